This design comes from an exercise in tuning for small area, a short achievable clock period and few clock cycles per item on the open sky130 flow, not from production work. The RTL was checked by simulation tests, not by an equivalence proof against the original design. Runs are listed by start time; runs that overlapped did not see each other's results, and the first one shown may already differ from the original design. The series may have gaps, and a smaller design here may also do less where the tests do not look.

==> design.v <==
module wm_div #(
    parameter NW = 8,    
    parameter DW = 8     
) (
    input  wire          clk,
    input  wire          load,
    input  wire [NW-1:0] num,
    input  wire [DW-1:0] den,
    output reg  [NW-1:0] quo,
    output reg  [DW:0]   rem,
    output wire          done
);
    localparam CW = $clog2(NW + 1);
    reg [DW-1:0] den_r;
    reg [CW-1:0] cnt;
    wire [DW+1:0] trial = {rem, quo[NW-1]};
    wire [DW+1:0] diff  = trial - {2'b00, den_r};
    assign done = (cnt == 0);
    always @(posedge clk) begin
        if (load) begin
            quo   <= num;
            rem   <= {(DW+1){1'b0}};
            den_r <= den;
            cnt   <= NW[CW-1:0];
        end else if (cnt != 0) begin
            cnt <= cnt - 1'b1;
            if (!diff[DW+1]) begin
                rem <= diff[DW:0];
                quo <= {quo[NW-2:0], 1'b1};
            end else begin
                rem <= trial[DW:0];
                quo <= {quo[NW-2:0], 1'b0};
            end
        end
    end
endmodule
module wire_step (
    input  wire               clk,
    input  wire               rst,
    input  wire               in_valid,
    output wire               in_ready,
    input  wire signed [16:0] code,      
    input  wire        [15:0] res,       
    input  wire        [15:0] cc,        
    input  wire        [15:0] cs,        
    input  wire        [15:0] rcs,       
    input  wire        [15:0] rsa,       
    input  wire        [7:0]  tlim,      
    input  wire signed [21:0] ta,        
    input  wire signed [21:0] tc,        
    input  wire signed [21:0] ts,        
    output wire               out_valid,
    input  wire               out_ready,
    output reg  signed [21:0] tc_new,
    output reg  signed [21:0] ts_new,
    output reg                trip
);
    localparam [67:0] K   = 68'd163840000000000000000;
    localparam [70:0] K10 = 71'd1638400000000000000000;
    localparam NWT = 112;    
    localparam DWT = 101;    
    localparam NWS = 49;     
    localparam DWS = 49;     
    localparam [2:0] S_IDLE = 3'd0, S_MUL1 = 3'd1, S_MUL2 = 3'd2, S_MUL3 = 3'd3,
                     S_LOAD = 3'd4, S_DIV  = 3'd5, S_FIX  = 3'd6, S_DONE = 3'd7;
    reg [2:0] state;
    reg        [16:0] mag_r;
    reg        [15:0] res_r, cc_r, cs_r, rcs_r, rsa_r;
    reg        [7:0]  tlim_r;
    reg signed [21:0] ta_r, tc_r, ts_r;
    reg        [33:0] sq;        
    reg        [31:0] rr;        
    reg signed [33:0] x;         
    reg        [31:0] d1;        
    reg        [31:0] ds1;       
    reg signed [22:0] e;         
    reg signed [22:0] f;         
    reg        [65:0]  h;        
    reg        [99:0]  dt;       
    reg signed [44:0]  ns;       
    reg        [47:0]  ds;       
    reg signed [111:0] nt;       
    reg                div_load;
    reg  [NWT-1:0]     num_t;
    reg  [DWT-1:0]     den_t;
    reg  [NWS-1:0]     num_s;
    reg  [DWS-1:0]     den_s;
    reg                neg_t, neg_s;
    wire [NWT-1:0]     quo_t;
    wire [DWT:0]       rem_t;
    wire [NWS-1:0]     quo_s;
    wire [DWS:0]       rem_s;
    wire               done_t, done_s;
    wm_div #(.NW(NWT), .DW(DWT)) u_div_t (
        .clk(clk), .load(div_load), .num(num_t), .den(den_t),
        .quo(quo_t), .rem(rem_t), .done(done_t)
    );
    wm_div #(.NW(NWS), .DW(DWS)) u_div_s (
        .clk(clk), .load(div_load), .num(num_s), .den(den_s),
        .quo(quo_s), .rem(rem_s), .done(done_s)
    );
    wire signed [113:0] mt     = $signed({nt, 1'b0}) + $signed({14'd0, dt});
    wire signed [50:0]  ms     = $signed({ns, 1'b0}) + $signed({3'd0, ds});
    wire        [113:0] mt_abs = mt[113] ? -mt : mt;
    wire        [50:0]  ms_abs = ms[50] ? -ms : ms;
    wire signed [NWT+1:0] qt = neg_t ? -$signed({2'b00, quo_t} + (rem_t != 0))
                                     :  $signed({2'b00, quo_t});
    wire signed [NWS+1:0] qs = neg_s ? -$signed({2'b00, quo_s} + (rem_s != 0))
                                     :  $signed({2'b00, quo_s});
    wire signed [NWT+2:0] tc_full = qt + tc_r;
    wire signed [NWS+2:0] ts_full = qs + ts_r;
    localparam signed [21:0] TMAX = 22'sh1FFFFF;
    localparam signed [21:0] TMIN = -22'sh200000;
    assign in_ready  = (state == S_IDLE);
    assign out_valid = (state == S_DONE);
    always @(posedge clk) begin
        div_load <= 1'b0;
        if (rst) begin
            state <= S_IDLE;
        end else begin
            case (state)
            S_IDLE: if (in_valid) begin
                mag_r  <= code[16] ? -code : code;
                res_r  <= res;
                cc_r   <= cc;
                cs_r   <= cs;
                rcs_r  <= rcs;
                rsa_r  <= rsa;
                tlim_r <= tlim;
                ta_r   <= ta;
                tc_r   <= tc;
                ts_r   <= ts;
                state  <= S_MUL1;
            end
            S_MUL1: begin
                sq    <= mag_r * mag_r;
                rr    <= res_r * rcs_r;
                x     <= 34'sd102400000 + 34'sd393 * (tc_r - 34'sd20480);
                d1    <= rcs_r * cc_r;
                ds1   <= rcs_r * rsa_r;
                e     <= tc_r - ts_r;
                f     <= ts_r - ta_r;
                state <= S_MUL2;
            end
            S_MUL2: begin
                h     <= sq * rr;
                dt    <= K * d1;
                ns    <= 45'sd10 * (e * $signed({1'b0, rsa_r}) - f * $signed({1'b0, rcs_r}));
                ds    <= ds1 * cs_r;
                state <= S_MUL3;
            end
            S_MUL3: begin
                nt    <= ($signed({1'b0, h}) * x) * 112'sd1024 - e * $signed({1'b0, K10});
                state <= S_LOAD;
            end
            S_LOAD: begin
                num_t    <= mt_abs[NWT-1:0];
                den_t    <= {dt, 1'b0};
                neg_t    <= mt[113];
                num_s    <= ms_abs[NWS-1:0];
                den_s    <= {ds, 1'b0};
                neg_s    <= ms[50];
                div_load <= 1'b1;
                state    <= S_DIV;
            end
            S_DIV: if (!div_load && done_t && done_s) state <= S_FIX;
            S_FIX: begin
                tc_new <= (tc_full > TMAX) ? TMAX : (tc_full < TMIN) ? TMIN : tc_full[21:0];
                ts_new <= (ts_full > TMAX) ? TMAX : (ts_full < TMIN) ? TMIN : ts_full[21:0];
                trip   <= tc_full > $signed({1'b0, tlim_r, 10'd0});
                state  <= S_DONE;
            end
            S_DONE: if (out_ready) state <= S_IDLE;
            default: state <= S_IDLE;
            endcase
        end
    end
endmodule
==> run.sh <==
#!/bin/bash
# synth_recipe.tcl (not shown) runs the flow's synth.tcl, then flattens the netlist and writes it again
# the make line also repeats each setting of config.mk as NAME=value (left out here)
make -C /OpenROAD-flow-scripts/flow DESIGN_CONFIG=/design/flow/config.mk WORK_HOME=/design/flow/orfs CLKGATE_MAP_FILE= SYNTH_SCRIPT=/design/flow/synth_recipe.tcl finish
==> config.mk <==
export PLATFORM = sky130hd
export DESIGN_NAME = wire_step
export DESIGN_NICKNAME = wire_step
export VERILOG_FILES = /design/flow/design.v
export SDC_FILE = /design/flow/constraint.sdc
export NUM_CORES = 4
export LEC_CHECK = 0
export CAP_MARGIN = 20
export CORE_MARGIN = 2
export CORE_UTILIZATION = 40
export SLEW_MARGIN = 20
==> constraint.sdc <==
create_clock -name core_clock -period 20.0 [get_ports {clk}]
set_input_delay 4.0000 -clock core_clock [delete_from_list [all_inputs] [get_ports {clk}]]
set_output_delay 4.0000 -clock core_clock [all_outputs]
set_load 0.01 [all_outputs]
==> impl_metrics.yaml, run 1 <==
die:
  die_w_um: 881.7
  num_rows: 322
  fp.coreArea_mm2: 0.7683
  dieArea_mm2: 0.7773
  initial_core_util_pct: 40.10
  die_y_um: 881.7
  io_pins: 222
drt:
  drt_iter0_markers: 17910
  drc: 0
  vias: 228700
  via_per_inst: 5.321
  wire_per_inst_um: 22.69
  ant_nets: 0
  dr.pass1.iters: 6
  drt_wl_total_mm: 975.2
layout:
  fin_nets: 41480
  syn_to_final_growth_pct: 6.492
  final_cell_count_no_fill: 42980
  drive_gt1_share_pct: 2.801
synthesis:
  synth_cell_types: 109
  synth_flop_cell: "edfxtp_1"
  async_flop_share_pct: 0
  ys_ff_latch: 1472
  ys_seq_area_share_pct: 13.80
  ys_warn_count: 3
  syn_area_mm2: 0.3081
  syn-instance-count: 33100
  synth-edff-count: 1303
  avgSynthCellArea_um2: 9.308
clock_network:
  cts_resized: 0
  cts_htree_levels: 4
  cts_num_sinks: 1472
  root_buffer: "clkbuf_16"
  clk_pin_slew_ps: 70
  cts_setup_buffers: 0
  clockBufferDepth: 4
  numCtsBuffers: 199
  hold_buffers: 0
  clkLatencyLatePin_ps: 1040
  cts_tree: "built"
setup_path:
  endpoint_kind: "flop"
  r2r_end: "nt[108]"
  critPathMaxStageDelay_ps: 770
  path_max_fanout: 43
  path_class: "flop to flop"
  path_common_cell: "fa_1"
  slowest_stage: "edfxtp_1"
  reg2regPathDepth: 45
  start_kind: "flop"
  required_ps: 20770
  worstPathArrival_ps: 14620
  regToRegSetupSlack_ps: 6150
  r2r_start: "x[4]"
sta:
  fin_crit_sh_pct: 69.26
  slew_viol_final: 0
  rsz0062_at_grt: "false"
  fin_ws_ps: 6148
  setup_violations: 0
  fmax_mhz: 72.19
  worst_pin_slew_ps: 1278
  maxSlewHeadroom_pct: 14.77
  min_period_ps: 13850
  fin_skew_ps: 109.5
  hold_viol: 0
  setup_tns_ps: 0
place:
  dp_cells: 42580
  gp_congestion: 0.9523
  hpwl_mm: 770.9
  dp_worst_setup_slack_ps: 6494
  port_buffers: 221
global_routing:
  track_usage_pct: 25.20
  grt.overflow.total: 0
  grt_pass1_vias: 242800
  grt_max_degree: 159
  antenna_found_initial: 79
  grt_pass1_wl_mm: 1497
flow_run:
  maxCapViolCount: 0
worst_hold_path:
  min-delay-start: "den_s[24]"
  whs_endpoint: "u_div_s.den_r[24]"
  worst_hold_path_type: "flop to flop"
  hold_path_depth: 0
status:
  outcome: "no timing/DRC/antenna violations"
synth_stat cells, types with 68 or more instances:
cell type / count / area share (%)
o31ai_1: 72 / 0.18
xor2_1: 420 / 1.2
ha_1: 2972 / 12
edfxtp_1: 1303 / 13
a211oi_1: 161 / 0.39
o21a_1: 150 / 0.37
nand3_1: 265 / 0.43
inv_1: 6873 / 8.4
mux2i_1: 127 / 0.41
a21boi_0: 68 / 0.17
a31oi_1: 145 / 0.29
o211ai_1: 73 / 0.18
dfxtp_1: 169 / 1.1
nand2_1: 4449 / 5.4
and3_1: 159 / 0.32
a21o_1: 683 / 1.7
nor2_1: 916 / 1.1
nand2b_1: 174 / 0.35
and2_1: 2119 / 4.3
fa_1: 5754 / 37
nand4_1: 185 / 0.38
o21bai_1: 205 / 0.50
o21ai_0: 943 / 1.5
nor4_1: 95 / 0.19
clkbuf_1: 1294 / 1.6
nor2b_1: 167 / 0.34
a21oi_1: 1217 / 2.0
xnor2_1: 871 / 2.5
nor3_1: 231 / 0.38
cell usage in the layout (no fill, tap or decap), types with 73 or more instances in the layout:
| cell | instances |
|---|---|
| nand2_1 | 4448 |
| o21ai_0 | 943 |
| dfxtp_1 | 168 |
| edfxtp_1 | 1303 |
| a31oi_1 | 144 |
| nor3_1 | 230 |
| nor2b_1 | 167 |
| o21a_1 | 150 |
| nand4_1 | 185 |
| xor2_1 | 419 |
| xnor2_1 | 866 |
| nand3_1 | 265 |
| ha_1 | 2972 |
| buf_4 | 400 |
| inv_1 | 6871 |
| clkdlybuf4s50_1 | 221 |
| and3_1 | 159 |
| a21o_1 | 683 |
| a211oi_1 | 161 |
| mux2i_1 | 127 |
| and2_1 | 2116 |
| nand2b_1 | 174 |
| nor2_1 | 910 |
| fa_1 | 5754 |
| clkbuf_16 | 205 |
| nor4_1 | 94 |
| o211ai_1 | 73 |
| a21oi_1 | 1217 |
| o21bai_1 | 205 |
kinds of logic (layout without fill, tap and decap cells):
logic type	Yosys count	in the layout	synth area share (%)
adders and majority gates	8726	8726	49.45
other	0	31	0
muxes	138	138	0.4528
DFF	1472	1472	13.80
and+or+nand+nor	9054	9054	13.95
buffers and inverters	8230	7866	10.07
AOI/OAI and AO/OA	4193	4193	8.612
xor gates and xnor gates	1291	1291	3.670
worst max-delay path by stage:
stage | startpoint | end | slack, ps | cells after the start
final | x[4] | nt[108] | 6150 | 45
after global routing | x[9] | nt[108] | 5440 | 44
after CTS | x[4] | nt[111] | 6420 | 38
after detailed placement | x[4] | nt[111] | 6490 | 38
after global placement | x[4] | nt[108] | 6240 | 41
after floorplan | rst | den_s[10] | 3760 | 2
worst max-delay path: cells and delay by family, from the launching register on:
family | cells | cell delay [ps]
buffers and inverters | 7 | 1030
adders and majority gates | 10 | 4850
xor gates and xnor gates | 2 | 310
DFF | 1 | 770
AOI/OAI and AO/OA | 20 | 5330
and+or+nand+nor | 6 | 1270
per-stage QoR:
step	instance area [um^2]	hold WS, ps	utilization [%]
5_1_grt	328100	421.7	42.70
2_1_floorplan	308100	400.3	-
3_5_place_dp	321100	404.5	41.79
6_report	328100	396.3	42.71
4_1_cts	328000	397.6	42.69
3_3_place_gp	321000	400.5	41.78
routing by layer:
layer	wire (um)	vias to the layer above	GRT usage (%)
met5	103	-	0
met4	43440	16	9.149
met3	66770	1553	3.686
met2	451200	7984	41.31
met1	413600	117000	34.05
li1	-	102100	-
state kept, by name, summed over array words and instances (netlist names), 49 cells and up:
name           cells
u_div_t.quo      112
nt               102
u_div_t.rem      102
num_t            101
den_t             70
dt                70
u_div_t.den_r     70
h                 66
u_div_s.rem       50
num_s             49
u_div_s.quo       49
area by class of cell:
type,count,area [um^2]
Fill cell,74880,440200
Multi-Input combinational cell,23400,234700
Sequential cell,1472,42510
Inverter,6875,25810
Tap cell,10210,12770
Timing Repair Buffer,627,5348
Clock buffer,229,5239
Clock inverter,135,1652
Antenna cell,31,77.57
Testbench counts, summed over its fixed seeds: cycles 484,000, steps 4,000.
Power of run 1 is not shown: default switching activity piles up to over one toggle a cycle in this logic, so the estimate is an artifact.
==> run 2: changes to the inputs <==
==> design.v (replaced) <==
module wm_div #(
    parameter W = 8,     
    parameter N = 8,     
    parameter S = 1      
) (
    input  wire [W+N-1:0] si,
    input  wire [W-1:0]   d,
    output wire [W+N-1:0] so
);
    wire [W+N-1:0] st [0:S];
    assign st[0] = si;
    genvar i;
    generate
        for (i = 0; i < S; i = i + 1) begin : g_step
            wire [W:0]   t    = {st[i][W+N-1:N], st[i][N-1]};
            wire [W+1:0] diff = {1'b0, t} - {2'b00, d};
            wire         ge   = ~diff[W+1];
            wire [W-1:0] rn   = ge ? diff[W-1:0] : t[W-1:0];
            if (N > 1) begin : g_n
                assign st[i+1] = {rn, st[i][N-2:0], ge};
            end else begin : g_1
                assign st[i+1] = {rn, ge};
            end
        end
    endgenerate
    assign so = st[S];
endmodule
module wire_step (
    input  wire               clk,
    input  wire               rst,
    input  wire               in_valid,
    output wire               in_ready,
    input  wire signed [16:0] code,      
    input  wire        [15:0] res,       
    input  wire        [15:0] cc,        
    input  wire        [15:0] cs,        
    input  wire        [15:0] rcs,       
    input  wire        [15:0] rsa,       
    input  wire        [7:0]  tlim,      
    input  wire signed [21:0] ta,        
    input  wire signed [21:0] tc,        
    input  wire signed [21:0] ts,        
    output wire               out_valid,
    input  wire               out_ready,
    output reg  signed [21:0] tc_new,
    output reg  signed [21:0] ts_new,
    output reg                trip
);
    localparam [37:0] F16 = 38'd152587890625;       
    localparam KA = 5, KB = 6, KC = 6, KD = 6, KE = 4;    
    localparam JA = 5, JB = 6, JC = 6, JD = 3;            
    localparam FA = 3, FB = 5, FC = 5, FD = 5, FE = 4;    
    localparam NST = 13;                  
    localparam CAP = NST + 2;             
    localparam DF  = CAP - 1;             
    localparam PW  = 4;                   
    localparam CW  = 4;                   
    reg [NST-1:0] v;                      
    reg           rdy_r;
    assign in_ready = rdy_r;
    wire in_fire = in_valid & rdy_r;
    reg signed [16:0] c0;
    reg        [15:0] res0, cc0, cs0;
    reg        [9:0]  rcs0;
    reg        [13:0] rsa0;
    reg        [7:0]  tl0;
    reg signed [21:0] ta0, tc0, ts0;
    always @(posedge clk) begin
        c0 <= code; res0 <= res; cc0 <= cc; cs0 <= cs;
        rcs0 <= rcs[9:0]; rsa0 <= rsa[13:0]; tl0 <= tlim;
        ta0 <= ta; tc0 <= tc; ts0 <= ts;
    end
    wire        n0  = c0[16];
    wire [15:0] a0  = n0 ? ~c0[15:0] : c0[15:0];           
    wire [32:0] c2w = a0 * a0 + (n0 ? {a0, 1'b1} : 17'd0);
    wire signed [30:0] tcx = tc0;
    wire signed [30:0] Xw  = 31'sd94351360 + (tcx <<< 9) - (tcx <<< 7) + (tcx <<< 3) + tcx;
    wire signed [22:0] es  = ts0 - tc0;
    wire signed [22:0] fs  = ta0 - ts0;
    wire signed [27:0] E1w = (es <<< 4) + (es <<< 2);      
    wire signed [27:0] F1w = (fs <<< 4) + (fs <<< 2);      
    reg        [32:0] c2_1;
    reg signed [30:0] X1;
    reg signed [27:0] E1, F1;
    reg        [15:0] res1, cc1, cs1;
    reg        [9:0]  rcs1;
    reg        [13:0] rsa1;
    reg        [7:0]  tl1;
    reg signed [21:0] tc1, ts1;
    always @(posedge clk) begin
        c2_1 <= c2w; X1 <= Xw; E1 <= E1w; F1 <= F1w;
        res1 <= res0; cc1 <= cc0; cs1 <= cs0; rcs1 <= rcs0; rsa1 <= rsa0;
        tl1 <= tl0; tc1 <= tc0; ts1 <= ts0;
    end
    wire [48:0] A2w = c2_1 * res1;
    wire [26:0] Eu  = E1[27] ? ~E1[26:0] : E1[26:0];
    wire [26:0] Fu  = F1[27] ? ~F1[26:0] : F1[26:0];
    wire [36:0] ks2w;
    wire [33:0] js2w;
    wm_div #(.W(10), .N(27), .S(KA)) u_k2 (.si({10'd0, Eu}), .d(rcs1), .so(ks2w));
    wm_div #(.W(14), .N(20), .S(JA)) u_j2 (.si({7'd0, Fu}),  .d(rsa1), .so(js2w));
    reg        [48:0] A2;
    reg signed [30:0] X2;
    reg        [36:0] ks2;
    reg        [33:0] js2;
    reg               nE2, nF2;
    reg        [15:0] cc2, cs2;
    reg        [9:0]  rcs2;
    reg        [13:0] rsa2;
    reg        [7:0]  tl2;
    reg signed [21:0] tc2, ts2;
    always @(posedge clk) begin
        A2 <= A2w; X2 <= X1; ks2 <= ks2w; js2 <= js2w; nE2 <= E1[27]; nF2 <= F1[27];
        cc2 <= cc1; cs2 <= cs1; rcs2 <= rcs1; rsa2 <= rsa1;
        tl2 <= tl1; tc2 <= tc1; ts2 <= ts1;
    end
    wire [79:0] H3w = A2 * X2[29:0] - (X2[30] ? {1'b0, A2, 30'd0} : 80'd0);
    wire [36:0] ks3w;
    wire [33:0] js3w;
    wm_div #(.W(10), .N(27), .S(KB)) u_k3 (.si(ks2), .d(rcs2), .so(ks3w));
    wm_div #(.W(14), .N(20), .S(JB)) u_j3 (.si(js2), .d(rsa2), .so(js3w));
    reg        [79:0] H3;
    reg        [36:0] ks3;
    reg        [33:0] js3;
    reg               nE3, nF3;
    reg        [15:0] cc3, cs3;
    reg        [9:0]  rcs3;
    reg        [13:0] rsa3;
    reg        [7:0]  tl3;
    reg signed [21:0] tc3, ts3;
    always @(posedge clk) begin
        H3 <= H3w; ks3 <= ks3w; js3 <= js3w; nE3 <= nE2; nF3 <= nF2;
        cc3 <= cc2; cs3 <= cs2; rcs3 <= rcs2; rsa3 <= rsa2;
        tl3 <= tl2; tc3 <= tc2; ts3 <= ts2;
    end
    wire        nH3 = H3[79];
    wire [58:0] U   = nH3 ? ~H3[77:19] : H3[77:19];
    wire [23:0] Uhi = U[58:35];
    wire [49:0] Uh  = {26'd0, Uhi};
    wire [49:0] UM  = (Uh << 24) - (Uh << 21) + (Uh << 19) - (Uh << 17) + (Uh << 15) + (Uh << 13)
                    - (Uh << 11) - (Uh << 9) - (Uh << 7) + (Uh << 4) + (Uh << 2);
    wire [36:0] ks4w;
    wire [33:0] js4w;
    wm_div #(.W(10), .N(27), .S(KC)) u_k4 (.si(ks3), .d(rcs3), .so(ks4w));
    wm_div #(.W(14), .N(20), .S(JC)) u_j4 (.si(js3), .d(rsa3), .so(js4w));
    reg        [21:0] Qe4;
    reg        [38:0] U4;
    reg        [18:0] r2_4;
    reg               nH4;
    reg        [36:0] ks4;
    reg        [33:0] js4;
    reg               nE4, nF4;
    reg        [15:0] cc4, cs4;
    reg        [9:0]  rcs4;
    reg        [13:0] rsa4;
    reg        [7:0]  tl4;
    reg signed [21:0] tc4, ts4;
    always @(posedge clk) begin
        Qe4 <= UM[47:26]; U4 <= U[38:0]; r2_4 <= H3[18:0]; nH4 <= nH3;
        ks4 <= ks4w; js4 <= js4w; nE4 <= nE3; nF4 <= nF3;
        cc4 <= cc3; cs4 <= cs3; rcs4 <= rcs3; rsa4 <= rsa3;
        tl4 <= tl3; tc4 <= tc3; ts4 <= ts3;
    end
    wire [38:0] Qx  = {17'd0, Qe4};
    wire [38:0] r5  = U4 - (Qx << 37) - (Qx << 34) + (Qx << 31) - (Qx << 27) + (Qx << 24)
                    + (Qx << 20) - (Qx << 17) - (Qx << 15) + (Qx << 12) + (Qx << 6) - Qx;
    wire [39:0] dd  = {1'b0, r5} - {2'b00, F16};
    wire [39:0] dd2 = {1'b0, r5} - {1'b0, F16, 1'b0};
    wire        ge5 = ~dd[39];
    wire [21:0] Qp  = Qe4 + ge5;                           
    wire signed [22:0] Qh5w  = nH4 ? ~{1'b0, Qp} : {1'b0, Qp};
    wire        [37:0] nsx5w = nH4 ? (ge5 ? dd[37:0] : r5[37:0]) : (ge5 ? ~dd2[37:0] : ~dd[37:0]);
    wire [36:0] ks5w;
    wire [33:0] js5w;
    wm_div #(.W(10), .N(27), .S(KD)) u_k5 (.si(ks4), .d(rcs4), .so(ks5w));
    wm_div #(.W(14), .N(20), .S(JD)) u_j5 (.si(js4), .d(rsa4), .so(js5w));
    reg signed [22:0] Qh5;
    reg        [37:0] nsx5;
    reg        [18:0] r2_5;
    reg        [36:0] ks5;
    reg        [33:0] js5;
    reg               nE5, nF5;
    reg        [15:0] cc5, cs5;
    reg        [9:0]  rcs5;
    reg        [13:0] rsa5;
    reg        [7:0]  tl5;
    reg signed [21:0] tc5, ts5;
    always @(posedge clk) begin
        Qh5 <= Qh5w; nsx5 <= nsx5w; r2_5 <= r2_4;
        ks5 <= ks5w; js5 <= js5w; nE5 <= nE4; nF5 <= nF4;
        cc5 <= cc4; cs5 <= cs4; rcs5 <= rcs4; rsa5 <= rsa4;
        tl5 <= tl4; tc5 <= tc4; ts5 <= ts4;
    end
    wire [36:0] ks6w;
    wm_div #(.W(10), .N(27), .S(KE)) u_k6 (.si(ks5), .d(rcs5), .so(ks6w));
    wire signed [27:0] k6w  = nE5 ? ~{1'b0, ks6w[26:0]} : {1'b0, ks6w[26:0]};
    wire        [9:0]  m6w  = nE5 ? rcs5 + ~ks6w[36:27] : ks6w[36:27];
    wire signed [20:0] k26w = nF5 ? ~{1'b0, js5[19:0]} : {1'b0, js5[19:0]};
    wire        [13:0] m26w = nF5 ? rsa5 + ~js5[33:20] : js5[33:20];
    reg signed [22:0] Qh6;
    reg        [37:0] nsx6;
    reg        [18:0] r2_6;
    reg signed [27:0] k6;
    reg        [9:0]  m6;
    reg signed [20:0] k26;
    reg        [13:0] m26;
    reg        [15:0] cc6, cs6;
    reg        [9:0]  rcs6;
    reg        [13:0] rsa6;
    reg        [7:0]  tl6;
    reg signed [21:0] tc6, ts6;
    always @(posedge clk) begin
        Qh6 <= Qh5; nsx6 <= nsx5; r2_6 <= r2_5;
        k6 <= k6w; m6 <= m6w; k26 <= k26w; m26 <= m26w;
        cc6 <= cc5; cs6 <= cs5; rcs6 <= rcs5; rsa6 <= rsa5;
        tl6 <= tl5; tc6 <= tc5; ts6 <= ts5;
    end
    wire [56:0] nR  = {nsx6, ~r2_6};
    wire [67:0] mx  = {58'd0, m6};
    wire [67:0] dif = (mx << 56) + (mx << 53) - (mx << 50) + (mx << 46) - (mx << 43) - (mx << 39)
                    + (mx << 36) + (mx << 34) - (mx << 31) - (mx << 25) + (mx << 19)
                    - nR * rcs6 - rcs6;
    wire        cmp7w = ~dif[67];
    wire [23:0] p1  = m26 * rcs6;
    wire [23:0] p2  = m6 * rsa6;
    wire        lt7w = p1 < p2;
    wire signed [27:0] Nt7w = k6 + Qh6 + $signed({12'd0, cc6});
    wire signed [27:0] Ns7w = k26 - k6 + $signed({12'd0, cs6});
    reg signed [27:0] Nt7, Ns7;
    reg               cmp7, lt7;
    reg        [15:0] cc7, cs7;
    reg        [7:0]  tl7;
    reg signed [21:0] tc7, ts7;
    always @(posedge clk) begin
        Nt7 <= Nt7w; Ns7 <= Ns7w; cmp7 <= cmp7w; lt7 <= lt7w;
        cc7 <= cc6; cs7 <= cs6; tl7 <= tl6; tc7 <= tc6; ts7 <= ts6;
    end
    wire signed [27:0] Nt8 = Nt7 + $signed({27'd0, cmp7});
    wire signed [27:0] Ns8 = Ns7 - $signed({27'd0, lt7});
    wire        nT8 = Nt8[27];
    wire        nS8 = Ns8[27];
    wire [25:0] Vt  = nT8 ? ~Nt8[26:1] : Nt8[26:1];
    wire [25:0] Vs  = nS8 ? ~Ns8[26:1] : Ns8[26:1];
    wire        oT8 = {12'd0, Vt[25:22]} >= cc7;         
    wire        oS8 = {12'd0, Vs[25:22]} >= cs7;
    wire [37:0] ft8w, fs8w;
    wm_div #(.W(16), .N(22), .S(FA)) u_ft8 (.si({12'd0, Vt}), .d(cc7), .so(ft8w));
    wm_div #(.W(16), .N(22), .S(FA)) u_fs8 (.si({12'd0, Vs}), .d(cs7), .so(fs8w));
    reg        [37:0] ft8, fs8;
    reg               nT8r, nS8r, oT8r, oS8r;
    reg        [15:0] cc8, cs8;
    reg        [7:0]  tl8;
    reg signed [21:0] tc8, ts8;
    always @(posedge clk) begin
        ft8 <= ft8w; fs8 <= fs8w; nT8r <= nT8; nS8r <= nS8; oT8r <= oT8; oS8r <= oS8;
        cc8 <= cc7; cs8 <= cs7; tl8 <= tl7; tc8 <= tc7; ts8 <= ts7;
    end
    wire [37:0] ft9w, fs9w;
    wm_div #(.W(16), .N(22), .S(FB)) u_ft9 (.si(ft8), .d(cc8), .so(ft9w));
    wm_div #(.W(16), .N(22), .S(FB)) u_fs9 (.si(fs8), .d(cs8), .so(fs9w));
    reg        [37:0] ft9, fs9;
    reg               nT9, nS9, oT9, oS9;
    reg        [15:0] cc9, cs9;
    reg        [7:0]  tl9;
    reg signed [21:0] tc9, ts9;
    always @(posedge clk) begin
        ft9 <= ft9w; fs9 <= fs9w; nT9 <= nT8r; nS9 <= nS8r; oT9 <= oT8r; oS9 <= oS8r;
        cc9 <= cc8; cs9 <= cs8; tl9 <= tl8; tc9 <= tc8; ts9 <= ts8;
    end
    wire [37:0] ft10w, fs10w;
    wm_div #(.W(16), .N(22), .S(FC)) u_ft10 (.si(ft9), .d(cc9), .so(ft10w));
    wm_div #(.W(16), .N(22), .S(FC)) u_fs10 (.si(fs9), .d(cs9), .so(fs10w));
    reg        [37:0] ft10, fs10;
    reg               nT10, nS10, oT10, oS10;
    reg        [15:0] cc10, cs10;
    reg        [7:0]  tl10;
    reg signed [21:0] tc10, ts10;
    always @(posedge clk) begin
        ft10 <= ft10w; fs10 <= fs10w; nT10 <= nT9; nS10 <= nS9; oT10 <= oT9; oS10 <= oS9;
        cc10 <= cc9; cs10 <= cs9; tl10 <= tl9; tc10 <= tc9; ts10 <= ts9;
    end
    wire [37:0] ft11w, fs11w;
    wm_div #(.W(16), .N(22), .S(FD)) u_ft11 (.si(ft10), .d(cc10), .so(ft11w));
    wm_div #(.W(16), .N(22), .S(FD)) u_fs11 (.si(fs10), .d(cs10), .so(fs11w));
    reg        [37:0] ft11, fs11;
    reg               nT11, nS11, oT11, oS11;
    reg        [15:0] cc11, cs11;
    reg        [7:0]  tl11;
    reg signed [21:0] tc11, ts11;
    always @(posedge clk) begin
        ft11 <= ft11w; fs11 <= fs11w; nT11 <= nT10; nS11 <= nS10; oT11 <= oT10; oS11 <= oS10;
        cc11 <= cc10; cs11 <= cs10; tl11 <= tl10; tc11 <= tc10; ts11 <= ts10;
    end
    wire [37:0] ft12w, fs12w;
    wm_div #(.W(16), .N(22), .S(FE)) u_ft12 (.si(ft11), .d(cc11), .so(ft12w));
    wm_div #(.W(16), .N(22), .S(FE)) u_fs12 (.si(fs11), .d(cs11), .so(fs12w));
    reg        [21:0] qt12, qs12;
    reg               nT12, nS12, oT12, oS12;
    reg        [7:0]  tl12;
    reg signed [21:0] tc12, ts12;
    always @(posedge clk) begin
        qt12 <= ft12w[21:0]; qs12 <= fs12w[21:0];
        nT12 <= nT11; nS12 <= nS11; oT12 <= oT11; oS12 <= oS11;
        tl12 <= tl11; tc12 <= tc11; ts12 <= ts11;
    end
    localparam signed [23:0] TMAX = 24'sh1FFFFF;
    localparam signed [23:0] TMIN = -24'sh200000;
    wire signed [22:0] qt  = nT12 ? ~{1'b0, qt12} : {1'b0, qt12};
    wire signed [22:0] qs  = nS12 ? ~{1'b0, qs12} : {1'b0, qs12};
    wire signed [23:0] tcp = tc12 + qt;
    wire signed [23:0] tsp = ts12 + qs;
    wire [21:0] tc_r = oT12 ? (nT12 ? 22'h200000 : 22'h1FFFFF)
                     : (tcp > TMAX) ? 22'h1FFFFF : (tcp < TMIN) ? 22'h200000 : tcp[21:0];
    wire [21:0] ts_r = oS12 ? (nS12 ? 22'h200000 : 22'h1FFFFF)
                     : (tsp > TMAX) ? 22'h1FFFFF : (tsp < TMIN) ? 22'h200000 : tsp[21:0];
    wire        tr_r = oT12 ? ~nT12 : (tcp > $signed({6'd0, tl12, 10'd0}));
    wire [44:0] pdata = {tr_r, ts_r, tc_r};
    wire        pv = v[NST-1];
    always @(posedge clk) begin
        if (rst) v <= {NST{1'b0}};
        else     v <= {v[NST-2:0], in_fire};
    end
    reg [44:0]   mem [0:DF-1];
    reg [PW-1:0] wp, rp;
    reg [PW-1:0] fcnt;
    reg          ov_r;
    reg [CW-1:0] cnt;
    assign out_valid = ov_r;
    wire out_fire  = ov_r & out_ready;
    wire head_take = ~ov_r | out_ready;
    wire fne       = (fcnt != 0);
    wire [PW-1:0] wp_n = (wp == DF - 1) ? {PW{1'b0}} : wp + 1'b1;
    wire [PW-1:0] rp_n = (rp == DF - 1) ? {PW{1'b0}} : rp + 1'b1;
    wire          wr   = pv & (fne | ~head_take);
    always @(posedge clk) begin
        if (wr) mem[wp] <= pdata;
        if (head_take & (fne | pv)) {trip, ts_new, tc_new} <= fne ? mem[rp] : pdata;
    end
    wire [CW-1:0] cnt_p = cnt + 1'b1;
    wire [CW-1:0] cnt_m = cnt - 1'b1;
    always @(posedge clk) begin
        if (rst) begin
            wp <= 0; rp <= 0; fcnt <= 0; ov_r <= 1'b0; cnt <= 0; rdy_r <= 1'b1;
        end else begin
            if (wr) wp <= wp_n;
            if (head_take & fne) rp <= rp_n;
            ov_r <= head_take ? (fne | pv) : 1'b1;
            case ({wr, head_take & fne})
            2'b10: fcnt <= fcnt + 1'b1;
            2'b01: fcnt <= fcnt - 1'b1;
            default: ;
            endcase
            case ({in_fire, out_fire})
            2'b10: begin cnt <= cnt_p; rdy_r <= (cnt_p < CAP); end
            2'b01: begin cnt <= cnt_m; rdy_r <= (cnt_m < CAP); end
            default: rdy_r <= (cnt < CAP);
            endcase
        end
    end
endmodule
--- a/config.mk
+++ b/config.mk
@@ -7,2 +7,3 @@
 export LEC_CHECK = 0
+export ABC_CLOCK_PERIOD_IN_PS = 5000
 export CAP_MARGIN = 20
==> impl_metrics.yaml, run 2 <==
status:
  outcome: "no timing/DRC/antenna violations"
die:
  io_pins: 222
  dieArea_mm2: 0.6973
  num_rows: 305
  initial_core_util_pct: 40.11
  die_w_um: 835.0
  die_y_um: 835.0
  fp.coreArea_mm2: 0.6888
layout:
  fillers: 65410
  drive_gt1_share_pct: 7.355
  reg_top3: "mem (630), H3 (79), A2 (49)"
  fin_nets: 34200
  final_cell_mix: "inv_1, fa_1, nand2_1"
  largest_reg_flops: 630
  syn_to_final_growth_pct: 9.116
  mostFrequentLayoutCell: "inv_1"
  top_register: "mem"
sta:
  hold_viol: 0
  setup_violations: 0
  fin_skew_ps: 101.5
  rsz0062_at_grt: "false"
  fmax_mhz: 53.95
  min_period_ps: 18530
  maxSlewHeadroom_pct: 22.53
  setup_tns_ps: 0
  fin_crit_sh_pct: 92.67
  worst_pin_slew_ps: 1160
  slew_viol_final: 0
synthesis:
  synth_top_area_share_pct: 23.28
  ys_warn_count: 10
  yosysTopAreaCell: "fa_1"
  synth_flop_cell: "dfxtp_1"
  yosysMostFrequentCell: "inv_1"
  synth_area_leaders: "fa_1, dfxtp_1, ha_1"
  avgSynthCellArea_um2: 9.838
  syn-instance-count: 28080
  synth-edff-count: 675
  async_flop_share_pct: 0
  ys_seq_area_share_pct: 26.34
  syn_area_mm2: 0.2763
  ys_ff_latch: 3297
  synth_cell_types: 114
  synth_commonest_cells: "inv_1, fa_1, nand2_1"
global_routing:
  grt.overflow.total: 0
  grt_max_degree: 63
  grt_pass1_wl_mm: 1117
  antenna_found_initial: 54
  track_usage_pct: 20.02
  grt_pass1_vias: 200400
setup_path:
  cp.depth: 77
  crit_buf_inv: 11
  reg2regPathDepth: 77
  cp_top_family: "compound AO/OA/AOI/OAI gates"
  path_common_cell: "o21ai_0"
  slowest_stage: "dfxtp_1"
  path_max_fanout: 20
  critPathMaxStageDelay_ps: 660
  path_class: "flop to flop"
  start_kind: "flop"
  required_ps: 20860
  endpoint_kind: "flop"
  worstPathArrival_ps: 19400
drt:
  wire_per_inst_um: 18.81
  vias: 193600
  drt_wl_total_mm: 707.7
  via_per_inst: 5.146
  drc: 0
  drt_iter0_markers: 11270
  dr.pass1.iters: 6
  ant_nets: 0
place:
  gp_congestion: 0.8842
  port_buffers: 213
  hpwl_mm: 540.6
clock_network:
  cts_num_sinks: 3297
  root_buffer: "clkbuf_16"
  numCtsBuffers: 359
  cts_htree_levels: 5
  clockBufferDepth: 4
  cts_tree: "built"
  clkLatencyLatePin_ps: 1040
  clk_pin_slew_ps: 60
worst_hold_path:
  worst_hold_path_type: "flop to flop"
  hold_path_depth: 0
flow_run:
  maxCapViolCount: 0
run 2: cell count changes after synthesis, moves of 318 or more:
cell	change
a21o_1	-318
and2_1	-1434
clkbuf_1	-631
dfxtp_1	+2453
edfxtp_1	-628
fa_1	-2542
inv_1	-2303
mux2_2	+736
nand2_1	-1355
nor2_1	+417
run 2: layer usage:
metal / up-vias / routed length, um / global-route usage (%) / part of all wire (%)
li1: 91200 / - / - / -
met1: 95970 / 302700 / 25.92 / 43
met2: 5101 / 329500 / 33.63 / 47
met3: 1266 / 42610 / 3.126 / 6.0
met4: 26 / 32670 / 7.867 / 4.6
met5: - / 169 / 0 / 0.024
run 2: cells by family after synthesis:
family | synth area share [%]
and+or+nand+nor | 11.85
other | 0.002719
xor gates and xnor gates | 4.591
adders and majority gates | 35.68
buffers and inverters | 7.370
AOI/OAI and AO/OA | 9.052
muxes | 5.110
DFF | 26.34
run 2: what timing repair did:
| action | 4_1_cts | 5_1_grt |
|---|---|---|
| gates resized for setup | 0 | 1 |
| hold buffers | 0 | 0 |
| setup endpoints to repair | 0 | 14 |
| setup buffers | 0 | 2 |
run 2: layout make-up:
cell class	instances	area (um^2)	area share [%]
multi-input cells	19400	183400	60.86
flip-flops and latches	3297	72890	24.18
inverters	4586	17220	5.712
well taps	9210	11520	3.823
clock buffers	468	10120	3.356
repair buffers	428	3766	1.249
clock inverters	194	2419	0.8024
diodes	26	65.06	0.02158
run 2: through the flow:
stage	cell area [um^2]	utilization (%)	hold slack, ps	std cells	setup WS (ps)
after global placement	288800	41.92	309.5	36920	1452
after detailed placement	288800	41.92	311.8	36920	1410
after global routing	301400	43.75	279.1	37590	124.7
after floorplan	276300	-	309.6	28100	4043
final	301400	43.76	267.4	37610	1465
after CTS	301300	43.74	279.2	37580	1292
run 2: path summary, 6_finish.rpt:
kind                start       to  slack [ps]
setup / recovery  rsa3[1]  js4[26]        1470
hold / removal     tl7[6]   tl8[6]         270
setup reg to reg  rsa3[1]  js4[26]        1470
hold reg to reg    tl7[6]   tl8[6]         270
Testbench counts for the RTL of run 2, summed over its fixed seeds: cycles 4,112, steps 4,000.
Power of run 2 is left out for the same reason.
==> run 3: changes to the inputs <==
--- a/design.v
+++ b/design.v
@@ -7,2 +7,3 @@
     input  wire [W-1:0]   d,
+    input  wire [W+1:0]   d3,
     output wire [W+N-1:0] so
@@ -14,10 +15,14 @@
         for (i = 0; i < S; i = i + 1) begin : g_step
-            wire [W:0]   t    = {st[i][W+N-1:N], st[i][N-1]};
-            wire [W+1:0] diff = {1'b0, t} - {2'b00, d};
-            wire         ge   = ~diff[W+1];
-            wire [W-1:0] rn   = ge ? diff[W-1:0] : t[W-1:0];
-            if (N > 1) begin : g_n
-                assign st[i+1] = {rn, st[i][N-2:0], ge};
-            end else begin : g_1
-                assign st[i+1] = {rn, ge};
+            wire [W+1:0] t  = {st[i][W+N-1:N], st[i][N-1:N-2]};
+            wire [W+2:0] s1 = {1'b0, t} - {3'b000, d};
+            wire [W+2:0] s2 = {1'b0, t} - {2'b00, d, 1'b0};
+            wire [W+2:0] s3 = {1'b0, t} - {1'b0, d3};
+            wire         g1 = ~s1[W+2];
+            wire         g2 = ~s2[W+2];
+            wire         g3 = ~s3[W+2];
+            wire [W-1:0] rn = g3 ? s3[W-1:0] : g2 ? s2[W-1:0] : g1 ? s1[W-1:0] : t[W-1:0];
+            if (N > 2) begin : g_n
+                assign st[i+1] = {rn, st[i][N-3:0], g2, g3 | (g1 & ~g2)};
+            end else begin : g_2
+                assign st[i+1] = {rn, g2, g3 | (g1 & ~g2)};
             end
@@ -49,10 +54,7 @@
     localparam [37:0] F16 = 38'd152587890625;       
-    localparam KA = 5, KB = 6, KC = 6, KD = 6, KE = 4;    
-    localparam JA = 5, JB = 6, JC = 6, JD = 3;            
-    localparam FA = 3, FB = 5, FC = 5, FD = 5, FE = 4;    
     localparam NST = 13;                  
-    localparam CAP = NST + 2;             
+    localparam CAP = NST + 3;             
     localparam DF  = CAP - 1;             
     localparam PW  = 4;                   
-    localparam CW  = 4;                   
+    localparam CW  = 5;                   
     reg [NST-1:0] v;                      
@@ -81,8 +83,20 @@
     wire signed [27:0] F1w = (fs <<< 4) + (fs <<< 2);      
+    wire        [11:0] rcs3w = {rcs0, 1'b0} + rcs0;
+    wire        [15:0] rsa3w = {rsa0, 1'b0} + rsa0;
+    wire [26:0] Eu  = E1w[27] ? ~E1w[26:0] : E1w[26:0];
+    wire [26:0] Fu  = F1w[27] ? ~F1w[26:0] : F1w[26:0];
+    wire [37:0] ks1w;
+    wire [33:0] js1w;
+    wm_div #(.W(10), .N(28), .S(1)) u_k1 (.si({11'd0, Eu}), .d(rcs0), .d3(rcs3w), .so(ks1w));
+    wm_div #(.W(14), .N(20), .S(1)) u_j1 (.si({7'd0, Fu}),  .d(rsa0), .d3(rsa3w), .so(js1w));
     reg        [32:0] c2_1;
     reg signed [30:0] X1;
-    reg signed [27:0] E1, F1;
+    reg        [37:0] ks1;
+    reg        [33:0] js1;
+    reg               nE1, nF1;
     reg        [15:0] res1, cc1, cs1;
     reg        [9:0]  rcs1;
+    reg        [11:0] rcs3_1;
     reg        [13:0] rsa1;
+    reg        [15:0] rsa3_1;
     reg        [7:0]  tl1;
@@ -90,4 +104,6 @@
     always @(posedge clk) begin
-        c2_1 <= c2w; X1 <= Xw; E1 <= E1w; F1 <= F1w;
-        res1 <= res0; cc1 <= cc0; cs1 <= cs0; rcs1 <= rcs0; rsa1 <= rsa0;
+        c2_1 <= c2w; X1 <= Xw; ks1 <= ks1w; js1 <= js1w; nE1 <= E1w[27]; nF1 <= F1w[27];
+        res1 <= res0; cc1 <= cc0; cs1 <= cs0;
+        rcs1 <= rcs0; rcs3_1 <= rcs3w;
+        rsa1 <= rsa0; rsa3_1 <= rsa3w;
         tl1 <= tl0; tc1 <= tc0; ts1 <= ts0;
@@ -95,11 +111,9 @@
     wire [48:0] A2w = c2_1 * res1;
-    wire [26:0] Eu  = E1[27] ? ~E1[26:0] : E1[26:0];
-    wire [26:0] Fu  = F1[27] ? ~F1[26:0] : F1[26:0];
-    wire [36:0] ks2w;
+    wire [37:0] ks2w;
     wire [33:0] js2w;
-    wm_div #(.W(10), .N(27), .S(KA)) u_k2 (.si({10'd0, Eu}), .d(rcs1), .so(ks2w));
-    wm_div #(.W(14), .N(20), .S(JA)) u_j2 (.si({7'd0, Fu}),  .d(rsa1), .so(js2w));
+    wm_div #(.W(10), .N(28), .S(3)) u_k2 (.si(ks1), .d(rcs1), .d3(rcs3_1), .so(ks2w));
+    wm_div #(.W(14), .N(20), .S(2)) u_j2 (.si(js1), .d(rsa1), .d3(rsa3_1), .so(js2w));
     reg        [48:0] A2;
     reg signed [30:0] X2;
-    reg        [36:0] ks2;
+    reg        [37:0] ks2;
     reg        [33:0] js2;
@@ -108,3 +122,5 @@
     reg        [9:0]  rcs2;
+    reg        [11:0] rcs3_2;
     reg        [13:0] rsa2;
+    reg        [15:0] rsa3_2;
     reg        [7:0]  tl2;
@@ -112,4 +128,4 @@
     always @(posedge clk) begin
-        A2 <= A2w; X2 <= X1; ks2 <= ks2w; js2 <= js2w; nE2 <= E1[27]; nF2 <= F1[27];
-        cc2 <= cc1; cs2 <= cs1; rcs2 <= rcs1; rsa2 <= rsa1;
+        A2 <= A2w; X2 <= X1; ks2 <= ks2w; js2 <= js2w; nE2 <= nE1; nF2 <= nF1;
+        cc2 <= cc1; cs2 <= cs1; rcs2 <= rcs1; rcs3_2 <= rcs3_1; rsa2 <= rsa1; rsa3_2 <= rsa3_1;
         tl2 <= tl1; tc2 <= tc1; ts2 <= ts1;
@@ -117,8 +133,8 @@
     wire [79:0] H3w = A2 * X2[29:0] - (X2[30] ? {1'b0, A2, 30'd0} : 80'd0);
-    wire [36:0] ks3w;
+    wire [37:0] ks3w;
     wire [33:0] js3w;
-    wm_div #(.W(10), .N(27), .S(KB)) u_k3 (.si(ks2), .d(rcs2), .so(ks3w));
-    wm_div #(.W(14), .N(20), .S(JB)) u_j3 (.si(js2), .d(rsa2), .so(js3w));
+    wm_div #(.W(10), .N(28), .S(3)) u_k3 (.si(ks2), .d(rcs2), .d3(rcs3_2), .so(ks3w));
+    wm_div #(.W(14), .N(20), .S(2)) u_j3 (.si(js2), .d(rsa2), .d3(rsa3_2), .so(js3w));
     reg        [79:0] H3;
-    reg        [36:0] ks3;
+    reg        [37:0] ks3;
     reg        [33:0] js3;
@@ -127,3 +143,5 @@
     reg        [9:0]  rcs3;
+    reg        [11:0] rcs3_3;
     reg        [13:0] rsa3;
+    reg        [15:0] rsa3_3;
     reg        [7:0]  tl3;
@@ -132,3 +150,3 @@
         H3 <= H3w; ks3 <= ks3w; js3 <= js3w; nE3 <= nE2; nF3 <= nF2;
-        cc3 <= cc2; cs3 <= cs2; rcs3 <= rcs2; rsa3 <= rsa2;
+        cc3 <= cc2; cs3 <= cs2; rcs3 <= rcs2; rcs3_3 <= rcs3_2; rsa3 <= rsa2; rsa3_3 <= rsa3_2;
         tl3 <= tl2; tc3 <= tc2; ts3 <= ts2;
@@ -141,6 +159,6 @@
                     - (Uh << 11) - (Uh << 9) - (Uh << 7) + (Uh << 4) + (Uh << 2);
-    wire [36:0] ks4w;
+    wire [37:0] ks4w;
     wire [33:0] js4w;
-    wm_div #(.W(10), .N(27), .S(KC)) u_k4 (.si(ks3), .d(rcs3), .so(ks4w));
-    wm_div #(.W(14), .N(20), .S(JC)) u_j4 (.si(js3), .d(rsa3), .so(js4w));
+    wm_div #(.W(10), .N(28), .S(3)) u_k4 (.si(ks3), .d(rcs3), .d3(rcs3_3), .so(ks4w));
+    wm_div #(.W(14), .N(20), .S(2)) u_j4 (.si(js3), .d(rsa3), .d3(rsa3_3), .so(js4w));
     reg        [21:0] Qe4;
@@ -149,3 +167,3 @@
     reg               nH4;
-    reg        [36:0] ks4;
+    reg        [37:0] ks4;
     reg        [33:0] js4;
@@ -154,3 +172,5 @@
     reg        [9:0]  rcs4;
+    reg        [11:0] rcs3_4;
     reg        [13:0] rsa4;
+    reg        [15:0] rsa3_4;
     reg        [7:0]  tl4;
@@ -160,3 +180,3 @@
         ks4 <= ks4w; js4 <= js4w; nE4 <= nE3; nF4 <= nF3;
-        cc4 <= cc3; cs4 <= cs3; rcs4 <= rcs3; rsa4 <= rsa3;
+        cc4 <= cc3; cs4 <= cs3; rcs4 <= rcs3; rcs3_4 <= rcs3_3; rsa4 <= rsa3; rsa3_4 <= rsa3_3;
         tl4 <= tl3; tc4 <= tc3; ts4 <= ts3;
@@ -172,6 +192,6 @@
     wire        [37:0] nsx5w = nH4 ? (ge5 ? dd[37:0] : r5[37:0]) : (ge5 ? ~dd2[37:0] : ~dd[37:0]);
-    wire [36:0] ks5w;
+    wire [37:0] ks5w;
     wire [33:0] js5w;
-    wm_div #(.W(10), .N(27), .S(KD)) u_k5 (.si(ks4), .d(rcs4), .so(ks5w));
-    wm_div #(.W(14), .N(20), .S(JD)) u_j5 (.si(js4), .d(rsa4), .so(js5w));
+    wm_div #(.W(10), .N(28), .S(2)) u_k5 (.si(ks4), .d(rcs4), .d3(rcs3_4), .so(ks5w));
+    wm_div #(.W(14), .N(20), .S(2)) u_j5 (.si(js4), .d(rsa4), .d3(rsa3_4), .so(js5w));
     reg signed [22:0] Qh5;
@@ -179,3 +199,3 @@
     reg        [18:0] r2_5;
-    reg        [36:0] ks5;
+    reg        [37:0] ks5;
     reg        [33:0] js5;
@@ -184,3 +204,5 @@
     reg        [9:0]  rcs5;
+    reg        [11:0] rcs3_5;
     reg        [13:0] rsa5;
+    reg        [15:0] rsa3_5;
     reg        [7:0]  tl5;
@@ -190,11 +212,13 @@
         ks5 <= ks5w; js5 <= js5w; nE5 <= nE4; nF5 <= nF4;
-        cc5 <= cc4; cs5 <= cs4; rcs5 <= rcs4; rsa5 <= rsa4;
+        cc5 <= cc4; cs5 <= cs4; rcs5 <= rcs4; rcs3_5 <= rcs3_4; rsa5 <= rsa4; rsa3_5 <= rsa3_4;
         tl5 <= tl4; tc5 <= tc4; ts5 <= ts4;
     end
-    wire [36:0] ks6w;
-    wm_div #(.W(10), .N(27), .S(KE)) u_k6 (.si(ks5), .d(rcs5), .so(ks6w));
-    wire signed [27:0] k6w  = nE5 ? ~{1'b0, ks6w[26:0]} : {1'b0, ks6w[26:0]};
-    wire        [9:0]  m6w  = nE5 ? rcs5 + ~ks6w[36:27] : ks6w[36:27];
-    wire signed [20:0] k26w = nF5 ? ~{1'b0, js5[19:0]} : {1'b0, js5[19:0]};
-    wire        [13:0] m26w = nF5 ? rsa5 + ~js5[33:20] : js5[33:20];
+    wire [37:0] ks6w;
+    wm_div #(.W(10), .N(28), .S(2)) u_k6 (.si(ks5), .d(rcs5), .d3(rcs3_5), .so(ks6w));
+    wire signed [27:0] k6w  = nE5 ? ~ks6w[27:0] : ks6w[27:0];
+    wire        [9:0]  m6w  = nE5 ? rcs5 + ~ks6w[37:28] : ks6w[37:28];
+    wire [33:0] js6w;
+    wm_div #(.W(14), .N(20), .S(1)) u_j6 (.si(js5), .d(rsa5), .d3(rsa3_5), .so(js6w));
+    wire signed [20:0] k26w = nF5 ? ~{1'b0, js6w[19:0]} : {1'b0, js6w[19:0]};
+    wire        [13:0] m26w = nF5 ? rsa5 + ~js6w[33:20] : js6w[33:20];
     reg signed [22:0] Qh6;
@@ -231,2 +255,3 @@
     reg        [15:0] cc7, cs7;
+    reg        [17:0] cc3_7, cs3_7;
     reg        [7:0]  tl7;
@@ -235,3 +260,4 @@
         Nt7 <= Nt7w; Ns7 <= Ns7w; cmp7 <= cmp7w; lt7 <= lt7w;
-        cc7 <= cc6; cs7 <= cs6; tl7 <= tl6; tc7 <= tc6; ts7 <= ts6;
+        cc7 <= cc6; cs7 <= cs6; cc3_7 <= {cc6, 1'b0} + cc6; cs3_7 <= {cs6, 1'b0} + cs6;
+        tl7 <= tl6; tc7 <= tc6; ts7 <= ts6;
     end
@@ -246,4 +272,4 @@
     wire [37:0] ft8w, fs8w;
-    wm_div #(.W(16), .N(22), .S(FA)) u_ft8 (.si({12'd0, Vt}), .d(cc7), .so(ft8w));
-    wm_div #(.W(16), .N(22), .S(FA)) u_fs8 (.si({12'd0, Vs}), .d(cs7), .so(fs8w));
+    wm_div #(.W(16), .N(22), .S(2)) u_ft8 (.si({12'd0, Vt}), .d(cc7), .d3(cc3_7), .so(ft8w));
+    wm_div #(.W(16), .N(22), .S(2)) u_fs8 (.si({12'd0, Vs}), .d(cs7), .d3(cs3_7), .so(fs8w));
     reg        [37:0] ft8, fs8;
@@ -251,2 +277,3 @@
     reg        [15:0] cc8, cs8;
+    reg        [17:0] cc3_8, cs3_8;
     reg        [7:0]  tl8;
@@ -255,7 +282,8 @@
         ft8 <= ft8w; fs8 <= fs8w; nT8r <= nT8; nS8r <= nS8; oT8r <= oT8; oS8r <= oS8;
-        cc8 <= cc7; cs8 <= cs7; tl8 <= tl7; tc8 <= tc7; ts8 <= ts7;
+        cc8 <= cc7; cs8 <= cs7; cc3_8 <= cc3_7; cs3_8 <= cs3_7;
+        tl8 <= tl7; tc8 <= tc7; ts8 <= ts7;
     end
     wire [37:0] ft9w, fs9w;
-    wm_div #(.W(16), .N(22), .S(FB)) u_ft9 (.si(ft8), .d(cc8), .so(ft9w));
-    wm_div #(.W(16), .N(22), .S(FB)) u_fs9 (.si(fs8), .d(cs8), .so(fs9w));
+    wm_div #(.W(16), .N(22), .S(2)) u_ft9 (.si(ft8), .d(cc8), .d3(cc3_8), .so(ft9w));
+    wm_div #(.W(16), .N(22), .S(2)) u_fs9 (.si(fs8), .d(cs8), .d3(cs3_8), .so(fs9w));
     reg        [37:0] ft9, fs9;
@@ -263,2 +291,3 @@
     reg        [15:0] cc9, cs9;
+    reg        [17:0] cc3_9, cs3_9;
     reg        [7:0]  tl9;
@@ -267,7 +296,8 @@
         ft9 <= ft9w; fs9 <= fs9w; nT9 <= nT8r; nS9 <= nS8r; oT9 <= oT8r; oS9 <= oS8r;
-        cc9 <= cc8; cs9 <= cs8; tl9 <= tl8; tc9 <= tc8; ts9 <= ts8;
+        cc9 <= cc8; cs9 <= cs8; cc3_9 <= cc3_8; cs3_9 <= cs3_8;
+        tl9 <= tl8; tc9 <= tc8; ts9 <= ts8;
     end
     wire [37:0] ft10w, fs10w;
-    wm_div #(.W(16), .N(22), .S(FC)) u_ft10 (.si(ft9), .d(cc9), .so(ft10w));
-    wm_div #(.W(16), .N(22), .S(FC)) u_fs10 (.si(fs9), .d(cs9), .so(fs10w));
+    wm_div #(.W(16), .N(22), .S(2)) u_ft10 (.si(ft9), .d(cc9), .d3(cc3_9), .so(ft10w));
+    wm_div #(.W(16), .N(22), .S(2)) u_fs10 (.si(fs9), .d(cs9), .d3(cs3_9), .so(fs10w));
     reg        [37:0] ft10, fs10;
@@ -275,2 +305,3 @@
     reg        [15:0] cc10, cs10;
+    reg        [17:0] cc3_10, cs3_10;
     reg        [7:0]  tl10;
@@ -279,7 +310,8 @@
         ft10 <= ft10w; fs10 <= fs10w; nT10 <= nT9; nS10 <= nS9; oT10 <= oT9; oS10 <= oS9;
-        cc10 <= cc9; cs10 <= cs9; tl10 <= tl9; tc10 <= tc9; ts10 <= ts9;
+        cc10 <= cc9; cs10 <= cs9; cc3_10 <= cc3_9; cs3_10 <= cs3_9;
+        tl10 <= tl9; tc10 <= tc9; ts10 <= ts9;
     end
     wire [37:0] ft11w, fs11w;
-    wm_div #(.W(16), .N(22), .S(FD)) u_ft11 (.si(ft10), .d(cc10), .so(ft11w));
-    wm_div #(.W(16), .N(22), .S(FD)) u_fs11 (.si(fs10), .d(cs10), .so(fs11w));
+    wm_div #(.W(16), .N(22), .S(2)) u_ft11 (.si(ft10), .d(cc10), .d3(cc3_10), .so(ft11w));
+    wm_div #(.W(16), .N(22), .S(2)) u_fs11 (.si(fs10), .d(cs10), .d3(cs3_10), .so(fs11w));
     reg        [37:0] ft11, fs11;
@@ -287,2 +319,3 @@
     reg        [15:0] cc11, cs11;
+    reg        [17:0] cc3_11, cs3_11;
     reg        [7:0]  tl11;
@@ -291,9 +324,12 @@
         ft11 <= ft11w; fs11 <= fs11w; nT11 <= nT10; nS11 <= nS10; oT11 <= oT10; oS11 <= oS10;
-        cc11 <= cc10; cs11 <= cs10; tl11 <= tl10; tc11 <= tc10; ts11 <= ts10;
+        cc11 <= cc10; cs11 <= cs10; cc3_11 <= cc3_10; cs3_11 <= cs3_10;
+        tl11 <= tl10; tc11 <= tc10; ts11 <= ts10;
     end
     wire [37:0] ft12w, fs12w;
-    wm_div #(.W(16), .N(22), .S(FE)) u_ft12 (.si(ft11), .d(cc11), .so(ft12w));
-    wm_div #(.W(16), .N(22), .S(FE)) u_fs12 (.si(fs11), .d(cs11), .so(fs12w));
-    reg        [21:0] qt12, qs12;
+    wm_div #(.W(16), .N(22), .S(2)) u_ft12 (.si(ft11), .d(cc11), .d3(cc3_11), .so(ft12w));
+    wm_div #(.W(16), .N(22), .S(2)) u_fs12 (.si(fs11), .d(cs11), .d3(cs3_11), .so(fs12w));
+    reg        [37:0] ft12, fs12;
     reg               nT12, nS12, oT12, oS12;
+    reg        [15:0] cc12, cs12;
+    reg        [17:0] cc3_12, cs3_12;
     reg        [7:0]  tl12;
@@ -301,6 +337,11 @@
     always @(posedge clk) begin
-        qt12 <= ft12w[21:0]; qs12 <= fs12w[21:0];
-        nT12 <= nT11; nS12 <= nS11; oT12 <= oT11; oS12 <= oS11;
+        ft12 <= ft12w; fs12 <= fs12w; nT12 <= nT11; nS12 <= nS11; oT12 <= oT11; oS12 <= oS11;
+        cc12 <= cc11; cs12 <= cs11; cc3_12 <= cc3_11; cs3_12 <= cs3_11;
         tl12 <= tl11; tc12 <= tc11; ts12 <= ts11;
     end
+    wire [37:0] ft13w, fs13w;
+    wm_div #(.W(16), .N(22), .S(1)) u_ft13 (.si(ft12), .d(cc12), .d3(cc3_12), .so(ft13w));
+    wm_div #(.W(16), .N(22), .S(1)) u_fs13 (.si(fs12), .d(cs12), .d3(cs3_12), .so(fs13w));
+    wire [21:0] qt12 = ft13w[21:0];
+    wire [21:0] qs12 = fs13w[21:0];
     localparam signed [23:0] TMAX = 24'sh1FFFFF;
@@ -331,8 +372,8 @@
     wire fne       = (fcnt != 0);
+    wire rd        = head_take & fne;
     wire [PW-1:0] wp_n = (wp == DF - 1) ? {PW{1'b0}} : wp + 1'b1;
     wire [PW-1:0] rp_n = (rp == DF - 1) ? {PW{1'b0}} : rp + 1'b1;
-    wire          wr   = pv & (fne | ~head_take);
     always @(posedge clk) begin
-        if (wr) mem[wp] <= pdata;
-        if (head_take & (fne | pv)) {trip, ts_new, tc_new} <= fne ? mem[rp] : pdata;
+        if (pv) mem[wp] <= pdata;
+        if (rd) {trip, ts_new, tc_new} <= mem[rp];
     end
@@ -344,6 +385,6 @@
         end else begin
-            if (wr) wp <= wp_n;
-            if (head_take & fne) rp <= rp_n;
-            ov_r <= head_take ? (fne | pv) : 1'b1;
-            case ({wr, head_take & fne})
+            if (pv) wp <= wp_n;
+            if (rd) rp <= rp_n;
+            ov_r <= head_take ? fne : 1'b1;
+            case ({pv, rd})
             2'b10: fcnt <= fcnt + 1'b1;
==> impl_metrics.yaml, run 3 <==
status:
  outcome: "no timing/DRC/antenna violations"
setup_path:
  path_common_cell: "fa_1"
  r2r_start: "X2[9]"
  slowest_stage: "o41ai_1"
  regToRegSetupSlack_ps: 9900
  r2r_end: "H3[77]"
  path_class: "flop to flop"
  required_ps: 20850
  reg2regPathDepth: 30
  path_max_fanout: 26
  critPathMaxStageDelay_ps: 770
  worstPathArrival_ps: 10950
  endpoint_kind: "flop"
  start_kind: "flop"
synthesis:
  avgSynthCellArea_um2: 9.642
  yosysMostFrequentCell: "inv_1"
  synth_mux_area_share_pct: 2.639
  synth_commonest_cells: "inv_1, ha_1, fa_1"
  synth_compound_area_share_pct: 11.57
  synth-edff-count: 720
  synth_flop_cell: "dfxtp_1"
  synth_area_leaders: "fa_1, dfxtp_1, ha_1"
  syn-instance-count: 32320
  async_flop_share_pct: 0
  synth_top_area_share_pct: 20.92
  yosysTopAreaCell: "fa_1"
  ys_seq_area_share_pct: 26.44
  synth_cell_types: 106
  ys_ff_latch: 3757
  synthSimpleGateAreaFrac_pct: 12.00
  syn_area_mm2: 0.3117
  ys_warn_count: 8
  synth_comb_area_leader: "adder cells"
  synthAdderAreaFrac_pct: 34.65
  synth_xor_area_share_pct: 5.575
clock_network:
  cts_htree_levels: 5
  cts_setup_buffers: 0
  root_buffer: "clkbuf_16"
  numCtsBuffers: 410
  clockBufferDepth: 4
  clkLatencyLatePin_ps: 1130
  cts_resized: 0
  clk_pin_slew_ps: 60
  hold_buffers: 0
  cts_num_sinks: 3757
  cts_tree: "built"
layout:
  largest_reg_flops: 675
  fillers: 74120
  drive_gt1_share_pct: 4.907
  final_cell_mix: "inv_1, ha_1, fa_1"
  multiInputGateArea_mm2: 0.2075
  top_register: "mem"
  mostFrequentLayoutCell: "inv_1"
  syn_to_final_growth_pct: 9.247
  fin_nets: 39140
  reg_top3: "mem (675), H3 (79), A2 (49)"
  ff_latch_area_mm2: 0.08259
die:
  die_w_um: 886.7
  io_pins: 222
  dieArea_mm2: 0.7862
  initial_core_util_pct: 40.08
  die_y_um: 886.7
  fp.coreArea_mm2: 0.7775
  num_rows: 324
global_routing:
  antenna_found_initial: 80
  grt.overflow.total: 0
  grt_pass1_wl_mm: 1333
  grt_max_degree: 111
  track_usage_pct: 21.37
  grt_pass1_vias: 234700
drt:
  drt_wl_total_mm: 853.7
  wire_per_inst_um: 19.86
  vias: 225300
  dr.pass1.iters: 9
  drt_iter0_markers: 13840
  via_per_inst: 5.241
  drc: 0
  ant_nets: 0
sta:
  maxSlewHeadroom_pct: 23.47
  min_period_ps: 10100
  setup_tns_ps: 0
  slew_viol_final: 0
  worst_pin_slew_ps: 1146
  rsz0062_at_grt: "false"
  fin_skew_ps: 154.2
  fin_crit_sh_pct: 50.50
  fmax_mhz: 99.00
  hold_viol: 0
  setup_violations: 0
worst_hold_path:
  min-delay-start: "cs3[14]"
  worst_hold_path_type: "flop to flop"
  hold_path_depth: 0
  whs_endpoint: "cs4[14]"
flow_run:
  maxCapViolCount: 0
place:
  port_buffers: 213
  hpwl_mm: 666.1
  gp_congestion: 0.9045
-- run 3: per-stage QoR --
step | instances | worst slack (ps) | area [um^2] | hold WS [ps] | utilization (%)
floorplan | 32330 | 11570 | 311700 | 309.6 | -
global placement | 42140 | 10130 | 325700 | 309.5 | 41.89
detailed placement | 42140 | 10080 | 325700 | 311.8 | 41.89
CTS | 42910 | 10040 | 340300 | 175.5 | 43.76
global route | 42940 | 9005 | 340400 | 173.0 | 43.77
finish | 42990 | 9899 | 340500 | 182.2 | 43.79
-- run 3: worst max-delay path by stage --
| stage | start | to | slack, ps | cells after the start |
|---|---|---|---|---|
| 2_1_floorplan | X2[4] | H3[74] | 11570 | 30 |
| 6_report | X2[9] | H3[77] | 9900 | 30 |
| 5_1_grt | rcs3_3[0] | ks4[28] | 9010 | 36 |
| 3_5_place_dp | X2[7] | H3[77] | 10080 | 29 |
| 3_3_place_gp | X2[7] | H3[79] | 10130 | 29 |
| 4_1_cts | X2[9] | H3[79] | 10040 | 30 |
-- run 3: routing by layer --
| metal | track usage [%] | routed length, um | vias to the layer above |
|---|---|---|---|
| met5 | 0 | 106 | - |
| met1 | 27.50 | 365100 | 111300 |
| li1 | - | - | 106700 |
| met2 | 36.07 | 400900 | 5854 |
| met4 | 9.081 | 40180 | 16 |
| met3 | 2.975 | 47370 | 1461 |
-- run 3: kinds of logic after synthesis --
family	Yosys count
XOR/XNOR	1984
AND/OR/NAND/NOR	7824
buffers and inverters	5880
other	2
adder cells (fa/ha/maj)	6678
multiplexers	590
AO/OA/AOI/OAI	5607
flip-flops	3757
-- run 3: final cells by class --
type	instances	area share, %
Clock buffer	531	3.379
Clock inverter	238	0.9051
Multi-Input combinational cell	22690	60.93
Inverter	4930	5.435
Sequential cell	3757	24.26
Antenna cell	81	0.05953
Timing Repair Buffer	499	1.259
Tap cell	10270	3.774
-- run 3: critical path, delay by kind of cell, from the launching register on --
family | cells | cell delay (ps)
buffers and inverters | 7 | 1130
and+or+nand+nor | 3 | 860
xor gates and xnor gates | 1 | 150
AOI/OAI and AO/OA | 10 | 2980
adders and majority gates | 9 | 4460
DFF | 1 | 310
Testbench counts for the RTL of run 3, summed over its fixed seeds: cycles 4,120, steps 4,000.
Power of run 3 is left out for the same reason.
==> run 4: changes to the inputs <==
--- a/design.v
+++ b/design.v
@@ -32,2 +32,62 @@
 endmodule
+module wm_mul #(
+    parameter NA = 8,
+    parameter NB = 8,
+    parameter NR = 16
+) (
+    input  wire [NA-1:0] a,
+    input  wire [NB-1:0] b,
+    output wire [NR-1:0] p
+);
+    localparam ND = (NB + 1) / 2;
+    wire [2*ND:0] bx = {{(2*ND-NB){b[NB-1]}}, b, 1'b0};
+    wire [NR-1:0] acc [0:ND];
+    function [NR-1:0] kconst(input integer dummy);
+        integer j;
+        begin
+            kconst = {NR{1'b0}};
+            for (j = 0; j < ND; j = j + 1)
+                if (NA + 1 + 2 * j < NR) kconst = kconst - ({{(NR-1){1'b0}}, 1'b1} << (NA + 1 + 2 * j));
+        end
+    endfunction
+    assign acc[0] = kconst(0);
+    genvar i;
+    generate
+        for (i = 0; i < ND; i = i + 1) begin : g_row
+            wire x2 = bx[2*i+2], x1 = bx[2*i+1], x0 = bx[2*i];
+            wire one = x1 ^ x0;
+            wire two = (x2 & ~x1 & ~x0) | (~x2 & x1 & x0);
+            wire [NA:0] m  = ({(NA+1){one}} & {1'b0, a}) | ({(NA+1){two}} & {a, 1'b0});
+            wire [NA:0] xm = m ^ {(NA+1){x2}};
+            wire [NR-1:0] row = {{(NR-NA-2){1'b0}}, ~x2, xm};
+            wire [NR-1:0] ngb = {{(NR-1){1'b0}}, x2};
+            assign acc[i+1] = acc[i] + (row << (2 * i)) + (ngb << (2 * i));
+        end
+    endgenerate
+    assign p = acc[ND];
+endmodule
+module wm_sq #(
+    parameter N = 16
+) (
+    input  wire [N-1:0]  a,
+    input  wire          n,
+    output wire [2*N:0]  p
+);
+    wire [2*N:0] acc [0:N];
+    assign acc[0] = n ? {{N{1'b0}}, a, 1'b1} : {(2*N+1){1'b0}};    
+    genvar i;
+    generate
+        for (i = 0; i < N; i = i + 1) begin : g_row
+            wire [2*N:0] row;
+            if (i < N - 1) begin : g_x
+                wire [N-2-i:0] x = a[N-1:i+1] & {(N-1-i){a[i]}};
+                assign row = ({{(N+i+2){1'b0}}, x} << (2 * i + 2)) | ({{(2*N){1'b0}}, a[i]} << (2 * i));
+            end else begin : g_d
+                assign row = {{(2*N){1'b0}}, a[i]} << (2 * i);
+            end
+            assign acc[i+1] = acc[i] + row;
+        end
+    endgenerate
+    assign p = acc[N];
+endmodule
 module wire_step (
@@ -76,3 +136,4 @@
     wire [15:0] a0  = n0 ? ~c0[15:0] : c0[15:0];           
-    wire [32:0] c2w = a0 * a0 + (n0 ? {a0, 1'b1} : 17'd0);
+    wire [32:0] c2w;
+    wm_sq #(.N(16)) u_sq (.a(a0), .n(n0), .p(c2w));
     wire signed [30:0] tcx = tc0;
@@ -110,6 +171,7 @@
     end
-    wire [48:0] A2w = c2_1 * res1;
+    wire [48:0] A2w;
+    wm_mul #(.NA(33), .NB(17), .NR(49)) u_mA (.a(c2_1), .b({1'b0, res1}), .p(A2w));
     wire [37:0] ks2w;
     wire [33:0] js2w;
-    wm_div #(.W(10), .N(28), .S(3)) u_k2 (.si(ks1), .d(rcs1), .d3(rcs3_1), .so(ks2w));
+    wm_div #(.W(10), .N(28), .S(2)) u_k2 (.si(ks1), .d(rcs1), .d3(rcs3_1), .so(ks2w));
     wm_div #(.W(14), .N(20), .S(2)) u_j2 (.si(js1), .d(rsa1), .d3(rsa3_1), .so(js2w));
@@ -132,3 +194,4 @@
     end
-    wire [79:0] H3w = A2 * X2[29:0] - (X2[30] ? {1'b0, A2, 30'd0} : 80'd0);
+    wire [79:0] H3w;
+    wm_mul #(.NA(49), .NB(31), .NR(80)) u_mH (.a(A2), .b(X2), .p(H3w));
     wire [37:0] ks3w;
@@ -194,3 +257,3 @@
     wire [33:0] js5w;
-    wm_div #(.W(10), .N(28), .S(2)) u_k5 (.si(ks4), .d(rcs4), .d3(rcs3_4), .so(ks5w));
+    wm_div #(.W(10), .N(28), .S(3)) u_k5 (.si(ks4), .d(rcs4), .d3(rcs3_4), .so(ks5w));
     wm_div #(.W(14), .N(20), .S(2)) u_j5 (.si(js4), .d(rsa4), .d3(rsa3_4), .so(js5w));
--- a/config.mk
+++ b/config.mk
@@ -10,3 +10,3 @@
 export CORE_MARGIN = 2
-export CORE_UTILIZATION = 40
+export CORE_UTILIZATION = 50
 export SLEW_MARGIN = 20
==> impl_metrics.yaml, run 4 <==
worst_hold_path:
  min-delay-start: "cs5[3]"
  hold_path_depth: 0
  worst_hold_path_type: "flop to flop"
  whs_endpoint: "cs6[3]"
setup_path:
  start_kind: "flop"
  r2r_start: "X2[9]"
  reg2regPathDepth: 30
  critPathMaxStageDelay_ps: 970
  required_ps: 20890
  path_max_fanout: 66
  path_class: "flop to flop"
  path_common_cell: "fa_1"
  slowest_stage: "o41ai_1"
  worstPathArrival_ps: 12000
  endpoint_kind: "flop"
  r2r_end: "H3[77]"
  startpoint: "X2[9]"
  regToRegSetupSlack_ps: 8890
global_routing:
  antenna_found_initial: 57
  grt_pass1_wl_mm: 1385
  track_usage_pct: 27.96
  grt_max_degree: 209
  grt_pass1_vias: 241300
  grt.overflow.total: 0
sta:
  hold_viol: 0
  fin_crit_sh_pct: 55.54
  setup_violations: 0
  maxSlewHeadroom_pct: 21.51
  slew_viol_final: 0
  setup_tns_ps: 0
  worst_pin_slew_ps: 1177
  fmax_mhz: 90.02
  fin_skew_ps: 99.20
  rsz0062_at_grt: "false"
  min_period_ps: 11110
clock_network:
  cts_resized: 0
  clk_pin_slew_ps: 70
  numCtsBuffers: 406
  clockBufferDepth: 4
  clkLatencyLatePin_ps: 1060
  hold_buffers: 0
  cts_num_sinks: 3757
  cts_setup_buffers: 0
  cts_tree: "built"
  cts_htree_levels: 5
  root_buffer: "clkbuf_16"
synthesis:
  synth_commonest_cells: "inv_1, ha_1, dfxtp_1"
  synth_top_area_share_pct: 19.69
  yosysTopAreaCell: "dfxtp_1"
  synth_flop_cell: "dfxtp_1"
  synth_area_leaders: "dfxtp_1, fa_1, ha_1"
  avgSynthCellArea_um2: 9.024
  syn_area_mm2: 0.3087
  synth_cell_types: 108
  ys_ff_latch: 3757
  ys_seq_area_share_pct: 26.70
  async_flop_share_pct: 0
  synth-edff-count: 720
  ys_warn_count: 11
  yosysMostFrequentCell: "inv_1"
  syn-instance-count: 34210
place:
  dpl_cell_area_mm2: 0.3183
  hpwl_mm: 669.8
  port_buffers: 213
  gp_congestion: 0.9414
drt:
  met2_length_mm: 407.9
  dr.pass1.iters: 7
  wl_met3_mm: 63.40
  vias: 243300
  ant_nets: 0
  drt_wl_total_mm: 895.0
  drc: 0
  via_per_inst: 5.798
  drt_iter0_markers: 20040
  top_layer: "met5"
  wl_met1_mm: 382.0
  wire_per_inst_um: 21.33
flow_run:
  maxCapViolCount: 0
layout:
  reg_top3: "mem (675), H3 (79), A2 (49)"
  mostFrequentLayoutCell: "inv_1"
  final_cell_mix: "inv_1, ha_1, dfxtp_1"
  fin_nets: 39320
  fillers: 55540
  largest_reg_flops: 675
  drive_gt1_share_pct: 5.267
  top_register: "mem"
  syn_to_final_growth_pct: 7.682
  design_area_mm2: 0.3324
  final_util_pct: 54.04
die:
  num_rows: 288
  die_w_um: 789.8
  die_y_um: 789.8
  fp.coreArea_mm2: 0.6151
  dieArea_mm2: 0.6237
  io_pins: 222
  initial_core_util_pct: 50.19
status:
  outcome: "no timing/DRC/antenna violations"
==> run 4: through the flow <==
stage	std cells	worst slack (ps)	hold WS, ps
final	41970	8891	249.6
after floorplan	34210	11240	309.6
after detailed placement	41180	9021	311.8
after global placement	41180	9191	308.8
after global routing	41940	8467	251.5
after CTS	41930	9075	230.0
==> run 4: worst max path at each step <==
stage	endpoint	slack (ps)	cells after the start
floorplan	ks3[29]	11240	42
global placement	H3[79]	9190	30
detailed placement	H3[79]	9020	30
CTS	H3[77]	9070	30
global route	ks4[37]	8470	41
finish	H3[77]	8890	30
==> run 4: critical path, delay by kind of cell (launching register included) <==
kind | cells | cell delay [ps]
buf+inv | 5 | 2080
fa+ha+maj | 7 | 3780
xor+xnor | 2 | 330
compound gates | 12 | 3490
flops | 1 | 820
simple gates | 4 | 390
==> run 4: final cells by class <==
type / instances / area [um^2] / share of cell area, %
multi-input combinational: 24550 / 204600 / 61.55
sequential: 3757 / 82620 / 24.85
inverter: 4091 / 15360 / 4.619
clock buffer: 523 / 11390 / 3.425
tap: 8120 / 10160 / 3.056
timing repair buffer: 667 / 5579 / 1.678
clock inverter: 228 / 2614 / 0.7863
antenna: 35 / 87.58 / 0.02635
==> run 4: per-layer routing <==
metal	global-route usage, %	vias up
met5	0	-
met2	46.01	8288
li1	-	115700
met4	11.33	10
met1	36.80	117500
met3	4.427	1844
==> run 4: kinds of logic after synthesis <==
kind of cell / count (synthesis) / share of synthesized area [%]
flops: 3757 / 26.70
xor+xnor: 1981 / 5.620
mux: 631 / 2.802
simple gates: 7335 / 10.90
compound gates: 8769 / 17.83
buf+inv: 5903 / 7.193
fa+ha+maj: 5833 / 28.96
Testbench counts for the RTL of run 4, summed over its fixed seeds: cycles 4,120, steps 4,000.
Power of run 4 is left out for the same reason.
==> run 5: changes to the inputs <==
--- a/design.v
+++ b/design.v
@@ -114,5 +114,5 @@
     localparam [37:0] F16 = 38'd152587890625;       
-    localparam NST = 13;                  
+    localparam NST = 14;                  
     localparam CAP = NST + 3;             
-    localparam DF  = CAP - 1;             
+    localparam DF  = 16;                  
     localparam PW  = 4;                   
@@ -128,3 +128,4 @@
     reg        [7:0]  tl0;
-    reg signed [21:0] ta0, tc0, ts0;
+    reg signed [21:0] tc0, ts0;
+    reg signed [22:0] es0, fs0;           
     always @(posedge clk) begin
@@ -132,3 +133,3 @@
         rcs0 <= rcs[9:0]; rsa0 <= rsa[13:0]; tl0 <= tlim;
-        ta0 <= ta; tc0 <= tc; ts0 <= ts;
+        tc0 <= tc; ts0 <= ts; es0 <= ts - tc; fs0 <= ta - ts;
     end
@@ -140,6 +141,4 @@
     wire signed [30:0] Xw  = 31'sd94351360 + (tcx <<< 9) - (tcx <<< 7) + (tcx <<< 3) + tcx;
-    wire signed [22:0] es  = ts0 - tc0;
-    wire signed [22:0] fs  = ta0 - ts0;
-    wire signed [27:0] E1w = (es <<< 4) + (es <<< 2);      
-    wire signed [27:0] F1w = (fs <<< 4) + (fs <<< 2);      
+    wire signed [27:0] E1w = (es0 <<< 4) + (es0 <<< 2);    
+    wire signed [27:0] F1w = (fs0 <<< 4) + (fs0 <<< 2);    
     wire        [11:0] rcs3w = {rcs0, 1'b0} + rcs0;
@@ -150,3 +149,3 @@
     wire [33:0] js1w;
-    wm_div #(.W(10), .N(28), .S(1)) u_k1 (.si({11'd0, Eu}), .d(rcs0), .d3(rcs3w), .so(ks1w));
+    wm_div #(.W(10), .N(28), .S(2)) u_k1 (.si({11'd0, Eu}), .d(rcs0), .d3(rcs3w), .so(ks1w));
     wm_div #(.W(14), .N(20), .S(1)) u_j1 (.si({7'd0, Fu}),  .d(rsa0), .d3(rsa3w), .so(js1w));
@@ -167,4 +166,3 @@
         res1 <= res0; cc1 <= cc0; cs1 <= cs0;
-        rcs1 <= rcs0; rcs3_1 <= rcs3w;
-        rsa1 <= rsa0; rsa3_1 <= rsa3w;
+        rcs1 <= rcs0; rcs3_1 <= rcs3w; rsa1 <= rsa0; rsa3_1 <= rsa3w;
         tl1 <= tl0; tc1 <= tc0; ts1 <= ts0;
@@ -194,9 +192,12 @@
     end
-    wire [79:0] H3w;
-    wm_mul #(.NA(49), .NB(31), .NR(80)) u_mH (.a(A2), .b(X2), .p(H3w));
+    wire [63:0] P1w;
+    wire [63:0] P2w;
+    wm_mul #(.NA(49), .NB(16), .NR(64)) u_mH1 (.a(A2), .b({1'b0, X2[14:0]}), .p(P1w));
+    wm_mul #(.NA(49), .NB(16), .NR(64)) u_mH2 (.a(A2), .b(X2[30:15]), .p(P2w));
     wire [37:0] ks3w;
     wire [33:0] js3w;
-    wm_div #(.W(10), .N(28), .S(3)) u_k3 (.si(ks2), .d(rcs2), .d3(rcs3_2), .so(ks3w));
+    wm_div #(.W(10), .N(28), .S(2)) u_k3 (.si(ks2), .d(rcs2), .d3(rcs3_2), .so(ks3w));
     wm_div #(.W(14), .N(20), .S(2)) u_j3 (.si(js2), .d(rsa2), .d3(rsa3_2), .so(js3w));
-    reg        [79:0] H3;
+    reg        [63:0] P1_3;
+    reg        [63:0] P2_3;
     reg        [37:0] ks3;
@@ -212,3 +213,3 @@
     always @(posedge clk) begin
-        H3 <= H3w; ks3 <= ks3w; js3 <= js3w; nE3 <= nE2; nF3 <= nF2;
+        P1_3 <= P1w; P2_3 <= P2w; ks3 <= ks3w; js3 <= js3w; nE3 <= nE2; nF3 <= nF2;
         cc3 <= cc2; cs3 <= cs2; rcs3 <= rcs2; rcs3_3 <= rcs3_2; rsa3 <= rsa2; rsa3_3 <= rsa3_2;
@@ -216,14 +217,10 @@
     end
-    wire        nH3 = H3[79];
-    wire [58:0] U   = nH3 ? ~H3[77:19] : H3[77:19];
-    wire [23:0] Uhi = U[58:35];
-    wire [49:0] Uh  = {26'd0, Uhi};
-    wire [49:0] UM  = (Uh << 24) - (Uh << 21) + (Uh << 19) - (Uh << 17) + (Uh << 15) + (Uh << 13)
-                    - (Uh << 11) - (Uh << 9) - (Uh << 7) + (Uh << 4) + (Uh << 2);
+    wire [79:0] H4w = {16'd0, P1_3} + ({{16{P2_3[63]}}, P2_3} << 15);
+    wire        nH4w = H4w[79];
+    wire [58:0] U4w  = nH4w ? ~H4w[77:19] : H4w[77:19];
     wire [37:0] ks4w;
     wire [33:0] js4w;
-    wm_div #(.W(10), .N(28), .S(3)) u_k4 (.si(ks3), .d(rcs3), .d3(rcs3_3), .so(ks4w));
+    wm_div #(.W(10), .N(28), .S(2)) u_k4 (.si(ks3), .d(rcs3), .d3(rcs3_3), .so(ks4w));
     wm_div #(.W(14), .N(20), .S(2)) u_j4 (.si(js3), .d(rsa3), .d3(rsa3_3), .so(js4w));
-    reg        [21:0] Qe4;
-    reg        [38:0] U4;
+    reg        [58:0] U4;
     reg        [18:0] r2_4;
@@ -241,3 +238,3 @@
     always @(posedge clk) begin
-        Qe4 <= UM[47:26]; U4 <= U[38:0]; r2_4 <= H3[18:0]; nH4 <= nH3;
+        U4 <= U4w; r2_4 <= H4w[18:0]; nH4 <= nH4w;
         ks4 <= ks4w; js4 <= js4w; nE4 <= nE3; nF4 <= nF3;
@@ -246,18 +243,13 @@
     end
-    wire [38:0] Qx  = {17'd0, Qe4};
-    wire [38:0] r5  = U4 - (Qx << 37) - (Qx << 34) + (Qx << 31) - (Qx << 27) + (Qx << 24)
-                    + (Qx << 20) - (Qx << 17) - (Qx << 15) + (Qx << 12) + (Qx << 6) - Qx;
-    wire [39:0] dd  = {1'b0, r5} - {2'b00, F16};
-    wire [39:0] dd2 = {1'b0, r5} - {1'b0, F16, 1'b0};
-    wire        ge5 = ~dd[39];
-    wire [21:0] Qp  = Qe4 + ge5;                           
-    wire signed [22:0] Qh5w  = nH4 ? ~{1'b0, Qp} : {1'b0, Qp};
-    wire        [37:0] nsx5w = nH4 ? (ge5 ? dd[37:0] : r5[37:0]) : (ge5 ? ~dd2[37:0] : ~dd[37:0]);
+    wire [49:0] Uh  = {26'd0, U4[58:35]};
+    wire [49:0] UM  = (Uh << 24) - (Uh << 21) + (Uh << 19) - (Uh << 17) + (Uh << 15) + (Uh << 13)
+                    - (Uh << 11) - (Uh << 9) - (Uh << 7) + (Uh << 4) + (Uh << 2);
     wire [37:0] ks5w;
     wire [33:0] js5w;
-    wm_div #(.W(10), .N(28), .S(3)) u_k5 (.si(ks4), .d(rcs4), .d3(rcs3_4), .so(ks5w));
+    wm_div #(.W(10), .N(28), .S(2)) u_k5 (.si(ks4), .d(rcs4), .d3(rcs3_4), .so(ks5w));
     wm_div #(.W(14), .N(20), .S(2)) u_j5 (.si(js4), .d(rsa4), .d3(rsa3_4), .so(js5w));
-    reg signed [22:0] Qh5;
-    reg        [37:0] nsx5;
+    reg        [21:0] Qe5;
+    reg        [38:0] U5;
     reg        [18:0] r2_5;
+    reg               nH5;
     reg        [37:0] ks5;
@@ -273,3 +265,3 @@
     always @(posedge clk) begin
-        Qh5 <= Qh5w; nsx5 <= nsx5w; r2_5 <= r2_4;
+        Qe5 <= UM[47:26]; U5 <= U4[38:0]; r2_5 <= r2_4; nH5 <= nH4;
         ks5 <= ks5w; js5 <= js5w; nE5 <= nE4; nF5 <= nF4;
@@ -278,6 +270,14 @@
     end
+    wire [38:0] Qx  = {17'd0, Qe5};
+    wire [38:0] r6  = U5 - (Qx << 37) - (Qx << 34) + (Qx << 31) - (Qx << 27) + (Qx << 24)
+                    + (Qx << 20) - (Qx << 17) - (Qx << 15) + (Qx << 12) + (Qx << 6) - Qx;
+    wire [39:0] dd  = {1'b0, r6} - {2'b00, F16};
+    wire [39:0] dd2 = {1'b0, r6} - {1'b0, F16, 1'b0};
+    wire        ge6 = ~dd[39];
+    wire [21:0] Qe1 = Qe5 + 1'b1;
+    wire [21:0] Qp  = ge6 ? Qe1 : Qe5;                     
+    wire signed [22:0] Qh6w  = nH5 ? ~{1'b0, Qp} : {1'b0, Qp};
+    wire        [37:0] nsx6w = nH5 ? (ge6 ? dd[37:0] : r6[37:0]) : (ge6 ? ~dd2[37:0] : ~dd[37:0]);
     wire [37:0] ks6w;
     wm_div #(.W(10), .N(28), .S(2)) u_k6 (.si(ks5), .d(rcs5), .d3(rcs3_5), .so(ks6w));
-    wire signed [27:0] k6w  = nE5 ? ~ks6w[27:0] : ks6w[27:0];
-    wire        [9:0]  m6w  = nE5 ? rcs5 + ~ks6w[37:28] : ks6w[37:28];
     wire [33:0] js6w;
@@ -289,4 +289,4 @@
     reg        [18:0] r2_6;
-    reg signed [27:0] k6;
-    reg        [9:0]  m6;
+    reg        [37:0] ks6;
+    reg               nE6;
     reg signed [20:0] k26;
@@ -295,2 +295,3 @@
     reg        [9:0]  rcs6;
+    reg        [11:0] rcs3_6;
     reg        [13:0] rsa6;
@@ -299,22 +300,21 @@
     always @(posedge clk) begin
-        Qh6 <= Qh5; nsx6 <= nsx5; r2_6 <= r2_5;
-        k6 <= k6w; m6 <= m6w; k26 <= k26w; m26 <= m26w;
-        cc6 <= cc5; cs6 <= cs5; rcs6 <= rcs5; rsa6 <= rsa5;
+        Qh6 <= Qh6w; nsx6 <= nsx6w; r2_6 <= r2_5;
+        ks6 <= ks6w; nE6 <= nE5; k26 <= k26w; m26 <= m26w;
+        cc6 <= cc5; cs6 <= cs5; rcs6 <= rcs5; rcs3_6 <= rcs3_5; rsa6 <= rsa5;
         tl6 <= tl5; tc6 <= tc5; ts6 <= ts5;
     end
-    wire [56:0] nR  = {nsx6, ~r2_6};
-    wire [67:0] mx  = {58'd0, m6};
-    wire [67:0] dif = (mx << 56) + (mx << 53) - (mx << 50) + (mx << 46) - (mx << 43) - (mx << 39)
-                    + (mx << 36) + (mx << 34) - (mx << 31) - (mx << 25) + (mx << 19)
-                    - nR * rcs6 - rcs6;
-    wire        cmp7w = ~dif[67];
-    wire [23:0] p1  = m26 * rcs6;
-    wire [23:0] p2  = m6 * rsa6;
-    wire        lt7w = p1 < p2;
-    wire signed [27:0] Nt7w = k6 + Qh6 + $signed({12'd0, cc6});
-    wire signed [27:0] Ns7w = k26 - k6 + $signed({12'd0, cs6});
-    reg signed [27:0] Nt7, Ns7;
-    reg               cmp7, lt7;
+    wire [37:0] ks7w;
+    wm_div #(.W(10), .N(28), .S(2)) u_k7 (.si(ks6), .d(rcs6), .d3(rcs3_6), .so(ks7w));
+    reg signed [27:0] k7;
+    reg        [9:0]  R7;
+    reg               nE7;
+    reg signed [22:0] Qh7;
+    reg        [37:0] nsx7;
+    reg        [18:0] r2_7;
+    reg signed [20:0] k26_7;
+    reg        [13:0] m26_7;
     reg        [15:0] cc7, cs7;
     reg        [17:0] cc3_7, cs3_7;
+    reg        [9:0]  rcs7;
+    reg        [13:0] rsa7;
     reg        [7:0]  tl7;
@@ -322,21 +322,29 @@
     always @(posedge clk) begin
-        Nt7 <= Nt7w; Ns7 <= Ns7w; cmp7 <= cmp7w; lt7 <= lt7w;
+        k7 <= nE6 ? ~ks7w[27:0] : ks7w[27:0]; R7 <= ks7w[37:28]; nE7 <= nE6;
+        Qh7 <= Qh6; nsx7 <= nsx6; r2_7 <= r2_6; k26_7 <= k26; m26_7 <= m26;
         cc7 <= cc6; cs7 <= cs6; cc3_7 <= {cc6, 1'b0} + cc6; cs3_7 <= {cs6, 1'b0} + cs6;
-        tl7 <= tl6; tc7 <= tc6; ts7 <= ts6;
+        rcs7 <= rcs6; rsa7 <= rsa6; tl7 <= tl6; tc7 <= tc6; ts7 <= ts6;
     end
-    wire signed [27:0] Nt8 = Nt7 + $signed({27'd0, cmp7});
-    wire signed [27:0] Ns8 = Ns7 - $signed({27'd0, lt7});
+    wire signed [27:0] Nt8 = k7 + Qh7 + $signed({12'd0, cc7});
+    wire signed [27:0] Ns8 = k26_7 - k7 + $signed({12'd0, cs7});
     wire        nT8 = Nt8[27];
     wire        nS8 = Ns8[27];
-    wire [25:0] Vt  = nT8 ? ~Nt8[26:1] : Nt8[26:1];
-    wire [25:0] Vs  = nS8 ? ~Ns8[26:1] : Ns8[26:1];
-    wire        oT8 = {12'd0, Vt[25:22]} >= cc7;         
-    wire        oS8 = {12'd0, Vs[25:22]} >= cs7;
+    wire [26:0] Vt  = nT8 ? ~Nt8[26:0] : Nt8[26:0];
+    wire [26:0] Vs  = nS8 ? ~Ns8[26:0] : Ns8[26:0];
+    wire        oT8 = {12'd0, Vt[26:23]} >= cc7;         
+    wire        oS8 = {12'd0, Vs[26:23]} >= cs7;
     wire [37:0] ft8w, fs8w;
-    wm_div #(.W(16), .N(22), .S(2)) u_ft8 (.si({12'd0, Vt}), .d(cc7), .d3(cc3_7), .so(ft8w));
-    wm_div #(.W(16), .N(22), .S(2)) u_fs8 (.si({12'd0, Vs}), .d(cs7), .d3(cs3_7), .so(fs8w));
+    wm_div #(.W(16), .N(22), .S(1)) u_ft8 (.si({12'd0, Vt[26:1]}), .d(cc7), .d3(cc3_7), .so(ft8w));
+    wm_div #(.W(16), .N(22), .S(1)) u_fs8 (.si({12'd0, Vs[26:1]}), .d(cs7), .d3(cs3_7), .so(fs8w));
+    wire [9:0]  m8w = nE7 ? rcs7 + ~R7 : R7;               
     reg        [37:0] ft8, fs8;
-    reg               nT8r, nS8r, oT8r, oS8r;
+    reg               nT8r, nS8r, oT8r, oS8r, bT8, bS8;
+    reg        [9:0]  m8;
+    reg        [37:0] nsx8;
+    reg        [18:0] r2_8;
+    reg        [13:0] m26_8;
     reg        [15:0] cc8, cs8;
     reg        [17:0] cc3_8, cs3_8;
+    reg        [9:0]  rcs8;
+    reg        [13:0] rsa8;
     reg        [7:0]  tl8;
@@ -345,5 +353,13 @@
         ft8 <= ft8w; fs8 <= fs8w; nT8r <= nT8; nS8r <= nS8; oT8r <= oT8; oS8r <= oS8;
-        cc8 <= cc7; cs8 <= cs7; cc3_8 <= cc3_7; cs3_8 <= cs3_7;
+        bT8 <= Vt[0]; bS8 <= Vs[0]; m8 <= m8w; nsx8 <= nsx7; r2_8 <= r2_7; m26_8 <= m26_7;
+        cc8 <= cc7; cs8 <= cs7; cc3_8 <= cc3_7; cs3_8 <= cs3_7; rcs8 <= rcs7; rsa8 <= rsa7;
         tl8 <= tl7; tc8 <= tc7; ts8 <= ts7;
     end
+    wire [56:0] nR  = {nsx8, ~r2_8};
+    wire [67:0] mx  = {58'd0, m8};
+    wire [67:0] dif = (mx << 56) + (mx << 53) - (mx << 50) + (mx << 46) - (mx << 43) - (mx << 39)
+                    + (mx << 36) + (mx << 34) - (mx << 31) - (mx << 25) + (mx << 19)
+                    - nR * rcs8 - rcs8;
+    wire [23:0] p1  = m26_8 * rcs8;
+    wire [23:0] p2  = m8 * rsa8;
     wire [37:0] ft9w, fs9w;
@@ -352,3 +368,3 @@
     reg        [37:0] ft9, fs9;
-    reg               nT9, nS9, oT9, oS9;
+    reg               nT9, nS9, oT9, oS9, bT9, bS9, cmp9, lt9;
     reg        [15:0] cc9, cs9;
@@ -359,2 +375,3 @@
         ft9 <= ft9w; fs9 <= fs9w; nT9 <= nT8r; nS9 <= nS8r; oT9 <= oT8r; oS9 <= oS8r;
+        bT9 <= bT8; bS9 <= bS8; cmp9 <= ~dif[67]; lt9 <= p1 < p2;
         cc9 <= cc8; cs9 <= cs8; cc3_9 <= cc3_8; cs3_9 <= cs3_8;
@@ -366,3 +383,3 @@
     reg        [37:0] ft10, fs10;
-    reg               nT10, nS10, oT10, oS10;
+    reg               nT10, nS10, oT10, oS10, bT10, bS10, cmp10, lt10;
     reg        [15:0] cc10, cs10;
@@ -373,2 +390,3 @@
         ft10 <= ft10w; fs10 <= fs10w; nT10 <= nT9; nS10 <= nS9; oT10 <= oT9; oS10 <= oS9;
+        bT10 <= bT9; bS10 <= bS9; cmp10 <= cmp9; lt10 <= lt9;
         cc10 <= cc9; cs10 <= cs9; cc3_10 <= cc3_9; cs3_10 <= cs3_9;
@@ -380,3 +398,3 @@
     reg        [37:0] ft11, fs11;
-    reg               nT11, nS11, oT11, oS11;
+    reg               nT11, nS11, oT11, oS11, bT11, bS11, cmp11, lt11;
     reg        [15:0] cc11, cs11;
@@ -387,2 +405,3 @@
         ft11 <= ft11w; fs11 <= fs11w; nT11 <= nT10; nS11 <= nS10; oT11 <= oT10; oS11 <= oS10;
+        bT11 <= bT10; bS11 <= bS10; cmp11 <= cmp10; lt11 <= lt10;
         cc11 <= cc10; cs11 <= cs10; cc3_11 <= cc3_10; cs3_11 <= cs3_10;
@@ -394,3 +413,3 @@
     reg        [37:0] ft12, fs12;
-    reg               nT12, nS12, oT12, oS12;
+    reg               nT12, nS12, oT12, oS12, bT12, bS12, cmp12, lt12;
     reg        [15:0] cc12, cs12;
@@ -401,2 +420,3 @@
         ft12 <= ft12w; fs12 <= fs12w; nT12 <= nT11; nS12 <= nS11; oT12 <= oT11; oS12 <= oS11;
+        bT12 <= bT11; bS12 <= bS11; cmp12 <= cmp11; lt12 <= lt11;
         cc12 <= cc11; cs12 <= cs11; cc3_12 <= cc3_11; cs3_12 <= cs3_11;
@@ -405,17 +425,32 @@
     wire [37:0] ft13w, fs13w;
-    wm_div #(.W(16), .N(22), .S(1)) u_ft13 (.si(ft12), .d(cc12), .d3(cc3_12), .so(ft13w));
-    wm_div #(.W(16), .N(22), .S(1)) u_fs13 (.si(fs12), .d(cs12), .d3(cs3_12), .so(fs13w));
-    wire [21:0] qt12 = ft13w[21:0];
-    wire [21:0] qs12 = fs13w[21:0];
-    localparam signed [23:0] TMAX = 24'sh1FFFFF;
-    localparam signed [23:0] TMIN = -24'sh200000;
-    wire signed [22:0] qt  = nT12 ? ~{1'b0, qt12} : {1'b0, qt12};
-    wire signed [22:0] qs  = nS12 ? ~{1'b0, qs12} : {1'b0, qs12};
-    wire signed [23:0] tcp = tc12 + qt;
-    wire signed [23:0] tsp = ts12 + qs;
-    wire [21:0] tc_r = oT12 ? (nT12 ? 22'h200000 : 22'h1FFFFF)
+    wm_div #(.W(16), .N(22), .S(2)) u_ft13 (.si(ft12), .d(cc12), .d3(cc3_12), .so(ft13w));
+    wm_div #(.W(16), .N(22), .S(2)) u_fs13 (.si(fs12), .d(cs12), .d3(cs3_12), .so(fs13w));
+    reg        [37:0] ft13, fs13;
+    reg               nT13, nS13, oT13, oS13, bT13, bS13, cmp13, lt13;
+    reg        [15:0] ccm13, csm13;
+    reg        [7:0]  tl13;
+    reg signed [21:0] tc13, ts13;
+    always @(posedge clk) begin
+        ft13 <= ft13w; fs13 <= fs13w; nT13 <= nT12; nS13 <= nS12; oT13 <= oT12; oS13 <= oS12;
+        bT13 <= bT12; bS13 <= bS12; cmp13 <= cmp12; lt13 <= lt12;
+        ccm13 <= cc12 - 1'b1; csm13 <= cs12 - 1'b1;
+        tl13 <= tl12; tc13 <= tc12; ts13 <= ts12;
+    end
+    wire        upT = (ft13[37:22] == ccm13) &  bT13;
+    wire        dnT = (ft13[37:22] == 16'd0) & ~bT13;
+    wire        upS = (fs13[37:22] == csm13) &  bS13;
+    wire        dnS = (fs13[37:22] == 16'd0) & ~bS13;
+    wire        aT  = cmp13 & (nT13 ? dnT : upT);      
+    wire        aS  = lt13  & (nS13 ? upS : dnS);      
+    wire signed [23:0] qbt = nT13 ? ~{2'b00, ft13[21:0]} : {2'b00, ft13[21:0]};
+    wire signed [23:0] qbs = nS13 ? ~{2'b00, fs13[21:0]} : {2'b00, fs13[21:0]};
+    wire signed [24:0] tcp = tc13 + qbt + $signed({24'd0, aT});
+    wire signed [24:0] tsp = ts13 + qbs - $signed({24'd0, aS});
+    localparam signed [24:0] TMAX = 25'sh1FFFFF;
+    localparam signed [24:0] TMIN = -25'sh200000;
+    wire [21:0] tc_r = oT13 ? (nT13 ? 22'h200000 : 22'h1FFFFF)
                      : (tcp > TMAX) ? 22'h1FFFFF : (tcp < TMIN) ? 22'h200000 : tcp[21:0];
-    wire [21:0] ts_r = oS12 ? (nS12 ? 22'h200000 : 22'h1FFFFF)
+    wire [21:0] ts_r = oS13 ? (nS13 ? 22'h200000 : 22'h1FFFFF)
                      : (tsp > TMAX) ? 22'h1FFFFF : (tsp < TMIN) ? 22'h200000 : tsp[21:0];
-    wire        tr_r = oT12 ? ~nT12 : (tcp > $signed({6'd0, tl12, 10'd0}));
+    wire        tr_r = oT13 ? ~nT13 : (tcp > $signed({7'd0, tl13, 10'd0}));
     wire [44:0] pdata = {tr_r, ts_r, tc_r};
@@ -428,3 +463,4 @@
     reg [PW-1:0] wp, rp;
-    reg [PW-1:0] fcnt;
+    reg [PW:0]   fcnt;
+    reg          fne;
     reg          ov_r;
@@ -434,6 +470,5 @@
     wire head_take = ~ov_r | out_ready;
-    wire fne       = (fcnt != 0);
     wire rd        = head_take & fne;
-    wire [PW-1:0] wp_n = (wp == DF - 1) ? {PW{1'b0}} : wp + 1'b1;
-    wire [PW-1:0] rp_n = (rp == DF - 1) ? {PW{1'b0}} : rp + 1'b1;
+    wire [PW:0] f_up = fcnt + pv;
+    wire [PW:0] f_dn = fcnt + pv - 1'b1;
     always @(posedge clk) begin
@@ -446,12 +481,9 @@
         if (rst) begin
-            wp <= 0; rp <= 0; fcnt <= 0; ov_r <= 1'b0; cnt <= 0; rdy_r <= 1'b1;
+            wp <= 0; rp <= 0; fcnt <= 0; fne <= 1'b0; ov_r <= 1'b0; cnt <= 0; rdy_r <= 1'b1;
         end else begin
-            if (pv) wp <= wp_n;
-            if (rd) rp <= rp_n;
+            if (pv) wp <= wp + 1'b1;
+            if (rd) rp <= rp + 1'b1;
+            fcnt <= rd ? f_dn : f_up;
+            fne  <= rd ? (f_dn != 0) : (f_up != 0);
             ov_r <= head_take ? fne : 1'b1;
-            case ({pv, rd})
-            2'b10: fcnt <= fcnt + 1'b1;
-            2'b01: fcnt <= fcnt - 1'b1;
-            default: ;
-            endcase
             case ({in_fire, out_fire})
==> impl_metrics.yaml, run 5 <==
die:
  die_w_um: 814.2
  io_pins: 222
  die_y_um: 814.2
  num_rows: 297
  dieArea_mm2: 0.6630
  fp.coreArea_mm2: 0.6540
  initial_core_util_pct: 50.19
sta:
  rsz0062_at_grt: "false"
  slew_viol_final: 0
  hold_viol: 0
  setup_violations: 0
  maxSlewHeadroom_pct: 19.12
  worst_pin_slew_ps: 1213
  fin_crit_sh_pct: 48.01
  setup_tns_ps: 0
  fin_skew_ps: 132.4
  min_period_ps: 9603
  fmax_mhz: 104.1
  fin_hold_ws_ps: 297.6
layout:
  top_register: "mem"
  mostFrequentLayoutCell: "inv_1"
  syn_to_final_growth_pct: 7.837
  final_util_pct: 54.12
  fin_nets: 40820
  drive_gt1_share_pct: 5.519
  reg_top3: "mem (720), P1_3 (64), P2_3 (64)"
  final_cell_mix: "inv_1, ha_1, dfxtp_1"
  final_cell_count_no_fill: 44020
  fillers: 59080
  largest_reg_flops: 720
synthesis:
  yosysMostFrequentCell: "inv_1"
  syn-instance-count: 35630
  synth_area_leaders: "dfxtp_1, ha_1, fa_1"
  synth_cell_types: 142
  ys_warn_count: 9
  ys_seq_area_share_pct: 28.55
  synth_top_area_share_pct: 21.55
  avgSynthCellArea_um2: 9.213
  async_flop_share_pct: 0
  synth_flop_cell: "dfxtp_1"
  ys_ff_latch: 4298
  synth-edff-count: 765
  yosysTopAreaCell: "dfxtp_1"
  syn_area_mm2: 0.3282
  synth_commonest_cells: "inv_1, ha_1, dfxtp_1"
setup_path:
  startpoint: "X2[7]"
  endpoint_kind: "flop"
  endpoint: "P1_3[63]"
  regToRegSetupSlack_ps: 10400
  r2r_start: "X2[7]"
  required_ps: 20910
  reg2regPathDepth: 24
  path_class: "flop to flop"
  start_kind: "flop"
  r2r_end: "P1_3[63]"
  worstPathArrival_ps: 10510
  path_max_fanout: 67
global_routing:
  antenna_found_initial: 68
  track_usage_pct: 26.69
  grt_max_degree: 131
  grt.overflow.total: 0
  grt_pass1_vias: 249300
  grt_pass1_wl_mm: 1422
drt:
  ant_nets: 0
  drc: 0
  drt_wl_total_mm: 909.2
  wire_per_inst_um: 20.66
  drt_iter0_markers: 19090
  vias: 252300
  via_per_inst: 5.731
  dr.pass1.iters: 7
clock_network:
  cts_htree_levels: 5
  hold_buffers: 0
  clk_pin_slew_ps: 70
  numCtsBuffers: 455
  root_buffer: "clkbuf_16"
  cts_tree: "built"
  cts_resized: 0
  clockBufferDepth: 4
  clkLatencyLatePin_ps: 1120
  cts_num_sinks: 4298
  cts_setup_buffers: 0
place:
  dp_cells: 43140
  port_buffers: 213
  gp_congestion: 0.9169
  hpwl_mm: 694.3
status:
  outcome: "no timing/DRC/antenna violations"
worst_hold_path:
  worst_hold_path_type: "flop to flop"
  min-delay-start: "r2_7[11]"
flow_run:
  maxCapViolCount: 0
[run 5: per-stage QoR]
stage,setup WS [ps],area [um^2]
after floorplan,12910,328200
after global placement,10840,337900
after detailed placement,10740,338000
after CTS,10650,353700
after global routing,10150,353900
final,10400,354000
[run 5: how the worst min path moves through the flow]
stage / depth (start not counted) / to / slack [ps]
2_1_floorplan: 0 / Qh7[0] / 310
3_3_place_gp: 0 / tl3[7] / 310
3_5_place_dp: 0 / X2[3] / 310
4_1_cts: 0 / U5[31] / 300
5_1_grt: 0 / tc3[2] / 300
6_report: 0 / r2_8[11] / 300
[run 5: layer usage]
layer	global-route usage (%)	share of wire [%]	vias up	wire length [um]
li1	-	-	121500	-
met1	35.33	43	121900	394200
met2	44.52	46	7348	420900
met3	3.199	5.8	1525	53000
met4	10.69	4.5	16	40940
met5	0	0.012	-	112
[run 5: cell families after synthesis]
kind of cell	after synthesis	share of synthesized area, %
compound gates	8928	17.39
flops	4298	28.55
buf+inv	5810	6.691
xor+xnor	2245	6.019
fa+ha+maj	5969	27.48
mux	654	2.877
simple gates	7724	10.99
[run 5: worst max-delay path, stage by stage (launching register included)]
cell and delay, ps:
dfxtp_4 810, clkinv_1 830, nor2_4 270, buf_4 300, buf_4 510, a22oi_1 160, o221ai_1 260, fa_1 510
fa_1 520, fa_1 490, inv_1 50, fa_1 460, ha_1 440, nand4_1 200, a2111oi_0 880, o311ai_0 510
a31oi_1 370, o211ai_1 190, a31oi_1 380, a41o_1 310, o211a_1 220, a21oi_1 160, o211ai_1 250, a21oi_1 110
xnor2_1 120
[run 5: area by class of cell]
class                      count  area (um^2)  area share [%]
multi-input combinational  25520       212900           60.15
clock inverter               248         2988          0.8441
sequential                  4298        93890           26.53
tap                         8671        10850           3.065
inverter                    4016        15070           4.259
timing repair buffer         639         5411           1.529
antenna                       31        77.57         0.02192
clock buffer                 595        12760           3.606
Testbench counts for the RTL of run 5, summed over its fixed seeds: cycles 4,128, steps 4,000.
Power of run 5 is left out for the same reason.
==> run 6: changes to the inputs <==
==> flow/run.sh (new file) <==
#!/bin/bash
# The standard layout, with repair_timing asked for 12.5 ns of setup slack on
# the 20 ns clock so that it sizes the critical paths up for a shorter period.
set -euo pipefail
bash standard.sh SETUP_SLACK_MARGIN=12.5 finish > flow_make.log 2>&1
==> standard.sh (new file) <==
#!/bin/bash
# synth_recipe.tcl (not shown) runs the flow's synth.tcl, then flattens the netlist and writes it again
# the make line also repeats each setting of config.mk as NAME=value (left out here)
make -C /OpenROAD-flow-scripts/flow DESIGN_CONFIG=/design/flow/config.mk WORK_HOME=/design/flow/orfs CLKGATE_MAP_FILE= SYNTH_SCRIPT=/design/flow/synth_recipe.tcl "${@:-finish}"
removed: run.sh
==> impl_metrics.yaml, run 6 <==
layout:
  final_cell_count_no_fill: 44190
  final_cell_mix: "inv_1, ha_1, dfxtp_1"
  syn_to_final_growth_pct: 9.252
  reg_top3: "mem (720), P1_3 (64), P2_3 (64)"
  fin_nets: 40990
  fillers: 58690
  drive_gt1_share_pct: 6.749
  top_register: "mem"
  final_util_pct: 54.83
  mostFrequentLayoutCell: "inv_1"
  largest_reg_flops: 720
place:
  dp_cells: 43140
  hpwl_mm: 694.3
  gp_congestion: 0.9169
  port_buffers: 213
clock_network:
  numCtsBuffers: 455
  clkLatencyLatePin_ps: 1120
  cts_num_sinks: 4298
  root_buffer: "clkbuf_16"
  clockBufferDepth: 4
  clk_pin_slew_ps: 60
  cts_htree_levels: 5
  hold_buffers: 0
  cts_tree: "built"
global_routing:
  grt_pass1_wl_mm: 1429
  grt_pass1_vias: 250400
  track_usage_pct: 26.86
  grt_max_degree: 131
  grt.overflow.total: 0
  antenna_found_initial: 78
setup_path:
  crit_chain: "clkdlybuf4s50_1, inv_1, ha_1, a21boi_0, o21ai_1, nand2b_1, a21o_1, a21o_1, a41oi_1, a2111oi_2, nor2_1, a211o_1, o21ai_0, o21a_1, o41ai_1"
  critPathMaxStageDelay_ps: 940
  crit_buf_inv: 2
  path_class: "input port to flop"
  path_common_cell: "a21o_1"
  start_kind: "input port"
  worstPathArrival_ps: 8340
  slowest_stage: "clkdlybuf4s50_1"
  required_ps: 20910
  cp_top_family: "compound AO/OA/AOI/OAI gates"
  path_max_fanout: 3
  endpoint_kind: "flop"
drt:
  drc: 0
  wire_per_inst_um: 20.95
  drt_iter0_markers: 19230
  drt_wl_total_mm: 925.8
  ant_nets: 0
  dr.pass1.iters: 7
  vias: 254400
  via_per_inst: 5.757
sta:
  min_period_ps: 7426
  fmax_mhz: 134.7
  fin_crit_sh_pct: 37.13
  fin_skew_ps: 129.4
  hold_viol: 0
  worst_pin_slew_ps: 1206
  slew_viol_final: 0
  rsz0062_at_grt: "true"
  setup_violations: 0
  maxSlewHeadroom_pct: 19.34
  setup_tns_ps: 0
die:
  num_rows: 297
  dieArea_mm2: 0.6630
  die_w_um: 814.2
  io_pins: 222
  initial_core_util_pct: 50.19
  die_y_um: 814.2
  fp.coreArea_mm2: 0.6540
synthesis:
  syn-instance-count: 35630
  avgSynthCellArea_um2: 9.213
  synth_cell_types: 142
  ys_ff_latch: 4298
  syn_area_mm2: 0.3282
  yosysTopAreaCell: "dfxtp_1"
  synth-edff-count: 765
  ys_seq_area_share_pct: 28.55
  synth_top_area_share_pct: 21.55
  synth_commonest_cells: "inv_1, ha_1, dfxtp_1"
  synth_flop_cell: "dfxtp_1"
  async_flop_share_pct: 0
  synth_area_leaders: "dfxtp_1, ha_1, fa_1"
  yosysMostFrequentCell: "inv_1"
  ys_warn_count: 9
worst_hold_path:
  worst_hold_path_type: "flop to flop"
flow_run:
  maxCapViolCount: 0
status:
  outcome: "no timing/DRC/antenna violations"
## run 6: area by class of cell
cell class              instances  area (um^2)  area share (%)
multi-input cells           25530       214400           59.79
flip-flops and latches       4298        94010           26.22
inverters                    4016        15130           4.219
clock buffers                 595        12760           3.559
well taps                    8671        10850           3.025
repair buffers                805         8367           2.333
clock inverters               248         2988          0.8332
diodes                         31        77.57         0.02163
## run 6: per-layer routing
layer	routed length, um	part of all wire [%]	global-route usage, %	up-vias
li1	-	-	-	121800
met1	397700	43	35.39	123100
met2	425400	46	44.75	7794
met3	56930	6.1	3.485	1712
met4	45560	4.9	10.90	26
met5	170	0.018	0	-
## run 6: through the flow
stage          hold slack, ps  setup WS, ps  cell area, um^2
2_1_floorplan           309.6         12910           328200
3_3_place_gp            309.5         10840           337900
3_5_place_dp            311.8         10740           338000
4_1_cts                 297.8         12500           355600
5_1_grt                 304.9         12440           358500
6_report                296.4         12570           358600
## run 6: final timing paths
path	from	endpoint	slack, ps	cells after the start
min	r2_7[13]	r2_8[13]	300	0
min reg2reg	r2_7[13]	r2_8[13]	300	0
max reg2reg	X2[20]	P2_3[63]	12600	27
max	ts[4]	fs0[22]	12570	15
## run 6: timing repair
| item | in CTS | in global routing |
|---|---|---|
| resized for setup | 320 | 423 |
| setup buffers | 49 | 98 |
| pin swaps | 11 | 41 |
| endpoints found under the hold margin | 0 | 0 |
| cloned | 4 | 22 |
| setup endpoints to repair | 483 | 726 |
## run 6: cell families after synthesis
family / count (synthesis) / share of synthesized area (%)
multiplexers: 654 / 2.877
AND/OR/NAND/NOR: 7724 / 10.99
buffers and inverters: 5810 / 6.691
adder cells (fa/ha/maj): 5969 / 27.48
flip-flops: 4298 / 28.55
XOR/XNOR: 2245 / 6.019
AO/OA/AOI/OAI: 8928 / 17.39
## run 6: worst register-to-register path, stage by stage, from the launching register on
cell      delay [ps]
dfxtp_4          470
buf_8            270
nand2_1          150
clkbuf_8         320
o22ai_1          260
nor2_1            70
o21ai_0          230
fa_1             480
fa_1             550
fa_1             500
inv_1             50
fa_1             430
ha_1             370
a21o_1           190
a21o_1           170
a21oi_1          250
o21ai_0          150
o22ai_1          260
buf_4            230
o221ai_1         280
a21oi_2          250
nor2_1           100
nor3_1           290
nor3_2           120
a221oi_2         300
nor2_1            90
or3_1            370
nand2_1           70
Power of run 6 is left out for the same reason.
==> run 7: changes to the inputs <==
==> flow/run.sh (replaced) <==
#!/bin/bash
# The standard layout, with repair_timing asked for 13.5 ns of setup slack on
# the 20 ns clock so that it sizes the critical paths up for a shorter period.
set -euo pipefail
bash standard.sh SETUP_SLACK_MARGIN=13.5 finish > flow_make.log 2>&1
--- a/config.mk
+++ b/config.mk
@@ -10,3 +10,3 @@
 export CORE_MARGIN = 2
-export CORE_UTILIZATION = 50
+export CORE_UTILIZATION = 55
 export SLEW_MARGIN = 20
==> impl_metrics.yaml, run 7 <==
synthesis:
  ys_warn_count: 9
  async_flop_share_pct: 0
  synth_cell_types: 142
  ys_seq_area_share_pct: 28.55
  synth_commonest_cells: "inv_1, ha_1, dfxtp_1"
  ys_ff_latch: 4298
  yosysTopAreaCell: "dfxtp_1"
  syn_area_mm2: 0.3282
  synth_flop_cell: "dfxtp_1"
  synth_top_area_share_pct: 21.55
  yosysMostFrequentCell: "inv_1"
  avgSynthCellArea_um2: 9.213
  synth_area_leaders: "dfxtp_1, ha_1, fa_1"
  synth-edff-count: 765
  syn-instance-count: 35630
setup_path:
  endpoint_kind: "flop"
  path_max_fanout: 6
  r2r_end: "A2[12]"
  slowest_stage: "fa_2"
  path_common_cell: "buf_4"
  regToRegSetupSlack_ps: 13020
  path_class: "flop to flop"
  worstPathArrival_ps: 7870
  reg2regPathDepth: 37
  required_ps: 20890
  r2r_start: "res1[5]"
  start_kind: "flop"
  critPathMaxStageDelay_ps: 610
layout:
  final_cell_mix: "inv_1, ha_1, dfxtp_1"
  syn_to_final_growth_pct: 16.47
  mostFrequentLayoutCell: "inv_1"
  fin_nets: 42170
  reg_top3: "mem (720), P1_3 (64), P2_3 (64)"
  largest_reg_flops: 720
  top_register: "mem"
  drive_gt1_share_pct: 13.68
global_routing:
  grt_use_met2_pct: 53.78
  grt.overflow.total: 0
  gr-usage-met3_pct: 5.601
  track_usage_pct: 33.15
  grt_max_degree: 141
  use_met1_pct: 42.09
  grt_pass1_vias: 260600
  grt_pass1_wl_mm: 1559
  grt.busiest_layer: "met2"
  antenna_found_initial: 82
die:
  dieArea_mm2: 0.6030
  die_y_um: 776.5
  io_pins: 222
  num_rows: 283
  fp.coreArea_mm2: 0.5942
  die_w_um: 776.5
  initial_core_util_pct: 55.24
sta:
  slew_viol_final: 0
  maxSlewHeadroom_pct: 8.965
  fin_hold_ws_ps: 239.2
  setup_tns_ps: 0
  fmax_mhz: 143.3
  worst_pin_slew_ps: 1363
  fin_crit_sh_pct: 34.89
  fin_skew_ps: 123.1
  min_period_ps: 6978
  hold_viol: 0
  setup_violations: 0
  rsz0062_at_grt: "true"
drt:
  wire_per_inst_um: 23.44
  drc: 0
  ant_nets: 0
  vias: 266200
  drt_wl_total_mm: 1045
  dr.pass1.iters: 14
  via_per_inst: 5.971
  drt_iter0_markers: 21100
clock_network:
  cts_num_sinks: 4298
  cts_htree_levels: 5
  clk_pin_slew_ps: 70
  numCtsBuffers: 443
  cts_tree: "built"
  root_buffer: "clkbuf_16"
  clkLatencyLatePin_ps: 1080
  clockBufferDepth: 4
place:
  port_buffers: 213
  gp_congestion: 0.9597
  hpwl_mm: 707.6
worst_hold_path:
  whs_endpoint: "tc8[6]"
  hold_path_depth: 0
  worst_hold_path_type: "flop to flop"
  min-delay-start: "tc7[6]"
flow_run:
  maxCapViolCount: 0
status:
  outcome: "no timing/DRC/antenna violations"
-- run 7: worst max-delay path, delay by kind of cell, from the launching register on --
family	cells	cell delay, ps
AND/OR/NAND/NOR	3	390
flip-flops	1	350
XOR/XNOR	2	270
buffers and inverters	24	3010
AO/OA/AOI/OAI	2	390
adder cells (fa/ha/maj)	6	2400
-- run 7: layout make-up --
type | count | area [um^2]
Multi-Input combinational cell | 25550 | 223400
Fill cell | 48810 | 211900
Tap cell | 7837 | 9806
Clock buffer | 559 | 12220
Clock inverter | 272 | 3513
Sequential cell | 4298 | 94300
Timing Repair Buffer | 1976 | 23540
Antenna cell | 84 | 210.2
Inverter | 4016 | 15290
-- run 7: logic make-up after synthesis --
logic type	after synthesis	synth area share, %
AO/OA/AOI/OAI	8928	17.39
AND/OR/NAND/NOR	7724	10.99
adder cells (fa/ha/maj)	5969	27.48
buffers and inverters	5810	6.691
flip-flops	4298	28.55
XOR/XNOR	2245	6.019
multiplexers	654	2.877
-- run 7: layer usage --
metal  share of wire [%]  wire, um
met5               0.021       218
met4                 7.1     73920
met3                 7.6     79060
met2                  45    473100
met1                  40    418600
-- run 7: how the worst max path moves through the flow --
stage | slack [ps] | endpoint | from | depth (start not counted)
after floorplan | 13310 | fs0[22] | ta[0] | 17
after global placement | 11010 | P2_3[62] | X2[26] | 29
after detailed placement | 11010 | P2_3[60] | X2[26] | 29
after CTS | 13060 | A2[48] | res1[5] | 27
after global routing | 12880 | A2[48] | res1[11] | 26
final | 13020 | A2[12] | res1[5] | 37
-- run 7: timing repair --
action,CTS,global route
endpoints found under the setup margin,974,965
gates resized for setup,1985,1482
hold buffers,0,0
pin swaps,460,704
setup buffers,663,474
gates cloned,159,51
-- run 7: per-stage QoR --
step	instance area, um^2	std cells	util (%)	setup WS, ps
after floorplan	328600	35630	-	13310
after global placement	337400	42320	56.78	11010
after detailed placement	337400	42330	56.79	11010
after CTS	371400	43980	62.51	13060
after global routing	382200	44570	64.33	12880
final	382300	44590	64.34	13020
Power of run 7 is left out for the same reason.

[port drivers added, routing unchanged]
The results above use ideal ports. As a check the final layouts listed here were re-extracted and re-timed, cells and wires unchanged. Step 1 (the two cells are an assumption about what drives the block):
set clk [get_ports {clk}]
set_driving_cell -lib_cell sky130_fd_sc_hd__clkbuf_16 $clk
set_driving_cell -lib_cell sky130_fd_sc_hd__buf_2 [delete_from_list [all_inputs] $clk]
Step 2, shift: input delay + t, output delay - t, t = (earliest + latest rising clock arrival at the registers) / 2. This alone moves slack from input paths to output paths. Three values: ideal, step 1, step 2; two values: the first two.
run	shift t [ns]	setup slack, ns	slew at the worst register clock pin (ns)
run 1	1.127	6.148 / 6.148 / 6.148	0.09 / 0.09
run 2	1.119	1.465 / 1.465 / 1.465	0.08 / 0.08
run 3	1.193	9.899 / 9.899 / 9.899	0.08 / 0.08
run 4	1.136	8.891 / 8.891 / 8.891	0.08 / 0.08
run 5	1.181	10.397 / 10.397 / 10.397	0.07 / 0.07
run 6	1.179	12.574 / 12.597 / 11.496	0.07 / 0.07
run 7	1.162	13.022 / 13.022 / 12.376	0.09 / 0.09
After both steps every run listed still meets setup and hold. For run 6, which loses most, drivers alone change the setup slack by +0.023 ns; drivers and shift together by -1.078 ns.
